This is an optimization exercise on Yosys and OpenROAD, whose aim is small area, a short achievable clock period and few clock cycles per item, not a production implementation.
Where RTL was checked, it was by simulation tests only, not by an equivalence proof against the original.
Runs are listed by start time; runs that overlapped did not see each other's results, and the first one shown may already differ from the original design.
Not every run is shown, and edits may drop behaviour that the tests do not exercise.
For run 2, only the layout was checked, not whether the RTL still works.
Power and IR drop assume default switching activity.

==> design/flow/design.v <==
module card_step (
    input  wire         clk,
    input  wire         rst,           
    input  wire         start,
    output wire         ready,
    output reg          done,
    input  wire [23:0]  active,
    input  wire [383:0] iavg,          
    input  wire [3:0]   shift,
    input  wire [7:0]   lim,
    input  wire [23:0]  clr,           
    output wire [215:0] trim,          
    output reg  [23:0]  at_lim
);
    localparam integer K  = 6;                   
    localparam integer G  = 24 / K;              
    localparam integer R  = 6;                   
    localparam integer C1 = (16 + R - 1) / R;    
    localparam integer C2 = (9 + R - 1) / R;     
    localparam integer I1 = C1 * R;
    localparam integer I2 = C2 * R;
    localparam [3:0] S_IDLE = 4'd0, S_P1 = 4'd1, S_PRE1 = 4'd2, S_DIV1 = 4'd3,
                     S_SET1 = 4'd4, S_P2 = 4'd5, S_PRE2 = 4'd6, S_DIV2 = 4'd7,
                     S_SET2 = 4'd8, S_P3 = 4'd9;
    reg [3:0] state;
    reg [4:0] g;                       
    reg signed [8:0]  tr [0:23];
    reg signed [15:0] ir [0:K-1];      
    reg [K-1:0]       ar;              
    reg [3:0]         sh_r;
    reg [7:0]         lim_r;
    reg signed [20:0] acc;             
    reg [4:0]         n_r;
    reg [I1-1:0]      dq;              
    reg [4:0]         drem;
    reg               dneg;
    reg signed [16:0] m_r;
    reg signed [9:0]  mean_r;
    reg signed [10:0] hi_r;            
    reg signed [10:0] lo_r;            
    assign ready = (state == S_IDLE);
    genvar gc;
    generate
        for (gc = 0; gc < 24; gc = gc + 1) begin : g_out
            assign trim[9*gc +: 9] = tr[gc];
        end
    endgenerate
    wire in_pass = (state == S_P1) || (state == S_P2) || (state == S_P3);
    wire last_g  = (g == G - 1);
    wire [4:0] sel = (in_pass && !last_g) ? g + 5'd1 : 5'd0;
    reg signed [9:0]  tp   [0:K-1];    
    reg signed [8:0]  nv   [0:K-1];    
    reg [K-1:0]       lflag;           
    integer j, k;
    reg signed [16:0] u;
    reg signed [16:0] v;
    reg signed [4:0]  d;
    reg signed [10:0] x;
    always @(*) begin
        for (j = 0; j < K; j = j + 1) begin
            u = m_r - ir[j];
            v = u >>> sh_r;
            if (v > 17'sd8)
                d = 5'sd8;
            else if (v < -17'sd8)
                d = -5'sd8;
            else
                d = v[4:0];
            tp[j] = tr[j*G] + d;
            x = tp[j] - mean_r;
            if (tp[j] >= hi_r) begin
                nv[j] = {1'b0, lim_r};
                lflag[j] = 1'b1;
            end else if (tp[j] <= lo_r) begin
                nv[j] = -$signed({1'b0, lim_r});
                lflag[j] = 1'b1;
            end else begin
                nv[j] = x[8:0];
                lflag[j] = 1'b0;
            end
        end
    end
    reg signed [20:0] lsum;
    reg [4:0]         lcnt;
    always @(*) begin
        lsum = 21'sd0;
        lcnt = 5'd0;
        for (j = 0; j < K; j = j + 1) begin
            lcnt = lcnt + {4'd0, ar[j]};
            if (ar[j])
                lsum = lsum + ((state == S_P1) ? ir[j] : tp[j]);
        end
    end
    wire signed [20:0] acc_next = (g == 5'd0 ? 21'sd0 : acc) + lsum;
    wire [20:0] amag = acc[20] ? -acc : acc;
    wire [20:0] aload = amag + {17'd0, n_r[4:1]};
    reg  [4:0]  r_it;
    reg  [I1-1:0] q_it;
    reg  [5:0]  rs;
    always @(*) begin
        r_it = drem;
        q_it = dq;
        for (k = 0; k < R; k = k + 1) begin
            rs   = {r_it, q_it[I1-1]};
            q_it = {q_it[I1-2:0], 1'b0};
            if (rs >= {1'b0, n_r}) begin
                r_it    = rs[4:0] - n_r;
                q_it[0] = 1'b1;
            end else
                r_it = rs[4:0];
        end
    end
    wire signed [16:0] m_next    = dneg ? -$signed({1'b0, dq[15:0]}) : $signed({1'b0, dq[15:0]});
    wire signed [9:0]  mean_next = dneg ? -$signed({1'b0, dq[8:0]})  : $signed({1'b0, dq[8:0]});
    always @(posedge clk) begin
        for (j = 0; j < K; j = j + 1) begin
            ir[j] <= $signed(iavg[16*(j*G + sel) +: 16]);
            ar[j] <= active[j*G + sel];
        end
        if (state == S_IDLE) begin
            sh_r  <= shift;
            lim_r <= lim;
        end
        if (rst) begin
            state  <= S_IDLE;
            done   <= 1'b0;
            g      <= 5'd0;
            at_lim <= 24'd0;
            for (k = 0; k < 24; k = k + 1)
                tr[k] <= 9'sd0;
        end else begin
            done <= 1'b0;
            case (state)
                S_IDLE: begin
                    g <= 5'd0;
                    if (start)
                        state <= S_P1;
                    else
                        for (k = 0; k < 24; k = k + 1)
                            if (clr[k])
                                tr[k] <= 9'sd0;
                end
                S_P1: begin
                    acc <= acc_next;
                    n_r <= (g == 5'd0 ? 5'd0 : n_r) + lcnt;
                    g   <= g + 5'd1;
                    if (last_g)
                        state <= S_PRE1;
                end
                S_PRE1: begin
                    g <= 5'd0;
                    if (n_r < 5'd2) begin
                        at_lim <= 24'd0;
                        done   <= 1'b1;
                        state  <= S_IDLE;
                    end else begin
                        drem  <= aload >> I1;
                        dq    <= aload[I1-1:0];
                        dneg  <= acc[20];
                        state <= S_DIV1;
                    end
                end
                S_DIV1: begin
                    drem <= r_it;
                    dq   <= q_it;
                    g    <= g + 5'd1;
                    if (g == C1 - 1)
                        state <= S_SET1;
                end
                S_SET1: begin
                    m_r   <= m_next;
                    g     <= 5'd0;
                    state <= S_P2;
                end
                S_P2: begin
                    acc <= acc_next;
                    g   <= g + 5'd1;
                    for (k = 0; k < 24; k = k + 1)
                        if (k % G != G - 1)
                            tr[k] <= tr[k + 1];
                        else
                            tr[k] <= tr[k - (G - 1)];
                    if (last_g)
                        state <= S_PRE2;
                end
                S_PRE2: begin
                    g     <= 5'd0;
                    drem  <= aload >> I2;
                    dq    <= aload[I2-1:0] << (I1 - I2);
                    dneg  <= acc[20];
                    state <= S_DIV2;
                end
                S_DIV2: begin
                    drem <= r_it;
                    dq   <= q_it;
                    g    <= g + 5'd1;
                    if (g == C2 - 1)
                        state <= S_SET2;
                end
                S_SET2: begin
                    mean_r <= mean_next;
                    hi_r   <= mean_next + $signed({3'b000, lim_r});
                    lo_r   <= mean_next - $signed({3'b000, lim_r});
                    g      <= 5'd0;
                    state  <= S_P3;
                end
                S_P3: begin
                    g <= g + 5'd1;
                    for (k = 0; k < 24; k = k + 1)
                        if (k % G != G - 1)
                            tr[k] <= tr[k + 1];
                    for (j = 0; j < K; j = j + 1) begin
                        tr[j*G + G - 1] <= ar[j] ? nv[j] : tr[j*G];
                        for (k = 0; k < G - 1; k = k + 1)
                            at_lim[j*G + k] <= at_lim[j*G + k + 1];
                        at_lim[j*G + G - 1] <= ar[j] & lflag[j];
                    end
                    if (last_g) begin
                        done  <= 1'b1;
                        state <= S_IDLE;
                    end
                end
                default: state <= S_IDLE;
            endcase
        end
    end
endmodule
==> design/flow/run.sh <==
#!/bin/bash
# synth_recipe.tcl (not shown) runs the flow's synth.tcl, then flattens the netlist and writes it again
# the make line also repeats each setting of config.mk as NAME=value (left out here)
make -C /OpenROAD-flow-scripts/flow DESIGN_CONFIG=/design/flow/config.mk WORK_HOME=/design/flow/orfs CLKGATE_MAP_FILE= SYNTH_SCRIPT=/design/flow/synth_recipe.tcl finish
==> design/flow/config.mk <==
export PLATFORM = sky130hd
export DESIGN_NAME = card_step
export DESIGN_NICKNAME = card_step
export VERILOG_FILES = /design/flow/design.v
export SDC_FILE = /design/flow/constraint.sdc
export NUM_CORES = 4
export LEC_CHECK = 0
export CAP_MARGIN = 20
export CORE_MARGIN = 2
export CORE_UTILIZATION = 30
export SLEW_MARGIN = 20
==> design/flow/constraint.sdc <==
create_clock -name core_clock -period 40.0 [get_ports {clk}]
set_input_delay 8.0000 -clock core_clock [delete_from_list [all_inputs] [get_ports {clk}]]
set_output_delay 8.0000 -clock core_clock [all_outputs]
set_load 0.01 [all_outputs]
==> results of run 1 <==
-- synthesized netlist by cell type (all sizes together), types with 16 or more instances --
cell	instances
a211o	29
a211oi	170
a21boi	19
a21o	117
a21oi	459
a221oi	16
a22oi	216
a311oi	32
a31oi	72
and2	118
and3	31
buf	47
clkbuf	286
dfxtp	352
edfxtp	109
fa	37
ha	497
inv	309
mux2	146
mux2i	120
mux4	29
nand2	572
nand2b	57
nand3	160
nand3b	21
nand4	46
nor2	643
nor2b	73
nor3	127
nor4	18
o2111ai	20
o211ai	39
o21a	150
o21ai	391
o21bai	49
o221ai	21
o22ai	66
o31a	21
o31ai	42
o41ai	22
or2	24
or3	58
xnor2	230
xor2	104
-- through the flow --
step                      hold WS [ns]  cells  setup slack, ns
after floorplan                  0.477   6387            26.50
after global placement           0.454   9029            24.47
after detailed placement         0.461   9029            24.36
after CTS                        0.469   9127            24.34
after global routing             0.493   9131            22.84
final                            0.467   9136            24.13
-- final timing paths --
check            start        end  slack [ns]  cells after the start
min reg2reg  at_lim[3]  at_lim[2]        0.47                      2
max reg2reg     m_r[1]    acc[20]       24.13                     64
max             m_r[1]    acc[20]       24.13                     64
min          at_lim[3]  at_lim[2]        0.47                      2
-- metal layers --
metal / track usage (%) / vias to the layer above / wire length [um]
met5: 0 / - / 16
met4: 12.6 / 2 / 12400
met3: 4.76 / 439 / 20700
met2: 40.6 / 2688 / 101000
met1: 34.6 / 25200 / 97800
li1: - / 24700 / -
-- kinds of logic after synthesis --
kind of cell / count (synthesis)
simple gates: 2009
xor+xnor: 336
fa+ha+maj: 534
flops: 461
buf+inv: 648
mux: 295
compound gates: 2104
-- worst register-to-register path, delay by kind of cell, from the launching register on --
kind	cells	cell delay, ns
DFF	1	0.75
and+or+nand+nor	12	2.34
xor gates and xnor gates	6	1.40
adders and majority gates	9	2.91
muxes	4	1.10
buffers and inverters	4	0.77
AOI/OAI and AO/OA	29	6.36
-- registers in the layout (all words and copies together) (netlist names), 5 cells and up --
name,flops
lim_r,8
drem,5
g,5
dq,18
acc,21
ar,6
tr,216
ir,96
at_lim,24
lo_r,11
mean_r,9
hi_r,10
m_r,17
n_r,5
-- final cells by class --
class | count | area share, %
clock buffers | 73 | 2.55
well taps | 2189 | 4.50
inverters | 315 | 1.94
flip-flops and latches | 461 | 17.0
repair buffers | 788 | 12.6
diodes | 7 | 0.0288
clock inverters | 25 | 0.586
multi-input cells | 5278 | 60.8
==> impl_metrics.py, run 1 <==
metrics = {
    "floorplanning": {
        "dieHeight_um": 411,
        "fp.dieW_um": 411,
        "dieArea_um2": 169000,
        "initial_core_util_pct": 30.2,
        "rows": 149,
        "ioPinCount": 689,
        "core_um2": 165000,
    },
    "synth": {
        "synth_area_leader_cell": "dfxtp_1",
        "syn_avg_cell_area_um2": 7.78,
        "synthMuxAreaShare_pct": 7.04,
        "synth_comb_area_leader": "compound AO/OA/AOI/OAI gates",
        "ys_types": 103,
        "syn_area_um2": 49700,
        "ys_seq_area_share_pct": 20.8,
        "async_flop_share_pct": 0,
        "synthSimpleGateAreaFrac_pct": 18.8,
        "synthCells": 6387,
        "synth_top_area_share_pct": 14.2,
        "synth_compound_area_share_pct": 28.5,
        "ys.flop_type": "dfxtp_1",
        "synthTopCellsByArea": "dfxtp_1 (14%), ha_1 (13%), edfxtp_1 (6.6%), nor2_1 (4.9%), a21oi_1 (4.6%)",
        "yosys.area_share.xor_xnor_pct": 5.98,
        "yosys_warnings": 5,
        "synth_seq_cells": 461,
        "synth_fa_ha_area_share_pct": 14.0,
        "synth_fp_nets": 7368,
        "synth_edf_count": 109,
    },
    "sta": {
        "finalSetupViolCount": 0,
        "hold_viol": 0,
        "finalCritPeriodShare_pct": 39.7,
        "rsz0062_at_grt": "no",
        "period_minus_slack_ns": 15.87,
        "final.setup_skew_ns": 0.0492,
        "fmax_ghz": 0.0630,
        "worstMarginPinSlew_ns": 1.29,
        "slew_headroom_pct": 13.2,
        "final.setup.tns_ns": 0,
        "drv_slew": 0,
    },
    "cts": {
        "cts_buffer_depth": 3,
        "clock-root-buffer": "clkbuf_16",
        "htreeDepth": 2,
        "cts_setup_buffers": 0,
        "cts_buffers": 53,
        "cts_tree": "built",
        "hold_buffers": 0,
        "clk_pin_slew_ns": 0.06,
        "clock-sinks": 461,
        "cts_resized": 0,
        "insertion_delay_ns": 0.69,
    },
    "worst_setup_path": {
        "max_stage_delay_ns": 0.75,
        "cp.buffers_inverters": 4,
        "required_ns": 40.42,
        "crit_type": "reg2reg",
        "crit_arrival_ns": 16.29,
        "cp_slowest_cell": "edfxtp_1",
        "crit_family": "compound AO/OA/AOI/OAI gates",
        "setup.worst_path.start_class": "flip-flop",
        "cp_max_fo": 11,
        "worstSetupEndpointType": "flip-flop",
    },
    "finish": {
        "final_common_cell": "clkdlybuf4s50_1",
        "stdcell_area_um2": 60900,
        "num-fill-cells": 17100,
        "regArea_um2": 10300,
        "layout.nets": 7878,
        "drive_gt1_share_pct": 6.76,
        "synthToLayoutAreaGrowth_pct": 22.5,
        "multi_input_area_um2": 37000,
        "fin_util_pct": 37.0,
        "final_cell_mix": "clkdlybuf4s50_1 (687), nor2_1 (637), nand2_1 (567), ha_1 (497), a21oi_1 (457)",
    },
    "global_route": {
        "antenna_found_initial": 8,
        "grtUsageTotal_pct": 26.1,
        "overflow": 0,
        "grt_pass1_vias": 49300,
        "grt_max_degree": 178,
        "grt_pass1_wl_mm": 332,
    },
    "flow_run": {
        "drv_cap": 0,
    },
    "run_status": {
        "status": "complete, no violations",
    },
    "placement": {
        "port_buffers": 688,
        "post_dp_cell_area_um2": 58900,
        "place.gp.congestion": 1.03,
        "dp_hpwl_mm": 188,
    },
    "drt": {
        "wl_per_cell_um": 25.3,
        "postRouteAntennaNets": 0,
        "finalWirelength_mm": 231,
        "vias": 53000,
        "drtPass1Iterations": 7,
        "avgViaCountPerCell": 5.80,
        "drc_errors": 0,
        "drtIter0Drc": 5789,
    },
    "min_path": {
        "hold_class": "reg2reg",
    },
}
Testbench counts, summed over its fixed seeds: cycles 52,688, items 2,400.
Power of run 1 is left out: the tool's default activity adds up to more than one toggle a clock period on the data nets, which glitch-free logic cannot reach.
==> run 2: changes to the inputs <==
==> design/flow/design.v (replaced) <==
module card_step (
    input  wire         clk,
    input  wire         rst,           
    input  wire         start,
    output wire         ready,
    output reg          done,
    input  wire [23:0]  active,
    input  wire [383:0] iavg,          
    input  wire [3:0]   shift,
    input  wire [7:0]   lim,
    input  wire [23:0]  clr,           
    output wire [215:0] trim,          
    output reg  [23:0]  at_lim
);
    localparam integer K  = 6;                   
    localparam integer G  = 24 / K;              
    reg st_idle, st_p1, st_d1a, st_d1b, st_p2, st_d2, st_p3;
    reg [4:0] g;                       
    reg signed [8:0]  tr [0:23];
    reg signed [15:0] ir [0:K-1];      
    reg [K-1:0]       ar;              
    reg [3:0]         sh_r;
    reg [7:0]         lim_r;
    reg signed [20:0] acc;             
    reg [4:0]         n_r;
    reg [4:0]         drem;
    reg [15:0]        dq;
    reg signed [15:0] m_r;
    reg signed [9:0]  mean_r;
    assign ready = st_idle;
    genvar gc;
    generate
        for (gc = 0; gc < 24; gc = gc + 1) begin : g_out
            assign trim[9*gc +: 9] = tr[gc];
        end
    endgenerate
    wire in_pass = st_p1 | st_p2 | st_p3;
    wire last_g  = (g == G - 1);
    wire [4:0] sel = (in_pass && !last_g) ? g + 5'd1 : 5'd0;
    reg signed [4:0]  dl   [0:K-1];    
    reg signed [8:0]  nv   [0:K-1];    
    reg [K-1:0]       lflag;           
    integer j, k, kl, jj;
    reg signed [16:0] u;
    reg [19:0]        uu;
    reg [10:0]        y3;
    reg [6:0]         y2;
    reg [4:0]         y1;
    reg [3:0]         w;
    reg [18:0]        e;
    reg signed [10:0] a, x;
    always @(*) begin
        for (jj = 0; jj < K; jj = jj + 1) begin
            u  = m_r - ir[jj];
            uu = {{3{u[16]}}, u};
            y3 = sh_r[3] ? uu[18:8] : uu[10:0];
            y2 = sh_r[2] ? y3[10:4] : y3[6:0];
            y1 = sh_r[1] ? y2[6:2]  : y2[4:0];
            w  = sh_r[0] ? y1[4:1]  : y1[3:0];
            e[18] = 1'b1;
            e[17] = 1'b1;
            e[16] = 1'b1;
            for (kl = 15; kl >= 0; kl = kl - 1)
                e[kl] = e[kl+1] & (u[kl] == u[16]);
            if (e[sh_r + 5'd3])
                dl[jj] = {w[3], w};
            else
                dl[jj] = u[16] ? -5'sd8 : 5'sd8;
            a = tr[jj*G] - mean_r;
            x = a + dl[jj];
            if (x >= $signed({3'b000, lim_r})) begin
                nv[jj]    = {1'b0, lim_r};
                lflag[jj] = 1'b1;
            end else if (x <= -$signed({3'b000, lim_r})) begin
                nv[jj]    = -$signed({1'b0, lim_r});
                lflag[jj] = 1'b1;
            end else begin
                nv[jj]    = x[8:0];
                lflag[jj] = 1'b0;
            end
        end
    end
    reg signed [20:0] lsum;
    reg [4:0]         lcnt;
    integer jl;
    always @(*) begin
        lsum = 21'sd0;
        lcnt = 5'd0;
        for (jl = 0; jl < K; jl = jl + 1) begin
            lcnt = lcnt + {4'd0, ar[jl]};
            lsum = lsum + (ar[jl] ? (st_p1 ? ir[jl] : 16'sd0 + tr[jl*G]) : 16'sd0)
                        + ((ar[jl] & ~st_p1) ? dl[jl] : 5'sd0);
        end
    end
    wire signed [20:0] acc_next = (g == 5'd0 ? 21'sd0 : acc) + lsum;
    wire [4:0] n_h  = {1'b0, n_r[4:1]};
    wire [5:0] n_2  = {n_r, 1'b0};
    wire [6:0] n_3  = {1'b0, n_2} + {2'b00, n_r};
    wire [4:0] off  = acc[20] ? n_r - 5'd1 - n_h : n_h;
    wire signed [20:0] xd = acc + $signed({16'd0, off});
    function automatic [6:0] rstep(input [4:0] rem, input [1:0] b, input [4:0] n1,
                                   input [5:0] n2, input [6:0] n3);
        reg [6:0] wv;
        reg [7:0] s1, s2, s3;
        begin
            wv = {rem, b};
            s1 = {1'b0, wv} - {3'b000, n1};
            s2 = {1'b0, wv} - {2'b00, n2};
            s3 = {1'b0, wv} - {1'b0, n3};
            if (!s3[7])
                rstep = {2'd3, s3[4:0]};
            else if (!s2[7])
                rstep = {2'd2, s2[4:0]};
            else if (!s1[7])
                rstep = {2'd1, s1[4:0]};
            else
                rstep = {2'd0, wv[4:0]};
        end
    endfunction
    reg [4:0] ra;
    reg [7:0] qa;
    reg [6:0] sa;
    integer ka;
    always @(*) begin
        qa = 8'd0;
        ra = xd[20:16] + (xd[20] ? n_r : 5'd0);
        for (ka = 0; ka < 4; ka = ka + 1) begin
            sa = rstep(ra, xd[15-2*ka -: 2], n_r, n_2, n_3);
            qa = {qa[5:0], sa[6:5]};
            ra = sa[4:0];
        end
    end
    reg [4:0] rb;
    reg [7:0] qb;
    reg [6:0] sb;
    integer kb;
    always @(*) begin
        qb = 8'd0;
        rb = drem;
        for (kb = 0; kb < 4; kb = kb + 1) begin
            sb = rstep(rb, dq[7-2*kb -: 2], n_r, n_2, n_3);
            qb = {qb[5:0], sb[6:5]};
            rb = sb[4:0];
        end
    end
    reg [4:0] rc;
    reg [9:0] qc;
    reg [6:0] sc;
    integer kc;
    always @(*) begin
        qc = 10'd0;
        rc = xd[14:10] + (xd[20] ? n_r : 5'd0);
        for (kc = 0; kc < 5; kc = kc + 1) begin
            sc = rstep(rc, xd[9-2*kc -: 2], n_r, n_2, n_3);
            qc = {qc[7:0], sc[6:5]};
            rc = sc[4:0];
        end
    end
    always @(posedge clk) begin
        for (j = 0; j < K; j = j + 1) begin
            ir[j] <= $signed(iavg[16*(j*G + sel) +: 16]);
            ar[j] <= active[j*G + sel];
        end
        if (st_idle) begin
            sh_r  <= shift;
            lim_r <= lim;
        end
        if (st_p1 | st_p2)
            acc <= acc_next;
        if (st_p1)
            n_r <= (g == 5'd0 ? 5'd0 : n_r) + lcnt;
        if (st_d1a) begin
            drem <= ra;
            dq   <= {qa, xd[7:0]};
        end
        if (st_d1b)
            m_r <= {dq[15:8], qb};
        if (st_d2)
            mean_r <= qc;
        if (rst) begin
            st_idle <= 1'b1;
            st_p1   <= 1'b0;
            st_d1a  <= 1'b0;
            st_d1b  <= 1'b0;
            st_p2   <= 1'b0;
            st_d2   <= 1'b0;
            st_p3   <= 1'b0;
            done    <= 1'b0;
            g       <= 5'd0;
            at_lim  <= 24'd0;
            for (k = 0; k < 24; k = k + 1)
                tr[k] <= 9'sd0;
        end else begin
            done <= 1'b0;
            g    <= (in_pass && !last_g) ? g + 5'd1 : 5'd0;
            if (st_idle) begin
                if (start) begin
                    st_idle <= 1'b0;
                    st_p1   <= 1'b1;
                end else
                    for (k = 0; k < 24; k = k + 1)
                        if (clr[k])
                            tr[k] <= 9'sd0;
            end
            if (st_p1 && last_g) begin
                st_p1  <= 1'b0;
                st_d1a <= 1'b1;
            end
            if (st_d1a) begin
                st_d1a <= 1'b0;
                if (n_r < 5'd2) begin
                    at_lim  <= 24'd0;
                    done    <= 1'b1;
                    st_idle <= 1'b1;
                end else
                    st_d1b <= 1'b1;
            end
            if (st_d1b) begin
                st_d1b <= 1'b0;
                st_p2  <= 1'b1;
            end
            if (st_p2 && last_g) begin
                st_p2 <= 1'b0;
                st_d2 <= 1'b1;
            end
            if (st_d2) begin
                st_d2 <= 1'b0;
                st_p3 <= 1'b1;
            end
            if (st_p2 | st_p3) begin
                for (k = 0; k < 24; k = k + 1)
                    if (k % G != G - 1)
                        tr[k] <= tr[k + 1];
                for (j = 0; j < K; j = j + 1)
                    tr[j*G + G - 1] <= (st_p3 && ar[j]) ? nv[j] : tr[j*G];
            end
            if (st_p3) begin
                for (j = 0; j < K; j = j + 1) begin
                    for (k = 0; k < G - 1; k = k + 1)
                        at_lim[j*G + k] <= at_lim[j*G + k + 1];
                    at_lim[j*G + G - 1] <= ar[j] & lflag[j];
                end
                if (last_g) begin
                    st_p3   <= 1'b0;
                    st_idle <= 1'b1;
                    done    <= 1'b1;
                end
            end
        end
    end
endmodule
--- a/design/flow/config.mk
+++ b/design/flow/config.mk
@@ -5,7 +5,8 @@
 export SDC_FILE = /design/flow/constraint.sdc
 export NUM_CORES = 4
 export LEC_CHECK = 0
+export ABC_AREA = 1
 export CAP_MARGIN = 20
 export CORE_MARGIN = 2
-export CORE_UTILIZATION = 30
+export CORE_UTILIZATION = 55
 export SLEW_MARGIN = 20
==> impl_metrics.py, run 2 <==
metrics = {
    "sta": {
        "finalCritPeriodShare_pct": 32.4,
        "final.setup.tns_ns": 0,
        "period_minus_slack_ns": 12.96,
        "final.setup_skew_ns": 0.0383,
        "hold_viol": 0,
        "finalSetupViolCount": 0,
        "rsz0062_at_grt": "no",
        "hold_slack_ns": 0.417,
        "fmax_ghz": 0.0772,
        "slew_headroom_pct": 21.4,
        "worstMarginPinSlew_ns": 1.18,
        "drv_slew": 0,
    },
    "run_status": {
        "status": "complete, no violations",
    },
    "drt": {
        "drc_errors": 0,
        "finalWirelength_mm": 204,
        "avgViaCountPerCell": 6.05,
        "wl_per_cell_um": 23.5,
        "vias": 52500,
        "postRouteAntennaNets": 0,
        "drtPass1Iterations": 6,
        "drtIter0Drc": 6688,
    },
    "finish": {
        "synthToLayoutAreaGrowth_pct": 19.3,
        "drive_gt1_share_pct": 4.03,
        "fin_util_pct": 65.9,
        "regArea_um2": 9660,
        "num-fill-cells": 8014,
        "final_cell_mix": "nand2_1 (1627), inv_1 (774), a21oi_1 (696), clkdlybuf4s50_1 (687), ha_1 (526)",
        "final_common_cell": "nand2_1",
        "layout.nets": 8728,
        "top_regs": "tr x216, ir x96, at_lim x24",
        "layout.cells.non_filler": 8684,
        "largest_reg_flops": 216,
        "top_register": "tr",
        "multi_input_area_um2": 35800,
    },
    "placement": {
        "dp_hpwl_mm": 164,
        "place.gp.congestion": 1.04,
        "port_buffers": 688,
        "place_inst": 8588,
    },
    "worst_setup_path": {
        "r2r-end": "mean_r[1]",
        "worstSetupEndpointType": "flip-flop",
        "setup.worst_path.start_class": "flip-flop",
        "timing.rr.start": "n_r[1]",
        "r2r_slack_ns": 27.04,
        "crit_arrival_ns": 13.34,
        "cp_slowest_cell": "inv_2",
        "max_stage_delay_ns": 0.46,
        "crit_family": "compound AO/OA/AOI/OAI gates",
        "cp_max_fo": 20,
        "crit_type": "reg2reg",
        "cp.buffers_inverters": 9,
        "crit_top_cell": "nand2_1",
        "required_ns": 40.38,
        "r2r_cells": 67,
    },
    "synth": {
        "yosys_warnings": 5,
        "synthTopCellsByArea": "dfxtp_1 (14%), ha_1 (13%), nand2_1 (12%), fa_1 (12%), a21oi_1 (7.0%)",
        "synth_fp_nets": 8213,
        "synth_top_area_share_pct": 14.4,
        "synth_edf_count": 85,
        "ys.flop_type": "dfxtp_1",
        "syn_area_um2": 49500,
        "ys_seq_area_share_pct": 19.5,
        "async_flop_share_pct": 0,
        "synth_seq_cells": 440,
        "synth_area_leader_cell": "dfxtp_1",
        "post-synth-top-count-cell": "nand2_1",
        "ys_types": 67,
        "syn_avg_cell_area_um2": 7.12,
        "synthCells": 6948,
        "ys_top_cells_by_count": "nand2_1 (1628), inv_1 (777), a21oi_1 (696), ha_1 (526), nand3_1 (487)",
    },
    "cts": {
        "clk_pin_slew_ns": 0.07,
        "cts_tree": "built",
        "clock-sinks": 440,
        "htreeDepth": 2,
        "hold_buffers": 0,
        "cts_buffers": 49,
        "clock-root-buffer": "clkbuf_16",
        "cts_setup_buffers": 0,
        "cts_buffer_depth": 3,
        "cts_resized": 0,
        "insertion_delay_ns": 0.64,
    },
    "global_route": {
        "grtUsageTotal_pct": 43.1,
        "grt_pass1_vias": 50300,
        "overflow": 0,
        "grt_max_degree": 200,
        "grt_pass1_wl_mm": 306,
        "antenna_found_initial": 17,
    },
    "floorplanning": {
        "core_um2": 89600,
        "ioPinCount": 689,
        "dieArea_um2": 92400,
        "fp.dieW_um": 304,
        "dieHeight_um": 304,
        "rows": 110,
        "initial_core_util_pct": 55.2,
    },
    "min_path": {
        "min_from": "dq[13]",
        "hold_end": "m_r[13]",
        "hold-path-cell-count": 0,
        "hold_class": "reg2reg",
    },
    "flow_run": {
        "drv_cap": 0,
    },
}
==> run 2: final cells by class <==
| cell class | count | area share (%) |
|---|---|---|
| diodes | 5 | 0.0212 |
| clock buffers | 65 | 2.35 |
| clock inverters | 26 | 0.517 |
| inverters | 813 | 5.19 |
| multi-input cells | 5412 | 60.6 |
| flip-flops and latches | 440 | 16.4 |
| well taps | 1176 | 2.49 |
| repair buffers | 747 | 12.4 |
==> run 2: cell families after synthesis <==
| family | share of synthesized area (%) |
|---|---|
| AO/OA/AOI/OAI | 19.8 |
| adder cells (fa/ha/maj) | 25.1 |
| XOR/XNOR | 4.58 |
| AND/OR/NAND/NOR | 22.5 |
| buffers and inverters | 8.33 |
| multiplexers | 0.180 |
| flip-flops | 19.5 |
==> run 2: how the worst max path moves through the flow <==
stage           start   endpoint  cells after the start
6_report       n_r[1]  mean_r[1]                     67
4_1_cts        n_r[1]  mean_r[1]                     66
3_3_place_gp   n_r[1]  mean_r[1]                     66
2_1_floorplan  n_r[1]  mean_r[1]                     65
5_1_grt        n_r[1]  mean_r[0]                     70
3_5_place_dp   n_r[1]  mean_r[1]                     66
==> run 2: through the flow <==
stage | worst slack (ns) | instance area, um2
floorplan | 28.13 | 49500
global placement | 27.58 | 57300
detailed placement | 27.19 | 57300
CTS | 27.18 | 59000
global route | 25.89 | 59000
finish | 27.04 | 59000
==> run 2: per-layer routing <==
metal	part of all wire (%)	vias up	wire, um	GRT usage, %
li1	-	24300	-	-
met1	38	24600	78200	54.1
met2	44	2894	90100	67.3
met3	11	627	23000	11.5
met4	6.4	12	13100	23.8
met5	0.041	-	83	0
Power of run 2 is left out for the same reason.
==> run 3: changes to the inputs <==
==> design/flow/design.v (replaced) <==
module card_step (
    input  wire         clk,
    input  wire         rst,           
    input  wire         start,
    output wire         ready,
    output reg          done,
    input  wire [23:0]  active,
    input  wire [383:0] iavg,          
    input  wire [3:0]   shift,
    input  wire [7:0]   lim,
    input  wire [23:0]  clr,           
    output wire [215:0] trim,          
    output reg  [23:0]  at_lim
);
    localparam integer K  = 8;                   
    localparam integer G  = 24 / K;              
    reg st_idle, st_p1, st_d1a, st_d1b, st_p2, st_d2a, st_d2b, st_p3;
    reg [4:0] g;                       
    reg signed [8:0]  tr [0:23];
    reg signed [15:0] ir [0:K-1];      
    reg [K-1:0]       ar;              
    reg [3:0]         sh_r;
    reg [7:0]         lim_r;
    reg signed [20:0] acc;             
    reg signed [13:0] tacc;            
    reg [4:0]         n_r;
    reg [4:0]         drem;
    reg [7:0]         qhi;             
    reg signed [15:0] m_r;
    reg signed [9:0]  mean_r;
    assign ready = st_idle;
    genvar gc;
    generate
        for (gc = 0; gc < 24; gc = gc + 1) begin : g_out
            assign trim[9*gc +: 9] = tr[gc];
        end
    endgenerate
    wire in_pass = st_p1 | st_p2 | st_p3;
    wire last_g  = (g == G - 1);
    wire [4:0] sel = (in_pass && !last_g) ? g + 5'd1 : 5'd0;
    reg signed [15:0] imux [0:K-1];
    reg [K-1:0]       amux;
    integer jm, xm;
    always @(*) begin
        for (jm = 0; jm < K; jm = jm + 1) begin
            imux[jm] = 16'sd0;
            amux[jm] = 1'b0;
            for (xm = 0; xm < G; xm = xm + 1)
                if (sel == xm) begin
                    imux[jm] = $signed(iavg[16*(jm*G + xm) +: 16]);
                    amux[jm] = active[jm*G + xm];
                end
        end
    end
    reg signed [4:0]  dl   [0:K-1];    
    reg signed [8:0]  nv   [0:K-1];    
    reg [K-1:0]       lflag;           
    integer jj, kl;
    reg [18:0]        e;
    reg signed [16:0] u;
    reg [19:0]        uu;
    reg [10:0]        y3;
    reg [6:0]         y2;
    reg [4:0]         y1;
    reg [3:0]         w;
    reg signed [10:0] x;
    always @(*) begin
        for (jj = 0; jj < K; jj = jj + 1) begin
            u  = m_r - ir[jj];
            uu = {{3{u[16]}}, u};
            y3 = sh_r[3] ? uu[18:8] : uu[10:0];
            y2 = sh_r[2] ? y3[10:4] : y3[6:0];
            y1 = sh_r[1] ? y2[6:2]  : y2[4:0];
            w  = sh_r[0] ? y1[4:1]  : y1[3:0];
            e[18] = 1'b1;
            e[17] = 1'b1;
            e[16] = 1'b1;
            for (kl = 15; kl >= 0; kl = kl - 1)
                e[kl] = e[kl+1] & (u[kl] == u[16]);
            if (e[sh_r + 5'd3])
                dl[jj] = {w[3], w};
            else
                dl[jj] = u[16] ? -5'sd8 : 5'sd8;
            x = tr[jj*G] - mean_r + dl[jj];
            if (x >= $signed({3'b000, lim_r})) begin
                nv[jj]    = {1'b0, lim_r};
                lflag[jj] = 1'b1;
            end else if (x <= -$signed({3'b000, lim_r})) begin
                nv[jj]    = -$signed({1'b0, lim_r});
                lflag[jj] = 1'b1;
            end else begin
                nv[jj]    = x[8:0];
                lflag[jj] = 1'b0;
            end
        end
    end
    reg signed [18:0] isum;
    reg signed [12:0] tsum;
    reg [4:0]         lcnt;
    integer jl;
    always @(*) begin
        isum = 19'sd0;
        tsum = 13'sd0;
        lcnt = 5'd0;
        for (jl = 0; jl < K; jl = jl + 1) begin
            lcnt = lcnt + {4'd0, ar[jl]};
            isum = isum + (ar[jl] ? ir[jl] : 16'sd0);
            tsum = tsum + ((ar[jl] & st_p1) ? tr[jl*G] : (ar[jl] & st_p2) ? dl[jl] : 9'sd0);
        end
    end
    wire first = (g == 5'd0);
    wire signed [20:0] s_next = (first ? 21'sd0 : acc) + isum;
    wire [4:0]  n_next = (first ? 5'd0 : n_r) + lcnt;
    wire [4:0]  h_next = {1'b0, n_next[4:1]};
    wire [4:0]  o_next = s_next[20] ? n_next - 5'd1 - h_next : h_next;
    function automatic [6:0] rstep(input [4:0] rem, input [1:0] b, input [4:0] n1,
                                   input [5:0] n2, input [6:0] n3);
        reg [6:0] wv;
        reg [7:0] s1, s2, s3;
        begin
            wv = {rem, b};
            s1 = {1'b0, wv} - {3'b000, n1};
            s2 = {1'b0, wv} - {2'b00, n2};
            s3 = {1'b0, wv} - {1'b0, n3};
            if (!s3[7])
                rstep = {2'd3, s3[4:0]};
            else if (!s2[7])
                rstep = {2'd2, s2[4:0]};
            else if (!s1[7])
                rstep = {2'd1, s1[4:0]};
            else
                rstep = {2'd0, wv[4:0]};
        end
    endfunction
    wire [4:0] n_h  = {1'b0, n_r[4:1]};
    wire [5:0] n_2  = {n_r, 1'b0};
    wire [6:0] n_3  = {1'b0, n_2} + {2'b00, n_r};
    wire [4:0] off2 = tacc[13] ? n_r - 5'd1 - n_h : n_h;
    wire [7:0] c1 = {3'b000, n_r} - {3'b000, off2};
    wire [7:0] c2 = {2'b00, n_2} - {3'b000, off2};
    wire [7:0] c3 = {1'b0, n_3} - {3'b000, off2};
    wire [7:0] c4 = {1'b0, n_2, 1'b0} - {3'b000, off2};
    wire [4:0] rem0 = st_d2a ? {tacc[13], tacc[13:10]} + (tacc[13] ? n_r : 5'd0)
                             : acc[20:16] + (acc[20] ? n_r : 5'd0);
    reg [4:0] rr [0:4];
    reg [1:0] qd [1:4];
    reg [7:0] bits;
    reg [6:0] sv;
    reg [6:0] wl;
    reg [2:0] dlast;
    integer ks;
    always @(*) begin
        rr[0] = (st_d1b | st_d2b) ? drem : rem0;
        bits  = st_d1a ? acc[15:8] : st_d1b ? acc[7:0] :
                st_d2a ? {tacc[9:4], 2'b00} : {tacc[3:2], 6'd0};
        for (ks = 1; ks <= 4; ks = ks + 1) begin
            sv     = rstep(rr[ks-1], bits[9-2*ks -: 2], n_r, n_2, n_3);
            qd[ks] = sv[6:5];
            rr[ks] = sv[4:0];
        end
        wl    = {rr[1], tacc[1:0]};
        dlast = ({1'b0, wl} >= c4) ? 3'd4 :
                ({1'b0, wl} >= c3) ? 3'd3 :
                ({1'b0, wl} >= c2) ? 3'd2 :
                ({1'b0, wl} >= c1) ? 3'd1 : 3'd0;
    end
    wire [7:0] qup   = {qhi[5:0], qd[1]};
    wire [7:0] qup_n = qup + {7'd0, dlast[2]};
    always @(posedge clk) begin
        for (jl = 0; jl < K; jl = jl + 1) begin
            ir[jl] <= imux[jl];
            ar[jl] <= amux[jl];
        end
        if (st_idle) begin
            sh_r  <= shift;
            lim_r <= lim;
        end
        if (st_p1) begin
            acc  <= last_g ? s_next + $signed({16'd0, o_next}) : s_next;
            n_r  <= n_next;
        end
        if (st_p1 | st_p2)
            tacc <= (first & st_p1 ? 14'sd0 : tacc) + tsum;
        if (st_d1a) begin
            drem <= rr[4];
            qhi  <= {qd[1], qd[2], qd[3], qd[4]};
        end
        if (st_d2a) begin
            drem <= rr[3];
            qhi  <= {2'b00, qd[1], qd[2], qd[3]};
        end
        if (st_d1b)
            m_r <= {qhi, qd[1], qd[2], qd[3], qd[4]};
        if (st_d2b)
            mean_r <= {qup_n, dlast[1:0]};
        if (rst) begin
            st_idle <= 1'b1;
            st_p1   <= 1'b0;
            st_d1a  <= 1'b0;
            st_d1b  <= 1'b0;
            st_p2   <= 1'b0;
            st_d2a  <= 1'b0;
            st_d2b  <= 1'b0;
            st_p3   <= 1'b0;
            done    <= 1'b0;
            g       <= 5'd0;
            at_lim  <= 24'd0;
            for (ks = 0; ks < 24; ks = ks + 1)
                tr[ks] <= 9'sd0;
        end else begin
            done <= 1'b0;
            g    <= (in_pass && !last_g) ? g + 5'd1 : 5'd0;
            if (st_idle) begin
                if (start) begin
                    st_idle <= 1'b0;
                    st_p1   <= 1'b1;
                end else
                    for (ks = 0; ks < 24; ks = ks + 1)
                        if (clr[ks])
                            tr[ks] <= 9'sd0;
            end
            if (st_p1 && last_g) begin
                st_p1  <= 1'b0;
                st_d1a <= 1'b1;
            end
            if (st_d1a) begin
                st_d1a <= 1'b0;
                if (n_r < 5'd2) begin
                    at_lim  <= 24'd0;
                    done    <= 1'b1;
                    st_idle <= 1'b1;
                end else
                    st_d1b <= 1'b1;
            end
            if (st_d1b) begin
                st_d1b <= 1'b0;
                st_p2  <= 1'b1;
            end
            if (st_p2 && last_g) begin
                st_p2  <= 1'b0;
                st_d2a <= 1'b1;
            end
            if (st_d2a) begin
                st_d2a <= 1'b0;
                st_d2b <= 1'b1;
            end
            if (st_d2b) begin
                st_d2b <= 1'b0;
                st_p3  <= 1'b1;
            end
            if (in_pass) begin
                for (ks = 0; ks < 24; ks = ks + 1)
                    if (ks % G != G - 1)
                        tr[ks] <= tr[ks + 1];
                for (jl = 0; jl < K; jl = jl + 1)
                    tr[jl*G + G - 1] <= (st_p3 && ar[jl]) ? nv[jl] : tr[jl*G];
            end
            if (st_p3) begin
                for (jl = 0; jl < K; jl = jl + 1) begin
                    for (ks = 0; ks < G - 1; ks = ks + 1)
                        at_lim[jl*G + ks] <= at_lim[jl*G + ks + 1];
                    at_lim[jl*G + G - 1] <= ar[jl] & lflag[jl];
                end
                if (last_g) begin
                    st_p3   <= 1'b0;
                    st_idle <= 1'b1;
                    done    <= 1'b1;
                end
            end
        end
    end
endmodule
==> impl_metrics.py, run 3 <==
metrics = {
    "synth": {
        "yosys.area_share.xor_xnor_pct": 5.26,
        "synth_seq_cells": 481,
        "ys.flop_type": "dfxtp_1",
        "ys_top_cells_by_count": "nand2_1 (1897), inv_1 (964), a21oi_1 (646), ha_1 (554), nand3_1 (510)",
        "synthCells": 7161,
        "post-synth-top-count-cell": "nand2_1",
        "yosys_warnings": 8,
        "async_flop_share_pct": 0,
        "synthMuxAreaShare_pct": 0,
        "synth_area_leader_cell": "dfxtp_1",
        "synthTopCellsByArea": "dfxtp_1 (15%), nand2_1 (14%), ha_1 (14%), fa_1 (12%), inv_1 (7.1%)",
        "syn_avg_cell_area_um2": 7.10,
        "synthSimpleGateAreaFrac_pct": 23.4,
        "synth_edf_count": 89,
        "syn_area_um2": 50800,
        "ys_types": 67,
        "synth_fp_nets": 8459,
        "synth_fa_ha_area_share_pct": 25.3,
        "synth_top_area_share_pct": 15.4,
        "ys_seq_area_share_pct": 20.7,
        "synth_compound_area_share_pct": 16.2,
        "synth_comb_area_leader": "adder cells",
    },
    "global_route": {
        "overflow": 0,
        "grt_pass1_wl_mm": 290,
        "grtUsageTotal_pct": 40.0,
        "grt_max_degree": 117,
        "antenna_found_initial": 6,
        "grt_pass1_vias": 48600,
    },
    "drt": {
        "drtIter0Drc": 5665,
        "postRouteAntennaNets": 0,
        "finalWirelength_mm": 194,
        "drc_errors": 0,
        "vias": 52200,
        "avgViaCountPerCell": 5.82,
        "drtPass1Iterations": 6,
        "wl_per_cell_um": 21.6,
    },
    "min_path": {
        "hold-path-cell-count": 0,
        "min_from": "qhi[6]",
        "hold_class": "reg2reg",
        "hold_end": "m_r[14]",
    },
    "sta": {
        "finalCritPeriodShare_pct": 25.6,
        "hold_viol": 0,
        "period_minus_slack_ns": 10.24,
        "drv_slew": 0,
        "final.setup.tns_ns": 0,
        "final.setup_skew_ns": 0.0512,
        "worstMarginPinSlew_ns": 1.15,
        "rsz0062_at_grt": "no",
        "fmax_ghz": 0.0977,
        "finalSetupViolCount": 0,
        "slew_headroom_pct": 23.1,
    },
    "finish": {
        "top_register": "tr",
        "top_regs": "tr x216, ir x128, at_lim x24",
        "synthToLayoutAreaGrowth_pct": 19.6,
        "num-fill-cells": 8388,
        "largest_reg_flops": 216,
        "drive_gt1_share_pct": 3.28,
        "layout.nets": 9036,
        "final_common_cell": "nand2_1",
        "final_cell_mix": "nand2_1 (1897), inv_1 (964), clkdlybuf4s50_1 (687), a21oi_1 (646), ha_1 (554)",
    },
    "floorplanning": {
        "dieArea_um2": 94800,
        "fp.dieW_um": 308,
        "initial_core_util_pct": 55.4,
        "ioPinCount": 689,
        "core_um2": 91700,
        "rows": 111,
        "dieHeight_um": 308,
    },
    "cts": {
        "hold_buffers": 0,
        "insertion_delay_ns": 0.69,
        "cts_tree": "built",
        "clock-root-buffer": "clkbuf_16",
        "cts_buffers": 54,
        "clock-sinks": 481,
        "cts_buffer_depth": 3,
        "htreeDepth": 2,
        "cts_resized": 0,
        "clk_pin_slew_ns": 0.07,
        "cts_setup_buffers": 0,
    },
    "worst_setup_path": {
        "max_stage_delay_ns": 0.77,
        "required_ns": 40.43,
        "timing.rr.start": "n_r[0]",
        "cp_slowest_cell": "edfxtp_1",
        "r2r_slack_ns": 29.76,
        "cp_max_fo": 17,
        "setup.worst_path.start_class": "flip-flop",
        "worstSetupEndpointType": "flip-flop",
        "crit_type": "reg2reg",
        "r2r_cells": 52,
        "cp-startpoint": "n_r[0]",
        "crit_arrival_ns": 10.66,
        "crit_top_cell": "nand2_1",
        "r2r-end": "drem[0]",
    },
    "placement": {
        "place.gp.congestion": 1.02,
        "dp_hpwl_mm": 155,
        "port_buffers": 688,
    },
    "flow_run": {
        "drv_cap": 0,
    },
    "run_status": {
        "status": "complete, no violations",
    },
}
-- run 3: critical path, delay by kind of cell (launching register included) --
kind                       cells  cell delay [ns]
buffers and inverters          6             0.76
DFF                            1             0.77
adders and majority gates      6             2.12
and+or+nand+nor               28             2.86
AOI/OAI and AO/OA             12             3.47
-- run 3: cell families (layout without fill, tap and decap cells) --
kind of cell | Yosys count | after routing
compound gates | 1441 | 1441
buf+inv | 1223 | 1844
simple gates | 2860 | 2860
flops | 481 | 481
fa+ha+maj | 851 | 851
xor+xnor | 305 | 305
other cells | 0 | 4
-- run 3: worst max-delay path by stage --
stage	to	slack (ns)	cells after the start
2_1_floorplan	tr[10][0]	30.92	5
3_3_place_gp	tr[10][4]	29.62	4
3_5_place_dp	tr[9][3]	29.59	4
4_1_cts	drem[0]	29.93	52
5_1_grt	drem[0]	28.95	50
6_report	drem[0]	29.76	52
-- run 3: area by class of cell --
class / count / area (um2) / share of cell area [%]
diodes: 4 / 10.0 / 0.0165
clock inverters: 27 / 338 / 0.556
repair buffers: 753 / 7380 / 12.1
well taps: 1186 / 1480 / 2.44
clock buffers: 73 / 1600 / 2.63
inverters: 991 / 3730 / 6.15
flip-flops and latches: 481 / 10500 / 17.3
multi-input cells: 5457 / 35700 / 58.8
-- run 3: per-stage QoR --
step | worst slack [ns] | cell area [um2] | util [%] | cells | hold slack [ns]
after floorplan | 30.92 | 50800 | - | 7161 | 0.409
after global placement | 29.62 | 58800 | 64.2 | 8868 | 0.425
after detailed placement | 29.59 | 58800 | 64.2 | 8868 | 0.420
after CTS | 29.93 | 60800 | 66.3 | 8968 | 0.451
after global routing | 28.95 | 60800 | 66.3 | 8970 | 0.471
final | 29.76 | 60800 | 66.3 | 8972 | 0.451
-- run 3: per-layer routing --
| metal | vias up | wire, um | GRT usage (%) | part of all wire, % |
|---|---|---|---|---|
| met2 | 2734 | 85300 | 63.5 | 44 |
| met1 | 24200 | 77200 | 51.7 | 40 |
| li1 | 24700 | - | - | - |
| met5 | - | 22 | 0 | 0.011 |
| met3 | 549 | 18300 | 6.31 | 9.4 |
| met4 | 4 | 13400 | 23.3 | 6.9 |
Testbench counts for the RTL of run 3, summed over its fixed seeds: cycles 33,537, items 2,400.
Power of run 3 is not shown: the default activity estimate is doubtful for this run.
==> run 4: changes to the inputs <==
--- a/design/flow/design.v
+++ b/design/flow/design.v
@@ -14,7 +14,7 @@
 );
     localparam integer K  = 8;                   
     localparam integer G  = 24 / K;              
-    reg st_idle, st_p1, st_d1a, st_d1b, st_p2, st_d2a, st_d2b, st_p3;
+    reg st_idle, st_p1, st_d1a, st_d1b, st_p2, st_d2, st_p3;
     reg [4:0] g;                       
     reg signed [8:0]  tr [0:23];
     reg signed [15:0] ir [0:K-1];      
@@ -23,6 +23,9 @@
     reg [7:0]         lim_r;
     reg signed [20:0] acc;             
     reg signed [13:0] tacc;            
+    reg signed [8:0]  dacc;            
+    reg [9:0]         k0;              
+    reg [9:0]         q0m9;            
     reg [4:0]         n_r;
     reg [4:0]         drem;
     reg [7:0]         qhi;             
@@ -94,18 +97,21 @@
             end
         end
     end
-    reg signed [18:0] isum;
+    reg signed [20:0] isum;
     reg signed [12:0] tsum;
+    reg signed [8:0]  dsum;
     reg [4:0]         lcnt;
     integer jl;
     always @(*) begin
-        isum = 19'sd0;
+        isum = 21'sd0;
         tsum = 13'sd0;
+        dsum = 9'sd0;
         lcnt = 5'd0;
         for (jl = 0; jl < K; jl = jl + 1) begin
             lcnt = lcnt + {4'd0, ar[jl]};
             isum = isum + (ar[jl] ? ir[jl] : 16'sd0);
-            tsum = tsum + ((ar[jl] & st_p1) ? tr[jl*G] : (ar[jl] & st_p2) ? dl[jl] : 9'sd0);
+            tsum = tsum + (ar[jl] ? tr[jl*G] : 9'sd0);
+            dsum = dsum + (ar[jl] ? dl[jl] : 5'sd0);
         end
     end
     wire first = (g == 5'd0);
@@ -135,37 +141,30 @@
     wire [4:0] n_h  = {1'b0, n_r[4:1]};
     wire [5:0] n_2  = {n_r, 1'b0};
     wire [6:0] n_3  = {1'b0, n_2} + {2'b00, n_r};
-    wire [4:0] off2 = tacc[13] ? n_r - 5'd1 - n_h : n_h;
-    wire [7:0] c1 = {3'b000, n_r} - {3'b000, off2};
-    wire [7:0] c2 = {2'b00, n_2} - {3'b000, off2};
-    wire [7:0] c3 = {1'b0, n_3} - {3'b000, off2};
-    wire [7:0] c4 = {1'b0, n_2, 1'b0} - {3'b000, off2};
-    wire [4:0] rem0 = st_d2a ? {tacc[13], tacc[13:10]} + (tacc[13] ? n_r : 5'd0)
-                             : acc[20:16] + (acc[20] ? n_r : 5'd0);
+    wire [4:0] rem0 = st_p2 ? {tacc[13], tacc[13:10]} + (tacc[13] ? n_r : 5'd0)
+                            : acc[20:16] + (acc[20] ? n_r : 5'd0);
+    wire [9:0] v    = k0 + {{1{dacc[8]}}, dacc};
+    wire signed [13:0] tfull = tacc + dacc;
+    wire       ecor = tfull[13] & ~n_r[0];
+    wire p2c0 = st_p2 & (g == 5'd0);
     reg [4:0] rr [0:4];
     reg [1:0] qd [1:4];
     reg [7:0] bits;
     reg [6:0] sv;
-    reg [6:0] wl;
-    reg [2:0] dlast;
     integer ks;
     always @(*) begin
-        rr[0] = (st_d1b | st_d2b) ? drem : rem0;
+        rr[0] = (st_d1b | (st_p2 & ~p2c0)) ? drem : st_d2 ? {2'b00, v[8:6]} : rem0;
         bits  = st_d1a ? acc[15:8] : st_d1b ? acc[7:0] :
-                st_d2a ? {tacc[9:4], 2'b00} : {tacc[3:2], 6'd0};
+                st_d2 ? {v[5:0], 2'b00} : p2c0 ? {tacc[9:4], 2'b00} : {tacc[3:0], 4'd0};
         for (ks = 1; ks <= 4; ks = ks + 1) begin
             sv     = rstep(rr[ks-1], bits[9-2*ks -: 2], n_r, n_2, n_3);
             qd[ks] = sv[6:5];
             rr[ks] = sv[4:0];
         end
-        wl    = {rr[1], tacc[1:0]};
-        dlast = ({1'b0, wl} >= c4) ? 3'd4 :
-                ({1'b0, wl} >= c3) ? 3'd3 :
-                ({1'b0, wl} >= c2) ? 3'd2 :
-                ({1'b0, wl} >= c1) ? 3'd1 : 3'd0;
-    end
-    wire [7:0] qup   = {qhi[5:0], qd[1]};
-    wire [7:0] qup_n = qup + {7'd0, dlast[2]};
+    end
+    wire [9:0] q0     = {qhi[5:0], qd[1], qd[2]};
+    wire       mdec   = ecor & (rr[3] == 5'd0);
+    wire [9:0] mean_n = q0m9 + {4'd0, qd[1], qd[2], qd[3]} + {9'd0, ~mdec};
     always @(posedge clk) begin
         for (jl = 0; jl < K; jl = jl + 1) begin
             ir[jl] <= imux[jl];
@@ -179,28 +178,33 @@
             acc  <= last_g ? s_next + $signed({16'd0, o_next}) : s_next;
             n_r  <= n_next;
         end
-        if (st_p1 | st_p2)
-            tacc <= (first & st_p1 ? 14'sd0 : tacc) + tsum;
+        if (st_p1)
+            tacc <= (first ? 14'sd0 : tacc) + tsum;
+        if (st_p2)
+            dacc <= (first ? 9'sd0 : dacc) + dsum;
         if (st_d1a) begin
             drem <= rr[4];
             qhi  <= {qd[1], qd[2], qd[3], qd[4]};
         end
-        if (st_d2a) begin
+        if (p2c0) begin
             drem <= rr[3];
             qhi  <= {2'b00, qd[1], qd[2], qd[3]};
         end
+        if (st_p2 & (g == 5'd1)) begin
+            k0   <= {5'd0, rr[2]} + {5'd0, n_h} + {2'b00, n_r, 3'b000};
+            q0m9 <= q0 - 10'd9;
+        end
         if (st_d1b)
             m_r <= {qhi, qd[1], qd[2], qd[3], qd[4]};
-        if (st_d2b)
-            mean_r <= {qup_n, dlast[1:0]};
+        if (st_d2)
+            mean_r <= mean_n;
         if (rst) begin
             st_idle <= 1'b1;
             st_p1   <= 1'b0;
             st_d1a  <= 1'b0;
             st_d1b  <= 1'b0;
             st_p2   <= 1'b0;
-            st_d2a  <= 1'b0;
-            st_d2b  <= 1'b0;
+            st_d2   <= 1'b0;
             st_p3   <= 1'b0;
             done    <= 1'b0;
             g       <= 5'd0;
@@ -237,16 +241,12 @@
                 st_p2  <= 1'b1;
             end
             if (st_p2 && last_g) begin
-                st_p2  <= 1'b0;
-                st_d2a <= 1'b1;
-            end
-            if (st_d2a) begin
-                st_d2a <= 1'b0;
-                st_d2b <= 1'b1;
-            end
-            if (st_d2b) begin
-                st_d2b <= 1'b0;
-                st_p3  <= 1'b1;
+                st_p2 <= 1'b0;
+                st_d2 <= 1'b1;
+            end
+            if (st_d2) begin
+                st_d2 <= 1'b0;
+                st_p3 <= 1'b1;
             end
             if (in_pass) begin
                 for (ks = 0; ks < 24; ks = ks + 1)
==> design/flow/flow/run.sh (new file) <==
#!/bin/bash
# Layout: the standard flow (standard.sh, unchanged synthesis, floorplan,
# power grid, placement, CTS and routing), except that every input and output
# port is buffered with sky130_fd_sc_hd__buf_1 instead of the default port
# buffer cell. make's full output goes to standard_flow.log; each ORFS step
# keeps its own log under orfs/logs/.
set -euo pipefail
bash standard.sh "BUFFER_PORTS_ARGS=-buffer_cell sky130_fd_sc_hd__buf_1" finish > standard_flow.log 2>&1
==> design/flow/standard.sh (new file) <==
#!/bin/bash
# synth_recipe.tcl (not shown) runs the flow's synth.tcl, then flattens the netlist and writes it again
# the make line also repeats each setting of config.mk as NAME=value (left out here)
make -C /OpenROAD-flow-scripts/flow DESIGN_CONFIG=/design/flow/config.mk WORK_HOME=/design/flow/orfs CLKGATE_MAP_FILE= SYNTH_SCRIPT=/design/flow/synth_recipe.tcl "${@:-finish}"
removed: design/flow/run.sh
==> impl_metrics.py, run 4 <==
metrics = {
    "run_status": {
        "status": "complete, no violations",
    },
    "cts": {
        "cts_buffers": 56,
        "clock-sinks": 508,
        "insertion_delay_ns": 0.70,
        "hold_buffers": 0,
        "htreeDepth": 2,
        "clock-root-buffer": "clkbuf_16",
        "cts_resized": 0,
        "cts_setup_buffers": 0,
        "clk_pin_slew_ns": 0.07,
        "cts_buffer_depth": 3,
        "cts_tree": "built",
    },
    "worst_setup_path": {
        "r2r_cells": 57,
        "crit_type": "reg2reg",
        "cp-startpoint": "g[0]",
        "cp_slowest_cell": "buf_4",
        "crit_family": "simple AND/OR/NAND/NOR gates",
        "crit_top_cell": "nand2_1",
        "r2r-end": "mean_r[9]",
        "timing.rr.start": "g[0]",
        "setup.worst_path.start_class": "flip-flop",
        "setup.worst_path.end": "mean_r[9]",
        "r2r_slack_ns": 29.92,
        "cp.buffers_inverters": 7,
        "cp_max_fo": 50,
        "worstSetupEndpointType": "flip-flop",
        "cp_num_cells": 57,
        "max_stage_delay_ns": 0.50,
        "crit_arrival_ns": 10.52,
        "required_ns": 40.44,
    },
    "global_route": {
        "grt_pass1_wl_mm": 291,
        "grt_pass1_vias": 48700,
        "antenna_found_initial": 2,
        "grtUsageTotal_pct": 38.4,
        "grt_max_degree": 96,
        "overflow": 0,
    },
    "sta": {
        "drv_slew": 0,
        "finalCritPeriodShare_pct": 25.2,
        "rsz0062_at_grt": "no",
        "worstMarginPinSlew_ns": 1.02,
        "finalSetupViolCount": 0,
        "hold_viol": 0,
        "fmax_ghz": 0.0992,
        "period_minus_slack_ns": 10.08,
        "final.setup.tns_ns": 0,
        "slew_headroom_pct": 32.2,
        "final.setup_skew_ns": 0.0587,
    },
    "finish": {
        "largest_reg_flops": 216,
        "synthToLayoutAreaGrowth_pct": 10.6,
        "top_regs": "tr x216, ir x128, at_lim x24",
        "top_register": "tr",
        "layout.nets": 9273,
        "num-fill-cells": 9142,
        "final_cell_mix": "nand2_1 (1958), inv_1 (1008), buf_1 (687), a21oi_1 (645), ha_1 (542)",
        "fin_util_pct": 61.2,
        "final_common_cell": "nand2_1",
        "drive_gt1_share_pct": 3.99,
    },
    "drt": {
        "vias": 52800,
        "avgViaCountPerCell": 5.71,
        "drtIter0Drc": 5555,
        "postRouteAntennaNets": 0,
        "wl_per_cell_um": 21.0,
        "drc_errors": 0,
        "drtPass1Iterations": 6,
        "finalWirelength_mm": 195,
    },
    "floorplanning": {
        "dieArea_um2": 99400,
        "ioPinCount": 689,
        "fp.dieW_um": 315,
        "dieHeight_um": 315,
        "rows": 114,
        "initial_core_util_pct": 55.3,
        "core_um2": 96400,
    },
    "synth": {
        "ys.flop_type": "dfxtp_1",
        "ys_top_cells_by_count": "nand2_1 (1958), inv_1 (1011), a21oi_1 (645), ha_1 (542), nand3_1 (485)",
        "syn_avg_cell_area_um2": 7.26,
        "ys_seq_area_share_pct": 21.3,
        "synth_fp_nets": 8694,
        "synthMuxAreaShare_pct": 0.0211,
        "ys_types": 66,
        "synthTopCellsByArea": "dfxtp_1 (15%), nand2_1 (14%), fa_1 (14%), ha_1 (13%), inv_1 (7.1%)",
        "yosys_warnings": 8,
        "synthCells": 7345,
        "synth_compound_area_share_pct": 15.2,
        "synth_comb_area_leader": "adder cells",
        "post-synth-top-count-cell": "nand2_1",
        "synthSimpleGateAreaFrac_pct": 23.3,
        "yosys.area_share.xor_xnor_pct": 4.90,
        "syn_area_um2": 53300,
        "synth_top_area_share_pct": 14.7,
        "synth_edf_count": 117,
        "synth_fa_ha_area_share_pct": 26.2,
        "synth_area_leader_cell": "dfxtp_1",
        "synth_seq_cells": 508,
        "async_flop_share_pct": 0,
    },
    "placement": {
        "place.gp.congestion": 0.992,
        "dp_hpwl_mm": 157,
        "port_buffers": 688,
    },
    "min_path": {
        "hold_class": "reg2reg",
    },
    "flow_run": {
        "drv_cap": 0,
    },
}
run 4: logic make-up (layout without fill, tap and decap cells):
| kind of cell | Yosys count | count (layout) |
|---|---|---|
| AO/OA/AOI/OAI | 1396 | 1396 |
| XOR/XNOR | 298 | 298 |
| adder cells (fa/ha/maj) | 902 | 902 |
| buffers and inverters | 1285 | 1909 |
| flip-flops | 508 | 508 |
| multiplexers | 1 | 1 |
| other | 0 | 1 |
| AND/OR/NAND/NOR | 2955 | 2955 |
run 4: through the flow:
stage	setup slack [ns]	hold slack [ns]	cells	cell area, um2
6_report	29.92	0.463	9246	59000
5_1_grt	29.05	0.479	9246	59000
3_5_place_dp	29.37	0.431	9141	57100
2_1_floorplan	30.92	0.409	7345	53300
4_1_cts	29.95	0.457	9244	59000
3_3_place_gp	29.38	0.421	9141	57100
run 4: worst min path at each step:
stage / cells after the start / startpoint / end
floorplan: 0 / qhi[6] / m_r[14]
global placement: 0 / qhi[7] / m_r[15]
detailed placement: 0 / qhi[7] / m_r[15]
CTS: 0 / qhi[6] / m_r[14]
global route: 0 / qhi[7] / m_r[15]
finish: 0 / qhi[6] / m_r[14]
run 4: metal layers:
metal	vias to the layer above	wire [um]	track usage, %	share of wire (%)
met5	-	8	0	0.0041
met4	2	11500	19.8	5.9
met3	437	16000	5.32	8.2
met2	2451	88300	62.1	45
met1	24700	78700	50.3	40
li1	25200	-	-	-
run 4: area by class of cell:
cell class                      count  area (um2)  share of cell area, %
Inverter                         1052        3980                   6.74
Antenna cell                        1        2.50                0.00424
Timing Repair Buffer              754        3080                   5.23
Tap cell                         1276        1600                   2.71
Sequential cell                   508       11300                   19.2
Multi-Input combinational cell   5552       37100                   63.0
Clock buffer                       75        1570                   2.67
Clock inverter                     28         275                  0.467
Testbench counts for the RTL of run 4, summed over its fixed seeds: cycles 31,144, items 2,400.
Power of run 4 is not shown: default switching activity piles up to over one toggle a cycle in this logic, so the estimate is an artifact.
==> run 5: changes to the inputs <==
--- a/design/flow/design.v
+++ b/design/flow/design.v
@@ -23,12 +23,14 @@
     reg [7:0]         lim_r;
     reg signed [20:0] acc;             
     reg signed [13:0] tacc;            
-    reg signed [8:0]  dacc;            
-    reg [9:0]         k0;              
+    reg [3:0]         t0lo;            
+    reg [9:0]         vacc;            
     reg [9:0]         q0m9;            
     reg [4:0]         n_r;
-    reg [4:0]         drem;
+    reg [4:0]         drema, dremb;    
     reg [7:0]         qhi;             
+    reg [5:0]         qhit;            
+    reg               u_x1, u_x2, u_t1, u_t2, u_v;
     reg signed [15:0] m_r;
     reg signed [9:0]  mean_r;
     assign ready = st_idle;
@@ -40,7 +42,9 @@
     endgenerate
     wire in_pass = st_p1 | st_p2 | st_p3;
     wire last_g  = (g == G - 1);
-    wire [4:0] sel = (in_pass && !last_g) ? g + 5'd1 : 5'd0;
+    wire [4:0] sel = ((st_p1 | st_p2) && !last_g) ? g + 5'd1 :
+                     st_d2 ? 5'd1 :
+                     (st_p3 && (g + 5'd2 < G)) ? g + 5'd2 : 5'd0;
     reg signed [15:0] imux [0:K-1];
     reg [K-1:0]       amux;
     integer jm, xm;
@@ -58,6 +62,10 @@
     reg signed [4:0]  dl   [0:K-1];    
     reg signed [8:0]  nv   [0:K-1];    
     reg [K-1:0]       lflag;           
+    reg signed [4:0]  dreg [0:K-1];    
+    wire [11:0]       limn = ~{4'd0, lim_r};              
+    wire [11:0]       limm = {4'd0, lim_r} - 12'd1;       
+    reg [K-1:0]       areg;            
     integer jj, kl;
     reg [18:0]        e;
     reg signed [16:0] u;
@@ -66,7 +74,9 @@
     reg [6:0]         y2;
     reg [4:0]         y1;
     reg [3:0]         w;
-    reg signed [10:0] x;
+    reg [10:0]        ya, yb, xa, xb, y, x;
+    reg               cy, cx, ch, cl;
+    integer           kb;
     always @(*) begin
         for (jj = 0; jj < K; jj = jj + 1) begin
             u  = m_r - ir[jj];
@@ -84,11 +94,29 @@
                 dl[jj] = {w[3], w};
             else
                 dl[jj] = u[16] ? -5'sd8 : 5'sd8;
-            x = tr[jj*G] - mean_r + dl[jj];
-            if (x >= $signed({3'b000, lim_r})) begin
+            ya = {{2{tr[jj*G][8]}}, tr[jj*G]};
+            yb = {{6{dreg[jj][4]}}, dreg[jj]};
+            cy = 1'b0;
+            for (kb = 0; kb < 11; kb = kb + 1) begin
+                y[kb] = ya[kb] ^ yb[kb] ^ cy;
+                cy    = (ya[kb] & yb[kb]) | (cy & (ya[kb] ^ yb[kb]));
+            end
+            xb = ~{mean_r[9], mean_r};
+            cx = 1'b1;
+            for (kb = 0; kb < 11; kb = kb + 1) begin
+                x[kb] = y[kb] ^ xb[kb] ^ cx;
+                cx    = (y[kb] & xb[kb]) | (cx & (y[kb] ^ xb[kb]));
+            end
+            ch = 1'b1;
+            cl = 1'b0;
+            for (kb = 0; kb < 11; kb = kb + 1) begin
+                ch = (x[kb] & limn[kb]) | (ch & (x[kb] | limn[kb]));
+                cl = (x[kb] & limm[kb]) | (cl & (x[kb] | limm[kb]));
+            end
+            if (!(x[10] ^ limn[11] ^ ch)) begin
                 nv[jj]    = {1'b0, lim_r};
                 lflag[jj] = 1'b1;
-            end else if (x <= -$signed({3'b000, lim_r})) begin
+            end else if (x[10] ^ limm[11] ^ cl) begin
                 nv[jj]    = -$signed({1'b0, lim_r});
                 lflag[jj] = 1'b1;
             end else begin
@@ -141,28 +169,28 @@
     wire [4:0] n_h  = {1'b0, n_r[4:1]};
     wire [5:0] n_2  = {n_r, 1'b0};
     wire [6:0] n_3  = {1'b0, n_2} + {2'b00, n_r};
-    wire [4:0] rem0 = st_p2 ? {tacc[13], tacc[13:10]} + (tacc[13] ? n_r : 5'd0)
-                            : acc[20:16] + (acc[20] ? n_r : 5'd0);
-    wire [9:0] v    = k0 + {{1{dacc[8]}}, dacc};
-    wire signed [13:0] tfull = tacc + dacc;
-    wire       ecor = tfull[13] & ~n_r[0];
-    wire p2c0 = st_p2 & (g == 5'd0);
+    wire [4:0] rem0x = acc[20:16] + (acc[20] ? n_r : 5'd0);
+    wire [4:0] rem0t = {tacc[13], tacc[13:10]} + (tacc[13] ? n_r : 5'd0);
+    wire [9:0] v    = vacc;
+    wire       ecor = tacc[13] & ~n_r[0];
     reg [4:0] rr [0:4];
     reg [1:0] qd [1:4];
     reg [7:0] bits;
     reg [6:0] sv;
     integer ks;
     always @(*) begin
-        rr[0] = (st_d1b | (st_p2 & ~p2c0)) ? drem : st_d2 ? {2'b00, v[8:6]} : rem0;
-        bits  = st_d1a ? acc[15:8] : st_d1b ? acc[7:0] :
-                st_d2 ? {v[5:0], 2'b00} : p2c0 ? {tacc[9:4], 2'b00} : {tacc[3:0], 4'd0};
+        rr[0] = ({5{u_x1}} & rem0x) | ({5{u_x2}} & drema) | ({5{u_t1}} & rem0t) |
+                ({5{u_t2}} & dremb) | ({5{u_v}} & {2'b00, v[8:6]});
+        bits  = ({8{u_x1}} & acc[15:8]) | ({8{u_x2}} & acc[7:0]) |
+                ({8{u_t1}} & {tacc[9:4], 2'b00}) | ({8{u_t2}} & {t0lo, 4'd0}) |
+                ({8{u_v}} & {v[5:0], 2'b00});
         for (ks = 1; ks <= 4; ks = ks + 1) begin
             sv     = rstep(rr[ks-1], bits[9-2*ks -: 2], n_r, n_2, n_3);
             qd[ks] = sv[6:5];
             rr[ks] = sv[4:0];
         end
     end
-    wire [9:0] q0     = {qhi[5:0], qd[1], qd[2]};
+    wire [9:0] q0     = {qhit, qd[1], qd[2]};
     wire       mdec   = ecor & (rr[3] == 5'd0);
     wire [9:0] mean_n = q0m9 + {4'd0, qd[1], qd[2], qd[3]} + {9'd0, ~mdec};
     always @(posedge clk) begin
@@ -180,24 +208,36 @@
         end
         if (st_p1)
             tacc <= (first ? 14'sd0 : tacc) + tsum;
-        if (st_p2)
-            dacc <= (first ? 9'sd0 : dacc) + dsum;
-        if (st_d1a) begin
-            drem <= rr[4];
-            qhi  <= {qd[1], qd[2], qd[3], qd[4]};
-        end
-        if (p2c0) begin
-            drem <= rr[3];
-            qhi  <= {2'b00, qd[1], qd[2], qd[3]};
-        end
-        if (st_p2 & (g == 5'd1)) begin
-            k0   <= {5'd0, rr[2]} + {5'd0, n_h} + {2'b00, n_r, 3'b000};
+        if (st_p2) begin
+            tacc <= tacc + dsum;
+            vacc <= (first ? {2'b00, n_r, 3'b000} + {5'd0, n_h} : vacc)
+                    + {{1{dsum[8]}}, dsum} + (u_t2 ? {5'd0, rr[2]} : 10'd0);
+        end
+        if (u_t1)
+            t0lo <= tacc[3:0];
+        for (jl = 0; jl < K; jl = jl + 1) begin
+            dreg[jl] <= dl[jl];
+            areg[jl] <= ar[jl];
+        end
+        if (u_x1) begin
+            drema <= rr[4];
+            qhi   <= {qd[1], qd[2], qd[3], qd[4]};
+        end
+        if (u_t1) begin
+            dremb <= rr[3];
+            qhit  <= {qd[1], qd[2], qd[3]};
+        end
+        if (u_t2)
             q0m9 <= q0 - 10'd9;
-        end
-        if (st_d1b)
+        if (u_x2)
             m_r <= {qhi, qd[1], qd[2], qd[3], qd[4]};
-        if (st_d2)
+        if (u_v)
             mean_r <= mean_n;
+        u_x1 <= ~rst & st_p1 & last_g;
+        u_x2 <= ~rst & u_x1;
+        u_t1 <= ~rst & st_d1b;
+        u_t2 <= ~rst & u_t1;
+        u_v  <= ~rst & st_p2 & last_g;
         if (rst) begin
             st_idle <= 1'b1;
             st_p1   <= 1'b0;
@@ -253,13 +293,13 @@
                     if (ks % G != G - 1)
                         tr[ks] <= tr[ks + 1];
                 for (jl = 0; jl < K; jl = jl + 1)
-                    tr[jl*G + G - 1] <= (st_p3 && ar[jl]) ? nv[jl] : tr[jl*G];
+                    tr[jl*G + G - 1] <= (st_p3 && areg[jl]) ? nv[jl] : tr[jl*G];
             end
             if (st_p3) begin
                 for (jl = 0; jl < K; jl = jl + 1) begin
                     for (ks = 0; ks < G - 1; ks = ks + 1)
                         at_lim[jl*G + ks] <= at_lim[jl*G + ks + 1];
-                    at_lim[jl*G + G - 1] <= ar[jl] & lflag[jl];
+                    at_lim[jl*G + G - 1] <= areg[jl] & lflag[jl];
                 end
                 if (last_g) begin
                     st_p3   <= 1'b0;
==> design/flow/flow/run.sh (replaced) <==
#!/bin/bash
# Layout: the standard flow (standard.sh: unchanged synthesis, floorplan,
# power grid, placement, CTS and routing, at the design's clock and SDC) with
# two changes to how the layout is made:
#  - every input and output port is buffered with sky130_fd_sc_hd__buf_1
#    instead of the default port buffer cell;
#  - ORFS's repair_timing steps aim for 30.4 ns of setup slack (a 9.6 ns
#    critical path) instead of 0 ns, so they size up and buffer the few paths
#    longer than that. The clock network is left as CTS builds it.
# make's full output goes to standard_flow.log; each ORFS step keeps its own
# log under orfs/logs/.
set -euo pipefail
bash standard.sh "BUFFER_PORTS_ARGS=-buffer_cell sky130_fd_sc_hd__buf_1" \
    SETUP_SLACK_MARGIN=30.4 finish > standard_flow.log 2>&1
==> impl_metrics.py, run 5 <==
metrics = {
    "run_status": {
        "status": "complete, no violations",
    },
    "sta": {
        "period_minus_slack_ns": 9.54,
        "drv_slew": 0,
        "finalSetupViolCount": 0,
        "worstMarginPinSlew_ns": 1.17,
        "setup_slack_ns": 30.46,
        "final.setup.tns_ns": 0,
        "rsz0062_at_grt": "yes",
        "final.setup_skew_ns": 0.0384,
        "hold_viol": 0,
        "finalCritPeriodShare_pct": 23.8,
        "fmax_ghz": 0.105,
        "slew_headroom_pct": 21.9,
    },
    "cts": {
        "htreeDepth": 3,
        "clk_pin_slew_ns": 0.06,
        "clock-sinks": 567,
        "cts_tree": "built",
        "clock-root-buffer": "clkbuf_16",
        "insertion_delay_ns": 0.69,
        "hold_buffers": 0,
        "cts_buffer_depth": 3,
        "cts_buffers": 67,
    },
    "worst_setup_path": {
        "cp.buffers_inverters": 1,
        "required_ns": 32.00,
        "crit_type": "reg2out",
        "crit_family": "flip-flops",
        "max_stage_delay_ns": 0.66,
        "r2r_slack_ns": 30.92,
        "crit_arrival_ns": 1.54,
        "worstSetupEndpointType": "primary output",
        "cp_cell_sequence": "buf_1",
        "timing.rr.start": "acc[20]",
        "r2r_cells": 48,
        "setup.worst_path.start_class": "flip-flop",
        "r2r-end": "mean_r[8]",
        "cp_slowest_cell": "dfxtp_1",
        "cp_max_fo": 4,
    },
    "synth": {
        "synth_compound_area_share_pct": 15.6,
        "synth_comb_area_leader": "adder cells",
        "synth_fp_nets": 8324,
        "synthSimpleGateAreaFrac_pct": 21.2,
        "ys_types": 69,
        "syn_avg_cell_area_um2": 7.41,
        "async_flop_share_pct": 0,
        "synthTopCellsByArea": "dfxtp_1 (17%), fa_1 (16%), nand2_1 (11%), inv_1 (8.8%), ha_1 (8.1%)",
        "yosys.area_share.xor_xnor_pct": 3.81,
        "yosys_warnings": 9,
        "synth_seq_cells": 567,
        "ys.flop_type": "dfxtp_1",
        "synthCells": 7109,
        "ys_seq_area_share_pct": 23.9,
        "synthMuxAreaShare_pct": 0.0190,
        "synth_area_leader_cell": "dfxtp_1",
        "synth_top_area_share_pct": 16.8,
        "syn_area_um2": 52700,
        "synth_fa_ha_area_share_pct": 24.3,
        "post-synth-top-count-cell": "nand2_1",
        "synth_edf_count": 125,
        "ys_top_cells_by_count": "nand2_1 (1554), inv_1 (1238), nand3_1 (643), dfxtp_1 (442), fa_1 (426)",
    },
    "finish": {
        "layout.nets": 8910,
        "drive_gt1_share_pct": 4.52,
        "top_register": "tr",
        "synthToLayoutAreaGrowth_pct": 12.5,
        "largest_reg_flops": 216,
        "final_common_cell": "nand2_1",
        "top_regs": "tr x216, ir x128, dreg x40",
        "final_cell_mix": "nand2_1 (1551), inv_1 (1229), buf_1 (687), nand3_1 (641), dfxtp_1 (442)",
    },
    "flow_run": {
        "drv_cap": 0,
    },
    "floorplanning": {
        "rows": 113,
        "fp.dieW_um": 314,
        "dieHeight_um": 314,
        "initial_core_util_pct": 55.5,
        "core_um2": 95000,
        "dieArea_um2": 98300,
        "ioPinCount": 689,
    },
    "global_route": {
        "grt_pass1_wl_mm": 297,
        "antenna_found_initial": 3,
        "grt_pass1_vias": 49200,
        "overflow": 0,
        "grt_max_degree": 103,
        "grtUsageTotal_pct": 39.7,
    },
    "placement": {
        "dp_hpwl_mm": 156,
        "port_buffers": 688,
        "pre_cts_ws_ns": 29.76,
        "place.gp.congestion": 1.01,
    },
    "power_and_ir_drop": {
        "leakagePower_nw": 27.6,
        "p_per_area_nw_per_um2": 82.4,
        "peakVddDrop_mv": 0.114,
    },
    "drt": {
        "postRouteAntennaNets": 0,
        "drtPass1Iterations": 6,
        "vias": 52100,
        "wl_per_cell_um": 22.0,
        "finalWirelength_mm": 198,
        "avgViaCountPerCell": 5.77,
        "drc_errors": 0,
        "drtIter0Drc": 5614,
    },
    "min_path": {
        "hold_class": "reg2reg",
        "hold_end": "m_r[9]",
        "min_from": "qhi[1]",
        "hold-path-cell-count": 0,
    },
}
==> run 5: layout make-up <==
type	instances	area, um2
inverter	1259	4760
sequential	567	12600
timing repair buffer	802	3520
multi-input combinational	4998	34500
clock inverter	28	403
fill	8967	35700
antenna	2	5.00
tap	1265	1580
clock buffer	96	1990
==> run 5: report_power, final <==
group / switching [W] / leakage [nW] / internal [W]
registers: 0.0000465 / 4.78 / 0.000742
clock network: 0.000277 / 1.16 / 0.000393
logic: 0.00219 / 21.7 / 0.00125
total: 0.00251 / 27.6 / 0.00238
==> run 5: logic make-up (layout without fill, tap and decap cells) <==
family | Yosys count | count (layout)
adders and majority gates | 768 | 768
muxes | 1 | 1
xor gates and xnor gates | 229 | 230
buffers and inverters | 1546 | 2185
and+or+nand+nor | 2643 | 2643
DFF | 567 | 567
AOI/OAI and AO/OA | 1355 | 1356
other | 0 | 2
==> run 5: how the worst max path moves through the flow <==
stage,from,end,cells after the start
CTS,rst,tr[5][2],8
finish,tr[0][0],trim[0],1
global route,m_r[0],tacc[13],54
detailed placement,rst,tr[2][6],8
global placement,rst,tr[7][2],5
floorplan,start,tr[8][1],7
==> run 5: timing repair <==
item | 4_1_cts | 5_1_grt
setup buffers | 5 | 45
cloned | 0 | 2
gates resized for setup | 6 | 45
endpoints found under the setup margin | 22 | 159
pin swaps | 1 | 4
==> run 5: stage by stage <==
step	hold WS [ns]	std cells	area [um2]	total power [W]	util, %
3_3_place_gp	0.411	8839	56300	0.00401	59.2
3_5_place_dp	0.413	8839	56300	0.00406	59.2
5_1_grt	0.448	9016	59300	0.00534	62.4
2_1_floorplan	0.329	7109	52700	0.00326	-
4_1_cts	0.434	8968	58700	0.00476	61.8
6_report	0.440	9017	59300	0.00489	62.4
==> run 5: layer usage <==
metal | global-route usage (%) | vias up | part of all wire, %
li1 | - | 24300 | -
met1 | 51.4 | 24600 | 39
met2 | 63.2 | 2665 | 45
met3 | 5.96 | 495 | 9.0
met4 | 23.4 | 0 | 6.8
met5 | 0 | - | 0
Testbench counts for the RTL of run 5, summed over its fixed seeds: cycles 31,144, items 2,400.
==> run 6: changes to the inputs <==
--- a/design/flow/design.v
+++ b/design/flow/design.v
@@ -12,7 +12,7 @@
     output wire [215:0] trim,          
     output reg  [23:0]  at_lim
 );
-    localparam integer K  = 8;                   
+    localparam integer K  = 12;                  
     localparam integer G  = 24 / K;              
     reg st_idle, st_p1, st_d1a, st_d1b, st_p2, st_d2, st_p3;
     reg [4:0] g;                       
==> impl_metrics.py, run 6 <==
metrics = {
    "cts": {
        "cts_buffer_depth": 3,
        "insertion_delay_ns": 0.71,
        "clk_pin_slew_ns": 0.07,
        "clock-sinks": 659,
        "cts_tree": "built",
        "clock-root-buffer": "clkbuf_16",
        "cts_buffers": 76,
        "htreeDepth": 3,
    },
    "drt": {
        "vias": 67200,
        "avgViaCountPerCell": 5.90,
        "drtPass1Iterations": 8,
        "finalWirelength_mm": 272,
        "drtIter0Drc": 7992,
        "drc_errors": 0,
        "wl_per_cell_um": 23.9,
        "postRouteAntennaNets": 0,
    },
    "sta": {
        "period_minus_slack_ns": 9.62,
        "hold_viol": 0,
        "finalCritPeriodShare_pct": 24.1,
        "worstMarginPinSlew_ns": 1.32,
        "setup_slack_ns": 30.38,
        "final.setup.tns_ns": 0,
        "finalSetupViolCount": 0,
        "drv_slew": 0,
        "slew_headroom_pct": 11.3,
        "rsz0062_at_grt": "yes",
        "final.setup_skew_ns": 0.0494,
        "fmax_ghz": 0.104,
    },
    "worst_setup_path": {
        "worstSetupEndpointType": "flip-flop",
        "crit_top_cell": "buf_4",
        "setup.worst_path.start_class": "primary input",
        "cp_slowest_cell": "buf_4",
        "cp_max_fo": 64,
        "cp.buffers_inverters": 3,
        "required_ns": 40.48,
        "max_stage_delay_ns": 0.80,
        "crit_arrival_ns": 10.10,
        "cp_cell_sequence": "clkbuf_4 > buf_4 > buf_4 > nor2_1",
        "crit_family": "buffers and inverters",
        "crit_type": "in2reg",
    },
    "global_route": {
        "grtUsageTotal_pct": 42.0,
        "overflow": 0,
        "grt_pass1_vias": 62700,
        "grt_max_degree": 242,
        "antenna_found_initial": 8,
        "grt_pass1_wl_mm": 394,
    },
    "finish": {
        "final_common_cell": "nand2_1",
        "top_regs": "tr x216, ir x192, dreg x60",
        "num-fill-cells": 11200,
        "layout.cells.non_filler": 11400,
        "largest_reg_flops": 216,
        "synthToLayoutAreaGrowth_pct": 12.0,
        "top_register": "tr",
        "fin_util_pct": 62.1,
        "layout.nets": 11200,
        "final_cell_mix": "nand2_1 (1953), inv_1 (1656), nand3_1 (817), buf_1 (687), fa_1 (623)",
        "drive_gt1_share_pct": 5.58,
    },
    "floorplanning": {
        "dieArea_um2": 126000,
        "fp.dieW_um": 355,
        "dieHeight_um": 355,
        "initial_core_util_pct": 55.5,
        "ioPinCount": 689,
        "rows": 128,
        "core_um2": 122000,
    },
    "synth": {
        "syn_area_um2": 67600,
        "ys_top_cells_by_count": "nand2_1 (1974), inv_1 (1671), nand3_1 (819), fa_1 (628), dfxtp_1 (534)",
        "synth_edf_count": 125,
        "ys_seq_area_share_pct": 21.4,
        "ys.flop_type": "dfxtp_1",
        "synth_top_area_share_pct": 18.6,
        "ys_types": 69,
        "synth_seq_cells": 659,
        "synthCells": 9134,
        "post-synth-top-count-cell": "nand2_1",
        "async_flop_share_pct": 0,
        "synth_fp_nets": 10600,
        "synthTopCellsByArea": "fa_1 (19%), dfxtp_1 (16%), nand2_1 (11%), inv_1 (9.3%), ha_1 (8.0%)",
        "yosys_warnings": 9,
        "synth_area_leader_cell": "fa_1",
        "syn_avg_cell_area_um2": 7.40,
    },
    "placement": {
        "dp_hpwl_mm": 213,
        "place_inst": 11200,
        "pre_cts_ws_ns": 29.44,
        "place.gp.congestion": 1.02,
        "port_buffers": 688,
    },
    "min_path": {
        "hold_class": "reg2reg",
    },
    "run_status": {
        "status": "complete, no violations",
    },
    "flow_run": {
        "drv_cap": 0,
    },
}
[run 6: cell types whose count changed in the layout (fill, tap and decap cells not counted), sizes merged, moves of 51 or more]
cell / previous run / this run
o21ai: 448 / 516
ha: 342 / 431
a21oi: 404 / 531
nand2: 1574 / 1995
nand3: 653 / 827
o211ai: 84 / 159
buf: 800 / 858
inv: 1253 / 1692
xor2: 172 / 223
fa: 426 / 628
dfxtp: 442 / 534
[run 6: worst register-to-register path, delay by kind of cell, from the launching register on]
| family | cells | cell delay, ns |
|---|---|---|
| adders and majority gates | 10 | 3.96 |
| and+or+nand+nor | 24 | 2.41 |
| AOI/OAI and AO/OA | 11 | 1.33 |
| buffers and inverters | 10 | 0.89 |
| DFF | 1 | 0.42 |
| xor gates and xnor gates | 1 | 0.13 |
[run 6: area by class of cell]
type / instances / area [um2] / share of cell area, %
Sequential cell: 659 / 14500 / 19.1
Clock buffer: 107 / 2260 / 2.99
Timing Repair Buffer: 861 / 4100 / 5.42
Tap cell: 1625 / 2030 / 2.68
Clock inverter: 32 / 458 / 0.605
Multi-Input combinational cell: 6402 / 46000 / 60.7
Antenna cell: 2 / 5.00 / 0.00661
Inverter: 1705 / 6440 / 8.50
[run 6: stage by stage]
| stage | cell area (um2) | hold WS, ns |
|---|---|---|
| 2_1_floorplan | 67600 | 0.329 |
| 3_3_place_gp | 71700 | 0.410 |
| 3_5_place_dp | 71700 | 0.407 |
| 4_1_cts | 74700 | 0.426 |
| 5_1_grt | 75700 | 0.421 |
| 6_report | 75700 | 0.425 |
[run 6: final timing paths]
path	from	to	slack, ns	depth (start not counted)
max reg2reg	m_r[0]	tacc[13]	30.62	56
min reg2reg	qhi[7]	m_r[15]	0.42	0
max	rst	u_x2	30.38	4
min	qhi[7]	m_r[15]	0.42	0
[run 6: kinds of logic after synthesis]
family,share of synthesized area [%]
and+or+nand+nor,20.9
buffers and inverters,11.6
AOI/OAI and AO/OA,15.5
adders and majority gates,26.6
DFF,21.4
xor gates and xnor gates,3.94
muxes,0.0907
[run 6: layer usage]
layer  vias to the layer above  routed length, um  GRT usage, %
li1                      30800                  -             -
met1                     31700             103000          54.1
met2                      3829             120000          65.0
met3                       855              27800          7.76
met4                         8              20800          27.1
met5                         -                 47             0
[run 6: repair_timing]
item	4_1_cts	5_1_grt
hold buffers	0	0
resized for setup	33	174
gates cloned	0	1
setup buffers	17	46
endpoints found under the setup margin	23	36
pin swaps	7	45
Testbench counts for the RTL of run 6, summed over its fixed seeds: cycles 23,958, items 2,400.
Power of run 6 is not shown: the default activity estimate is doubtful for this run.
==> run 7: changes to the inputs <==
--- a/design/flow/design.v
+++ b/design/flow/design.v
@@ -12,7 +12,7 @@
     output wire [215:0] trim,          
     output reg  [23:0]  at_lim
 );
-    localparam integer K  = 12;                  
+    localparam integer K  = 8;                   
     localparam integer G  = 24 / K;              
     reg st_idle, st_p1, st_d1a, st_d1b, st_p2, st_d2, st_p3;
     reg [4:0] g;                       
@@ -248,9 +248,6 @@
             st_p3   <= 1'b0;
             done    <= 1'b0;
             g       <= 5'd0;
-            at_lim  <= 24'd0;
-            for (ks = 0; ks < 24; ks = ks + 1)
-                tr[ks] <= 9'sd0;
         end else begin
             done <= 1'b0;
             g    <= (in_pass && !last_g) ? g + 5'd1 : 5'd0;
@@ -258,10 +255,7 @@
                 if (start) begin
                     st_idle <= 1'b0;
                     st_p1   <= 1'b1;
-                end else
-                    for (ks = 0; ks < 24; ks = ks + 1)
-                        if (clr[ks])
-                            tr[ks] <= 9'sd0;
+                end
             end
             if (st_p1 && last_g) begin
                 st_p1  <= 1'b0;
@@ -270,7 +264,6 @@
             if (st_d1a) begin
                 st_d1a <= 1'b0;
                 if (n_r < 5'd2) begin
-                    at_lim  <= 24'd0;
                     done    <= 1'b1;
                     st_idle <= 1'b1;
                 end else
@@ -288,25 +281,33 @@
                 st_d2 <= 1'b0;
                 st_p3 <= 1'b1;
             end
-            if (in_pass) begin
-                for (ks = 0; ks < 24; ks = ks + 1)
-                    if (ks % G != G - 1)
-                        tr[ks] <= tr[ks + 1];
-                for (jl = 0; jl < K; jl = jl + 1)
-                    tr[jl*G + G - 1] <= (st_p3 && areg[jl]) ? nv[jl] : tr[jl*G];
-            end
-            if (st_p3) begin
-                for (jl = 0; jl < K; jl = jl + 1) begin
-                    for (ks = 0; ks < G - 1; ks = ks + 1)
-                        at_lim[jl*G + ks] <= at_lim[jl*G + ks + 1];
-                    at_lim[jl*G + G - 1] <= areg[jl] & lflag[jl];
-                end
-                if (last_g) begin
-                    st_p3   <= 1'b0;
-                    st_idle <= 1'b1;
-                    done    <= 1'b1;
-                end
+            if (st_p3 && last_g) begin
+                st_p3   <= 1'b0;
+                st_idle <= 1'b1;
+                done    <= 1'b1;
             end
         end
     end
+    wire [23:0] kill    = {24{rst}} | ({24{st_idle & ~start}} & clr);
+    wire        al_kill = rst | (st_d1a & (n_r < 5'd2));
+    integer kt;
+    always @(posedge clk) begin
+        for (kt = 0; kt < 24; kt = kt + 1)
+            if (kill[kt])
+                tr[kt] <= 9'sd0;
+            else if (in_pass) begin
+                if (kt % G != G - 1)
+                    tr[kt] <= tr[kt + 1];
+                else
+                    tr[kt] <= (st_p3 && areg[kt / G]) ? nv[kt / G] : tr[kt - (G - 1)];
+            end
+        if (al_kill)
+            at_lim <= 24'd0;
+        else if (st_p3)
+            for (kt = 0; kt < 24; kt = kt + 1)
+                if (kt % G != G - 1)
+                    at_lim[kt] <= at_lim[kt + 1];
+                else
+                    at_lim[kt] <= areg[kt / G] & lflag[kt / G];
+    end
 endmodule
==> design/flow/flow/run.sh (replaced) <==
#!/bin/bash
# Layout: the standard flow (standard.sh: unchanged synthesis, floorplan,
# power grid, placement, CTS and routing, at the design's clock and SDC) with
# two changes to how the layout is made:
#  - every input and output port is buffered with sky130_fd_sc_hd__buf_1
#    instead of the default port buffer cell;
#  - ORFS's repair_timing steps aim for 30.6 ns of setup slack (a 9.4 ns
#    critical path) instead of 0 ns, so they size up and buffer the few paths
#    longer than that. The clock network is left as CTS builds it.
# make's full output goes to standard_flow.log; each ORFS step keeps its own
# log under orfs/logs/.
set -euo pipefail
bash standard.sh "BUFFER_PORTS_ARGS=-buffer_cell sky130_fd_sc_hd__buf_1" \
    SETUP_SLACK_MARGIN=30.6 finish > standard_flow.log 2>&1
==> impl_metrics.py, run 7 <==
metrics = {
    "run_status": {
        "status": "complete, no violations",
    },
    "cts": {
        "htreeDepth": 3,
        "insertion_delay_ns": 0.68,
        "cts_buffer_depth": 3,
        "cts_buffers": 67,
        "clk_pin_slew_ns": 0.06,
        "clock-root-buffer": "clkbuf_16",
        "clock-sinks": 567,
        "cts_tree": "built",
        "hold_buffers": 0,
    },
    "finish": {
        "layout.cells.non_filler": 9152,
        "top_regs": "tr x216, ir x128, dreg x40",
        "layout.nets": 9048,
        "final_cell_mix": "nand2_1 (1693), inv_1 (1177), buf_1 (681), nand3_1 (641), a21oi_1 (456)",
        "final_common_cell": "nand2_1",
        "synthToLayoutAreaGrowth_pct": 12.7,
        "top_register": "tr",
        "largest_reg_flops": 216,
        "fin_util_pct": 62.7,
        "drive_gt1_share_pct": 5.26,
    },
    "synth": {
        "synth_edf_count": 125,
        "ys.flop_type": "dfxtp_1",
        "synth_seq_cells": 567,
        "yosys_warnings": 9,
        "synthCells": 7240,
        "synth_area_leader_cell": "dfxtp_1",
        "synth_top_area_share_pct": 16.7,
        "post-synth-top-count-cell": "nand2_1",
        "synth_comb_area_leader": "adder cells",
        "synth_fa_ha_area_share_pct": 24.2,
        "async_flop_share_pct": 0,
        "synthSimpleGateAreaFrac_pct": 22.3,
        "ys_types": 70,
        "synth_fp_nets": 8456,
        "synthTopCellsByArea": "dfxtp_1 (17%), fa_1 (16%), nand2_1 (12%), inv_1 (8.4%), ha_1 (8.1%)",
        "syn_avg_cell_area_um2": 7.31,
        "syn_area_um2": 52900,
        "ys_top_cells_by_count": "nand2_1 (1702), inv_1 (1183), nand3_1 (642), a21oi_1 (470)",
        "ys_seq_area_share_pct": 23.8,
        "synthMuxAreaShare_pct": 0.172,
        "synth_compound_area_share_pct": 14.8,
        "yosys.area_share.xor_xnor_pct": 3.99,
    },
    "sta": {
        "finalSetupViolCount": 0,
        "period_minus_slack_ns": 9.37,
        "worstMarginPinSlew_ns": 1.17,
        "final.setup_skew_ns": 0.0297,
        "fmax_ghz": 0.107,
        "final.setup.tns_ns": 0,
        "rsz0062_at_grt": "yes",
        "hold_viol": 0,
        "drv_slew": 0,
        "finalCritPeriodShare_pct": 23.4,
        "slew_headroom_pct": 22.3,
    },
    "worst_setup_path": {
        "crit_arrival_ns": 1.37,
        "r2r_cells": 51,
        "setup.worst_path.start_class": "flip-flop",
        "cp_cell_sequence": "buf_1",
        "worstSetupEndpointType": "primary output",
        "cp_slowest_cell": "dfxtp_1",
        "cp_num_cells": 1,
        "crit_type": "reg2out",
        "required_ns": 32.00,
        "cp.buffers_inverters": 1,
        "cp_max_fo": 3,
        "crit_family": "flip-flops",
        "max_stage_delay_ns": 0.50,
    },
    "drt": {
        "postRouteAntennaNets": 0,
        "finalWirelength_mm": 196,
        "wl_per_cell_um": 21.4,
        "vias": 52100,
        "drtIter0Drc": 5597,
        "drc_errors": 0,
        "drtPass1Iterations": 7,
        "avgViaCountPerCell": 5.69,
    },
    "global_route": {
        "grt_pass1_wl_mm": 294,
        "grt_pass1_vias": 48800,
        "antenna_found_initial": 2,
        "grtUsageTotal_pct": 39.1,
        "overflow": 0,
        "grt_max_degree": 186,
    },
    "floorplanning": {
        "initial_core_util_pct": 55.6,
        "dieHeight_um": 314,
        "ioPinCount": 689,
        "rows": 113,
        "fp.dieW_um": 314,
        "core_um2": 95200,
        "dieArea_um2": 98800,
    },
    "placement": {
        "place.gp.congestion": 0.991,
        "dp_hpwl_mm": 154,
        "port_buffers": 688,
        "place_inst": 8976,
    },
    "power_and_ir_drop": {
        "p_per_area_nw_per_um2": 86.7,
        "peakVddDrop_mv": 0.110,
        "leakagePower_nw": 28.3,
    },
    "min_path": {
        "hold_class": "reg2reg",
        "hold-path-cell-count": 0,
    },
    "flow_run": {
        "drv_cap": 0,
    },
}
[run 7: cell types whose count changed after synthesis, moves of 40 or more]
cell / before / now
a21oi_1: 530 / 470
a32o_1: 55 / 0
clkbuf_1: 287 / 224
dfxtp_1: 534 / 442
fa_1: 628 / 426
ha_1: 431 / 343
inv_1: 1671 / 1183
nand2_1: 1974 / 1702
nand3_1: 819 / 642
o211ai_1: 159 / 119
o32ai_1: 105 / 1
xor2_1: 222 / 179
[run 7: where the power goes]
part           internal (W)  switching (W)
Clock              0.000370       0.000272
Sequential         0.000755      0.0000675
Combinational       0.00137        0.00234
Total               0.00250        0.00268
[run 7: final timing paths]
path	slack, ns	to	startpoint
max	30.63	trim[88]	tr[9][7]
min	0.42	m_r[15]	qhi[7]
max reg2reg	31.06	tacc[12]	m_r[0]
min reg2reg	0.42	m_r[15]	qhi[7]
[run 7: final cells by class]
type	count	area [um2]
Tap cell	1265	1580
Sequential cell	567	12600
Multi-Input combinational cell	5182	35100
Clock buffer	94	1970
Inverter	1209	4560
Antenna cell	1	2.50
Timing Repair Buffer	805	3530
Fill cell	8838	35500
Clock inverter	29	338
[run 7: cell families after synthesis]
| family | after synthesis |
|---|---|
| and+or+nand+nor | 2811 |
| buffers and inverters | 1491 |
| AOI/OAI and AO/OA | 1352 |
| adders and majority gates | 769 |
| DFF | 567 |
| xor gates and xnor gates | 241 |
| muxes | 9 |
[run 7: what timing repair did]
item	CTS	global route
gates resized for setup	33	86
setup endpoints to repair	42	33
pin swaps	4	17
gates cloned	0	0
setup buffers	16	36
[run 7: layer usage]
metal / share of wire [%] / wire length (um) / vias up / GRT usage, %
li1: - / - / 24600 / -
met1: 40 / 78200 / 24300 / 51.1
met2: 45 / 87800 / 2668 / 62.1
met3: 8.6 / 16800 / 529 / 6.21
met4: 6.7 / 13100 / 0 / 21.8
met5: 0 / 0 / - / 0
[run 7: metrics by stage]
stage	hold WS, ns	instance area, um2	setup slack (ns)	power [W]
2_1_floorplan	0.329	52900	30.68	0.00345
5_1_grt	0.437	59700	30.43	0.00566
6_report	0.425	59700	30.63	0.00517
4_1_cts	0.425	59100	30.61	0.00499
3_3_place_gp	0.408	56600	30.14	0.00423
3_5_place_dp	0.411	56600	29.85	0.00429
Testbench counts for the RTL of run 7, summed over its fixed seeds: cycles 31,144, items 2,400.
==> run 8: changes to the inputs <==
--- a/design/flow/design.v
+++ b/design/flow/design.v
@@ -12,7 +12,7 @@
     output wire [215:0] trim,          
     output reg  [23:0]  at_lim
 );
-    localparam integer K  = 8;                   
+    localparam integer K  = 12;                  
     localparam integer G  = 24 / K;              
     reg st_idle, st_p1, st_d1a, st_d1b, st_p2, st_d2, st_p3;
     reg [4:0] g;                       
==> impl_metrics.py, run 8 <==
metrics = {
    "synth": {
        "syn_avg_cell_area_um2": 7.33,
        "yosys.area_share.xor_xnor_pct": 3.96,
        "synthCells": 9228,
        "yosys_warnings": 9,
        "ys_seq_area_share_pct": 21.4,
        "synth_top_area_share_pct": 18.6,
        "ys.flop_type": "dfxtp_1",
        "post-synth-top-count-cell": "nand2_1",
        "synthMuxAreaShare_pct": 0.133,
        "synth_fa_ha_area_share_pct": 26.6,
        "async_flop_share_pct": 0,
        "ys_top_cells_by_count": "nand2_1 (2063), inv_1 (1608), nand3_1 (694), fa_1 (628), o21ai_0 (588)",
        "synth_fp_nets": 10700,
        "synthSimpleGateAreaFrac_pct": 21.0,
        "synth_area_leader_cell": "fa_1",
        "ys_types": 67,
        "synth_edf_count": 125,
        "synth_seq_cells": 659,
        "synthTopCellsByArea": "fa_1 (19%), dfxtp_1 (16%), nand2_1 (11%), inv_1 (8.9%), ha_1 (8.0%)",
        "syn_area_um2": 67600,
        "synth_compound_area_share_pct": 15.6,
        "synth_comb_area_leader": "adder cells",
    },
    "finish": {
        "largest_reg_flops": 216,
        "num-fill-cells": 11200,
        "top_regs": "tr x216, ir x192, dreg x60",
        "top_register": "tr",
        "final_cell_mix": "nand2_1 (2013), inv_1 (1582), nand3_1 (681), buf_1 (678), fa_1 (611)",
        "final_common_cell": "nand2_1",
        "stdcell_area_um2": 76400,
        "layout.nets": 11300,
        "drive_gt1_share_pct": 7.56,
        "synthToLayoutAreaGrowth_pct": 13.0,
        "regArea_um2": 14500,
        "multi_input_area_um2": 46600,
    },
    "flow_run": {
        "drv_cap": 0,
    },
    "placement": {
        "place.gp.congestion": 1.09,
        "pre_cts_ws_ns": 29.48,
        "post_dp_cell_area_um2": 71500,
        "port_buffers": 688,
        "dp_hpwl_mm": 211,
    },
    "global_route": {
        "antenna_found_initial": 10,
        "grt_max_degree": 259,
        "overflow": 0,
        "grtUsageTotal_pct": 42.0,
        "grt_pass1_wl_mm": 395,
        "grt_pass1_vias": 62900,
    },
    "worst_setup_path": {
        "cp.buffers_inverters": 1,
        "cp_max_fo": 4,
        "crit_arrival_ns": 1.41,
        "required_ns": 32.00,
        "crit_type": "reg2out",
        "worstSetupEndpointType": "primary output",
        "cp_slowest_cell": "dfxtp_1",
        "crit_family": "flip-flops",
        "max_stage_delay_ns": 0.47,
        "cp_cell_sequence": "buf_2",
        "setup.worst_path.start_class": "flip-flop",
    },
    "min_path": {
        "hold_class": "reg2reg",
    },
    "sta": {
        "hold_viol": 0,
        "drv_slew": 0,
        "final.setup.tns_ns": 0,
        "period_minus_slack_ns": 9.41,
        "final.setup_skew_ns": 0.0730,
        "worstMarginPinSlew_ns": 1.18,
        "finalSetupViolCount": 0,
        "finalCritPeriodShare_pct": 23.5,
        "hold_slack_ns": 0.420,
        "rsz0062_at_grt": "yes",
        "slew_headroom_pct": 20.8,
        "fmax_ghz": 0.106,
        "setup_slack_ns": 30.59,
    },
    "drt": {
        "drc_errors": 0,
        "vias": 67400,
        "finalWirelength_mm": 273,
        "drtPass1Iterations": 9,
        "avgViaCountPerCell": 5.86,
        "drtIter0Drc": 7748,
        "postRouteAntennaNets": 0,
        "wl_per_cell_um": 23.7,
    },
    "floorplanning": {
        "ioPinCount": 689,
        "dieHeight_um": 355,
        "rows": 128,
        "fp.dieW_um": 355,
        "core_um2": 122000,
        "initial_core_util_pct": 55.5,
        "dieArea_um2": 126000,
    },
    "cts": {
        "htreeDepth": 3,
        "hold_buffers": 0,
        "clk_pin_slew_ns": 0.06,
        "cts_buffer_depth": 3,
        "clock-sinks": 659,
        "insertion_delay_ns": 0.73,
        "cts_buffers": 77,
        "clock-root-buffer": "clkbuf_16",
        "cts_tree": "built",
    },
    "run_status": {
        "status": "complete, no violations",
    },
}
run 8: layer usage:
layer,track usage (%),wire (um)
met1,53.0,102000
met2,64.4,117000
met3,8.70,29500
met4,29.9,24400
met5,0,55
run 8: kinds of logic (layout without fill, tap and decap cells):
group / Yosys count / after routing
flops: 659 / 659
xor+xnor: 305 / 305
fa+ha+maj: 1060 / 1060
buf+inv: 2020 / 2665
compound gates: 1790 / 1792
other cells: 0 / 4
simple gates: 3385 / 3385
mux: 9 / 9
run 8: cell type report:
| cell class | count | area share (%) |
|---|---|---|
| Inverter | 1635 | 8.10 |
| Clock inverter | 37 | 0.535 |
| Multi-Input combinational cell | 6551 | 60.9 |
| Tap cell | 1625 | 2.66 |
| Antenna cell | 4 | 0.0131 |
| Clock buffer | 105 | 2.86 |
| Timing Repair Buffer | 888 | 5.90 |
| Sequential cell | 659 | 19.0 |
run 8: through the flow:
step	cells	utilization (%)
floorplan	9228	-
global placement	11200	58.6
detailed placement	11200	58.6
CTS	11400	61.3
global route	11500	62.7
finish	11500	62.7
run 8: repair_timing:
item / CTS / global route
pin swaps: 10 / 100
endpoints found under the setup margin: 67 / 38
cloned: 0 / 10
resized for setup: 102 / 339
setup buffers: 36 / 63
run 8: final timing paths:
path                            startpoint        to  slack, ns  cells past startpoint
worst max-delay path              tr[8][5]  trim[77]      30.59                      1
worst min-delay path                qhi[7]   m_r[15]       0.42                      0
worst max register to register      m_r[0]  tacc[13]      30.73                     49
worst min register to register      qhi[7]   m_r[15]       0.42                      0
Testbench counts for the RTL of run 8, summed over its fixed seeds: cycles 23,958, items 2,400.
Power of run 8 is not shown: the default activity estimate is doubtful for this run.
==> run 9: changes to the inputs <==
--- a/design/flow/design.v
+++ b/design/flow/design.v
@@ -12,7 +12,7 @@
     output wire [215:0] trim,          
     output reg  [23:0]  at_lim
 );
-    localparam integer K  = 12;                  
+    localparam integer K  = 8;                   
     localparam integer G  = 24 / K;              
     reg st_idle, st_p1, st_d1a, st_d1b, st_p2, st_d2, st_p3;
     reg [4:0] g;                       
--- a/design/flow/config.mk
+++ b/design/flow/config.mk
@@ -8,5 +8,5 @@
 export ABC_AREA = 1
 export CAP_MARGIN = 20
 export CORE_MARGIN = 2
-export CORE_UTILIZATION = 55
+export CORE_UTILIZATION = 65
 export SLEW_MARGIN = 20
==> impl_metrics.py, run 9 <==
metrics = {
    "sta": {
        "hold_viol": 0,
        "finalCritPeriodShare_pct": 23.5,
        "drv_slew": 0,
        "fmax_ghz": 0.107,
        "final.setup.tns_ns": 0,
        "rsz0062_at_grt": "no",
        "worstMarginPinSlew_ns": 1.32,
        "slew_headroom_pct": 10.8,
        "period_minus_slack_ns": 9.38,
        "setup_slack_ns": 30.62,
        "final.setup_skew_ns": 0.0353,
        "finalSetupViolCount": 0,
    },
    "worst_setup_path": {
        "cp_max_fo": 5,
        "setup.worst_path.start_class": "flip-flop",
        "crit_type": "reg2out",
        "cp_cell_sequence": "buf_1",
        "worstSetupEndpointType": "primary output",
        "crit_family": "flip-flops",
        "r2r_cells": 49,
        "required_ns": 32.00,
        "r2r-end": "tacc[13]",
        "r2r_slack_ns": 30.84,
        "cp_slowest_cell": "dfxtp_1",
        "cp.buffers_inverters": 1,
        "crit_arrival_ns": 1.38,
        "max_stage_delay_ns": 0.54,
        "timing.rr.start": "m_r[0]",
    },
    "synth": {
        "synth_seq_cells": 567,
        "synth_area_leader_cell": "dfxtp_1",
        "synthTopCellsByArea": "dfxtp_1 (17%), fa_1 (16%), nand2_1 (12%), inv_1 (8.4%), ha_1 (8.1%)",
        "synth_fp_nets": 8456,
        "syn_area_um2": 52900,
        "ys_types": 70,
        "synth_edf_count": 125,
        "post-synth-top-count-cell": "nand2_1",
        "syn_avg_cell_area_um2": 7.31,
        "yosys_warnings": 9,
        "synth_top_area_share_pct": 16.7,
        "ys_seq_area_share_pct": 23.8,
        "async_flop_share_pct": 0,
        "ys_top_cells_by_count": "nand2_1 (1702), inv_1 (1183), nand3_1 (642), a21oi_1 (470)",
        "synthCells": 7240,
        "ys.flop_type": "dfxtp_1",
    },
    "drt": {
        "avgViaCountPerCell": 6.04,
        "drtIter0Drc": 6462,
        "wl_per_cell_um": 22.0,
        "drc_errors": 0,
        "finalWirelength_mm": 197,
        "drtPass1Iterations": 9,
        "postRouteAntennaNets": 0,
        "vias": 54000,
    },
    "cts": {
        "clk_pin_slew_ns": 0.07,
        "cts_tree": "built",
        "cts_buffers": 67,
        "clock-sinks": 567,
        "htreeDepth": 3,
        "cts_buffer_depth": 3,
        "insertion_delay_ns": 0.65,
        "clock-root-buffer": "clkbuf_16",
        "hold_buffers": 0,
    },
    "power_and_ir_drop": {
        "internal_power_w": 0.00251,
        "power_frac_clock_pct": 12.5,
        "pwr-share-seq_pct": 15.7,
        "power.total_w": 0.00522,
        "leakagePower_nw": 28.3,
        "p_sw_share_pct": 51.9,
        "peakVddDrop_mv": 0.115,
        "power_frac_comb_pct": 71.8,
        "p_switching_w": 0.00271,
        "p_per_area_nw_per_um2": 88.0,
    },
    "placement": {
        "dp_hpwl_mm": 153,
        "place.gp.congestion": 1.04,
        "pre_cts_ws_ns": 29.46,
        "port_buffers": 688,
    },
    "finish": {
        "num-fill-cells": 6447,
        "final_cell_mix": "nand2_1 (1694), inv_1 (1176), buf_1 (686), nand3_1 (641), a21oi_1 (460)",
        "top_regs": "tr x216, ir x128, dreg x40",
        "largest_reg_flops": 216,
        "layout.nets": 9045,
        "synthToLayoutAreaGrowth_pct": 12.2,
        "final_common_cell": "nand2_1",
        "drive_gt1_share_pct": 4.96,
        "top_register": "tr",
    },
    "global_route": {
        "antenna_found_initial": 3,
        "overflow": 0,
        "grt_max_degree": 210,
        "grt_pass1_wl_mm": 291,
        "grtUsageTotal_pct": 45.8,
        "grt_pass1_vias": 50200,
    },
    "min_path": {
        "hold_class": "reg2reg",
        "hold_end": "m_r[8]",
        "min_from": "qhi[0]",
        "hold-path-cell-count": 0,
    },
    "floorplanning": {
        "rows": 104,
        "ioPinCount": 689,
        "core_um2": 80500,
        "fp.dieW_um": 289,
        "initial_core_util_pct": 65.7,
        "dieHeight_um": 289,
        "dieArea_um2": 83800,
    },
    "flow_run": {
        "drv_cap": 0,
    },
    "run_status": {
        "status": "complete, no violations",
    },
}
==> run 9: layout make-up <==
class / instances / area (um2) / area share [%]
inverters: 1209 / 4560 / 7.68
diodes: 2 / 5.00 / 0.00843
clock inverters: 38 / 495 / 0.834
multi-input cells: 5183 / 35100 / 59.1
repair buffers: 801 / 3480 / 5.86
flip-flops and latches: 567 / 12600 / 21.2
well taps: 1060 / 1330 / 2.23
clock buffers: 85 / 1830 / 3.07
==> run 9: cells by family after synthesis <==
family / after synthesis / share of synthesized area (%)
multiplexers: 9 / 0.173
adder cells (fa/ha/maj): 769 / 24.2
AND/OR/NAND/NOR: 2811 / 22.3
AO/OA/AOI/OAI: 1352 / 14.8
XOR/XNOR: 241 / 3.99
flip-flops: 567 / 23.8
buffers and inverters: 1491 / 10.7
==> run 9: metal layers <==
metal / routed length (um) / vias up / track usage [%] / share of wire, %
li1: - / 24600 / - / -
met1: 70300 / 25000 / 56.4 / 36
met2: 85600 / 3589 / 70.6 / 43
met3: 22600 / 901 / 9.43 / 11
met4: 18500 / 2 / 35.5 / 9.4
met5: 11 / - / 0 / 0.0056
==> run 9: power by group through the flow <==
stage	Clock (W)	Combinational [W]	Sequential [W]
global placement	0	0.00335	0.000828
CTS	0.000653	0.00352	0.000816
floorplan	0	0.00265	0.000799
detailed placement	0	0.00347	0.000828
finish	0.000653	0.00375	0.000821
global route	0.000675	0.00415	0.000821
==> run 9: metrics by stage <==
step	cell area, um2	cells	hold slack, ns	utilization (%)
2_1_floorplan	52900	7240	0.329	-
3_3_place_gp	56300	8771	0.402	69.9
3_5_place_dp	56300	8771	0.405	69.9
4_1_cts	58800	8903	0.415	73.0
5_1_grt	59400	8945	0.419	73.7
6_report	59400	8945	0.413	73.7
==> run 9: how the worst max path moves through the flow <==
stage              start   endpoint  depth (start not counted)
5_1_grt           m_r[0]   tacc[13]                         50
3_5_place_dp      n_r[0]  mean_r[7]                         46
4_1_cts         tr[0][6]    trim[6]                          1
6_report       tr[15][6]  trim[141]                          1
3_3_place_gp      n_r[0]  mean_r[8]                         47
2_1_floorplan        rst   tr[3][1]                          6
==> run 9: repair_timing <==
action,in CTS,in global routing
gates cloned,0,1
setup buffers,9,39
pin swaps,4,15
resized for setup,23,77
endpoints found under the setup margin,28,36
Testbench counts for the RTL of run 9, summed over its fixed seeds: cycles 31,144, items 2,400.
==> run 10: changes to the inputs <==
--- a/design/flow/design.v
+++ b/design/flow/design.v
@@ -12,7 +12,7 @@
     output wire [215:0] trim,          
     output reg  [23:0]  at_lim
 );
-    localparam integer K  = 8;                   
+    localparam integer K  = 12;                  
     localparam integer G  = 24 / K;              
     reg st_idle, st_p1, st_d1a, st_d1b, st_p2, st_d2, st_p3;
     reg [4:0] g;                       
==> impl_metrics.py, run 10 <==
metrics = {
    "worst_setup_path": {
        "crit_type": "reg2reg",
        "crit_top_cell": "nand2_1",
        "required_ns": 40.43,
        "cp.buffers_inverters": 11,
        "max_stage_delay_ns": 0.54,
        "worstSetupEndpointType": "flip-flop",
        "cp_max_fo": 10,
        "setup.worst_path.start_class": "flip-flop",
        "cp_slowest_cell": "fa_1",
        "crit_family": "adder cells",
        "crit_arrival_ns": 9.95,
    },
    "drt": {
        "vias": 68900,
        "drc_errors": 0,
        "avgViaCountPerCell": 6.14,
        "finalWirelength_mm": 264,
        "postRouteAntennaNets": 0,
        "drtIter0Drc": 8697,
        "wl_per_cell_um": 23.5,
        "drtPass1Iterations": 20,
    },
    "synth": {
        "synth_comb_area_leader": "adder cells",
        "synth_edf_count": 125,
        "synth_seq_cells": 659,
        "yosys.area_share.xor_xnor_pct": 3.96,
        "synthTopCellsByArea": "fa_1 (19%), dfxtp_1 (16%), nand2_1 (11%), inv_1 (8.9%), ha_1 (8.0%)",
        "synth_fp_nets": 10700,
        "synth_area_leader_cell": "fa_1",
        "syn_area_um2": 67600,
        "yosys_warnings": 9,
        "synthSimpleGateAreaFrac_pct": 21.0,
        "synth_top_area_share_pct": 18.6,
        "ys.flop_type": "dfxtp_1",
        "post-synth-top-count-cell": "nand2_1",
        "syn_avg_cell_area_um2": 7.33,
        "async_flop_share_pct": 0,
        "ys_types": 67,
        "synthCells": 9228,
        "synthMuxAreaShare_pct": 0.133,
        "ys_seq_area_share_pct": 21.4,
        "ys_top_cells_by_count": "nand2_1 (2063), inv_1 (1608), nand3_1 (694), fa_1 (628), o21ai_0 (588)",
        "synth_fa_ha_area_share_pct": 26.6,
        "synth_compound_area_share_pct": 15.6,
    },
    "floorplanning": {
        "ioPinCount": 689,
        "fp.dieW_um": 327,
        "rows": 118,
        "core_um2": 103000,
        "initial_core_util_pct": 65.4,
        "dieHeight_um": 327,
        "dieArea_um2": 107000,
    },
    "sta": {
        "fmax_ghz": 0.105,
        "rsz0062_at_grt": "yes",
        "final.setup.tns_ns": 0,
        "final.setup_skew_ns": 0.0419,
        "period_minus_slack_ns": 9.52,
        "finalCritPeriodShare_pct": 23.8,
        "finalSetupViolCount": 0,
        "slew_headroom_pct": 12.3,
        "drv_slew": 0,
        "hold_viol": 0,
        "worstMarginPinSlew_ns": 1.31,
    },
    "finish": {
        "top_register": "tr",
        "final_common_cell": "nand2_1",
        "top_regs": "tr x216, ir x192, dreg x60",
        "final_cell_mix": "nand2_1 (2039), inv_1 (1598), nand3_1 (690), buf_1 (679), fa_1 (615)",
        "synthToLayoutAreaGrowth_pct": 11.5,
        "largest_reg_flops": 216,
        "layout.nets": 11300,
        "drive_gt1_share_pct": 6.22,
    },
    "placement": {
        "port_buffers": 688,
        "place.gp.congestion": 1.07,
        "dp_hpwl_mm": 201,
    },
    "cts": {
        "insertion_delay_ns": 0.70,
        "htreeDepth": 3,
        "clock-root-buffer": "clkbuf_16",
        "cts_buffer_depth": 3,
        "clock-sinks": 659,
        "clk_pin_slew_ns": 0.07,
        "cts_buffers": 75,
        "cts_tree": "built",
    },
    "min_path": {
        "hold_class": "reg2reg",
    },
    "global_route": {
        "grtUsageTotal_pct": 47.8,
        "overflow": 0,
        "grt_pass1_vias": 64500,
        "grt_max_degree": 195,
        "grt_pass1_wl_mm": 385,
        "antenna_found_initial": 8,
    },
    "run_status": {
        "status": "complete, no violations",
    },
    "flow_run": {
        "drv_cap": 0,
    },
}
run 10: cell count changes after synthesis, sizes merged, moves of 51 or more:
cell	before	now
clkbuf	224	294
fa	426	628
inv	1197	1626
ha	343	432
nand3	652	703
nand2	1720	2089
dfxtp	442	534
o211ai	119	233
a21oi	473	558
o21ai	473	629
nor2	325	437
run 10: final timing paths:
| path | start | to | slack [ns] | depth (start not counted) |
|---|---|---|---|---|
| setup / recovery | m_r[0] | tacc[13] | 30.48 | 52 |
| hold / removal | qhi[7] | m_r[15] | 0.43 | 0 |
| setup reg to reg | m_r[0] | tacc[13] | 30.48 | 52 |
| hold reg to reg | qhi[7] | m_r[15] | 0.43 | 0 |
run 10: cell type report:
| class | count | area, um2 |
|---|---|---|
| Clock buffer | 96 | 2090 |
| Multi-Input combinational cell | 6551 | 46200 |
| Timing Repair Buffer | 855 | 4110 |
| Clock inverter | 42 | 553 |
| Antenna cell | 2 | 5.00 |
| Fill cell | 8225 | 28000 |
| Tap cell | 1380 | 1730 |
| Inverter | 1635 | 6180 |
| Sequential cell | 659 | 14500 |
run 10: kinds of logic (layout without fill, tap and decap cells):
family,Yosys count,after routing
other,0,2
flip-flops,659,659
buffers and inverters,2020,2628
AND/OR/NAND/NOR,3385,3385
multiplexers,9,9
adder cells (fa/ha/maj),1060,1060
AO/OA/AOI/OAI,1790,1792
XOR/XNOR,305,305
run 10: repair_timing:
item | CTS | global route
gates resized for setup | 73 | 206
gates cloned | 1 | 5
pin swaps | 13 | 42
setup endpoints to repair | 51 | 52
setup buffers | 33 | 37
hold endpoints to repair | 0 | 0
hold buffers | 0 | 0
run 10: per-layer routing:
metal / vias to the layer above / part of all wire (%) / track usage (%)
met4: 6 / 10 / 38.0
met5: - / 0.018 / 0
met3: 1339 / 13 / 12.2
met1: 31700 / 35 / 59.5
met2: 5085 / 42 / 70.8
li1: 30800 / - / -
run 10: worst register-to-register path, delay by kind of cell, from the launching register on:
kind	cells	cell delay, ns
multiplexers	1	0.19
AO/OA/AOI/OAI	15	2.45
buffers and inverters	11	0.96
AND/OR/NAND/NOR	13	1.29
flip-flops	1	0.43
adder cells (fa/ha/maj)	9	3.47
XOR/XNOR	3	0.50
run 10: through the flow:
step | util [%] | worst slack [ns] | hold slack [ns] | std cells | instance area (um2)
4_1_cts | 71.9 | 30.44 | 0.422 | 11200 | 74300
2_1_floorplan | - | 30.68 | 0.329 | 9228 | 67600
6_report | 72.9 | 30.48 | 0.427 | 11200 | 75300
5_1_grt | 72.9 | 30.10 | 0.434 | 11200 | 75300
3_3_place_gp | 68.8 | 29.79 | 0.403 | 11000 | 71200
3_5_place_dp | 68.8 | 29.57 | 0.406 | 11000 | 71200
Testbench counts for the RTL of run 10, summed over its fixed seeds: cycles 23,958, items 2,400.
Power of run 10 is not shown: the default activity estimate is doubtful for this run.

-- static timing again, ports no longer ideal --
The results above use ideal ports. As a check the final layouts listed here were re-extracted and re-timed, cells and wires unchanged.
Step 1: set_driving_cell puts a clkbuf_16 on clk and a buf_2 on each other input, an assumption about the parent block.
Step 2 moves the port delays by t, midway between the first and last clock arrival at a register: inputs arrive t later, outputs are due t later. That takes back most of the time a late clock gives input paths.
a / b / c = no drivers / after step 1 / after step 2; a / b = the first two.
| run | t, ns | slack for setup (ns) | hold slack, ns | pins driven straight from the clock port |
|---|---|---|---|---|
| run 1 | 0.732 | 24.133 / 24.133 / 24.133 | 0.467 / 0.467 / 0.467 | 1 |
| run 2 | 0.699 | 27.039 / 27.039 / 27.039 | 0.417 / 0.417 / 0.417 | 1 |
| run 3 | 0.742 | 29.764 / 29.764 / 29.471 | 0.451 / 0.451 / 0.451 | 1 |
| run 4 | 0.751 | 29.916 / 29.916 / 29.245 | 0.463 / 0.463 / 0.463 | 1 |
| run 5 | 0.755 | 30.463 / 30.382 / 29.848 | 0.440 / 0.440 / 0.440 | 1 |
| run 6 | 0.773 | 30.378 / 30.367 / 29.666 | 0.425 / 0.425 / 0.425 | 1 |
| run 7 | 0.742 | 30.629 / 30.548 / 30.285 | 0.425 / 0.425 / 0.425 | 1 |
| run 8 | 0.780 | 30.589 / 30.499 / 30.041 | 0.420 / 0.420 / 0.420 | 1 |
| run 9 | 0.713 | 30.616 / 30.538 / 30.321 | 0.413 / 0.413 / 0.413 | 1 |
| run 10 | 0.768 | 30.485 / 30.479 / 29.920 | 0.427 / 0.427 / 0.427 | 1 |
After both steps every run listed still meets setup and hold. For run 6, which loses most, drivers alone change the setup slack by -0.011 ns; drivers and shift together by -0.712 ns.
